From an optimization exercise on the open Yosys and OpenROAD flow, aimed at small area, a short achievable clock period and few clock cycles per item; shortcuts taken in it are not production practice. At most, simulation tests tie the RTL to the original design; equivalence was not proved. The runs stand in the order in which they began. Some may have run side by side, so a run need not build on the results above it, and the first need not be the original design. The series may have gaps, and a smaller design here may also do less where the tests do not look. For runs 1 to 8, only the layout was checked, not whether the RTL still works.

## design/flow/constraint.sdc

```tcl
create_clock -name core_clock -period 12.0 [get_ports {clk}]
set_input_delay 2.4000 -clock core_clock [delete_from_list [all_inputs] [get_ports {clk}]]
set_output_delay 2.4000 -clock core_clock [all_outputs]
set_load 0.01 [all_outputs]
```

## design/flow/design.v

```verilog
module sip_weight (
    input  wire         clk,
    input  wire         rst,           
    input  wire         in_valid,
    output wire         in_ready,
    input  wire [127:0] in_key,        
    input  wire [31:0]  in_bin,        
    input  wire [15:0]  in_slot,       
    output reg          out_valid,
    input  wire         out_ready,
    output reg  [63:0]  out_weight
);
    function [63:0] rotl;
        input [63:0] x;
        input integer n;
        begin
            rotl = (x << n) | (x >> (64 - n));
        end
    endfunction
    function [255:0] sipround;
        input [255:0] v;
        reg [63:0] v0, v1, v2, v3;
        begin
            v0 = v[63:0]; v1 = v[127:64]; v2 = v[191:128]; v3 = v[255:192];
            v0 = v0 + v1; v1 = rotl(v1, 13); v1 = v1 ^ v0; v0 = rotl(v0, 32);
            v2 = v2 + v3; v3 = rotl(v3, 16); v3 = v3 ^ v2;
            v0 = v0 + v3; v3 = rotl(v3, 21); v3 = v3 ^ v0;
            v2 = v2 + v1; v1 = rotl(v1, 17); v1 = v1 ^ v2; v2 = rotl(v2, 32);
            sipround = {v3, v2, v1, v0};
        end
    endfunction
    reg  [63:0]  v0, v1, v2, v3;
    reg  [63:0]  msg;
    reg  [2:0]   round;      
    reg          busy;
    wire [63:0]  k0 = in_key[63:0];
    wire [63:0]  k1 = in_key[127:64];
    wire [63:0]  in_msg = {8'h06, 8'h00, in_slot, in_bin};
    wire [255:0] nxt = sipround({v3, v2, v1, v0});
    assign in_ready = !busy && (!out_valid || out_ready);
    always @(posedge clk) begin
        if (rst) begin
            busy      <= 1'b0;
            out_valid <= 1'b0;
            round     <= 3'd0;
        end else begin
            if (out_valid && out_ready)
                out_valid <= 1'b0;
            if (in_valid && in_ready) begin
                v0    <= k0 ^ 64'h736f6d6570736575;
                v1    <= k1 ^ 64'h646f72616e646f6d;
                v2    <= k0 ^ 64'h6c7967656e657261;
                v3    <= k1 ^ 64'h7465646279746573 ^ in_msg;
                msg   <= in_msg;
                round <= 3'd0;
                busy  <= 1'b1;
            end else if (busy) begin
                round <= round + 3'd1;
                if (round == 3'd1) begin
                    v0 <= nxt[63:0] ^ msg;
                    v1 <= nxt[127:64];
                    v2 <= nxt[191:128] ^ 64'hff;
                    v3 <= nxt[255:192];
                end else begin
                    v0 <= nxt[63:0];
                    v1 <= nxt[127:64];
                    v2 <= nxt[191:128];
                    v3 <= nxt[255:192];
                end
                if (round == 3'd5) begin
                    busy       <= 1'b0;
                    out_valid  <= 1'b1;
                    out_weight <= nxt[63:0] ^ nxt[127:64] ^ nxt[191:128] ^ nxt[255:192];
                end
            end
        end
    end
endmodule
```

## design/flow/run.sh

```bash
#!/bin/bash
# synth_recipe.tcl (not shown) runs the flow's synth.tcl, then flattens the netlist and writes it again
# the make line also repeats each setting of config.mk as NAME=value (left out here)
make -C /OpenROAD-flow-scripts/flow DESIGN_CONFIG=/design/flow/config.mk WORK_HOME=/design/flow/orfs CLKGATE_MAP_FILE= SYNTH_SCRIPT=/design/flow/synth_recipe.tcl finish
```

## design/flow/config.mk

```make
export PLATFORM = sky130hd
export DESIGN_NAME = sip_weight
export DESIGN_NICKNAME = sip_weight
export VERILOG_FILES = /design/flow/design.v
export SDC_FILE = /design/flow/constraint.sdc
export NUM_CORES = 4
export LEC_CHECK = 0
export CAP_MARGIN = 30
export CORE_MARGIN = 2
export CORE_UTILIZATION = 40
export SLEW_MARGIN = 30
```

==> results of run 1 <==
-- worst max-delay path by stage --
stage                     startpoint        endpoint  slack [ns]  cells past startpoint
final                          v1[0]  out_weight[53]        2.67                     24
after global routing           v1[0]  out_weight[53]        2.73                     24
after CTS                      v1[0]  out_weight[53]        3.28                     24
after detailed placement       v1[0]  out_weight[53]        3.34                     24
after global placement         v1[0]          v1[49]        2.79                     23
after floorplan            out_ready           v0[0]        1.35                      7
-- routing by layer --
| layer | wire length [um] | track usage (%) | vias up |
|---|---|---|---|
| li1 | - | - | 13700 |
| met1 | 78000 | 58.9 | 15800 |
| met2 | 79700 | 64.0 | 2383 |
| met3 | 25800 | 14.5 | 511 |
| met4 | 16400 | 30.5 | 0 |
| met5 | 0 | 0 | - |
-- sequential cells by signal (all words and copies together) (netlist names) --
name	flops
out_weight	64
v0	64
v1	64
v2	64
v3	64
msg	48
round	3
busy	1
out_valid	1
-- final cells by class --
class                      instances  area [um^2]
multi-input combinational       3066        21900
antenna                            7         17.5
inverter                          97          364
tap                             1080         1350
sequential                       373        11200
clock buffer                      52         1240
fill                            8131        43800
timing repair buffer             326         3110
clock inverter                    37          472
-- kinds of logic (layout without fill, tap and decap cells) --
kind of cell | count (synthesis) | in the layout | synth area share, %
xor+xnor | 770 | 770 | 21.3
compound gates | 1083 | 1083 | 20.1
fa+ha+maj | 258 | 258 | 9.69
other cells | 0 | 7 | 0
flops | 373 | 373 | 33.2
simple gates | 930 | 930 | 12.4
buf+inv | 240 | 512 | 2.68
mux | 25 | 25 | 0.744
-- cell usage after synthesis (41+ instances only) --
library cell	count	area, um^2
xor2_1	299	2620
nand2_1	394	1480
edfxtp_1	368	11100
nor3_1	41	205
o21bai_1	71	533
o21ai_1	74	370
nor2_1	239	897
nand4_1	72	450
ha_1	254	3180
o21ai_0	180	901
a21oi_1	392	1960
clkbuf_1	128	480
inv_1	97	364
nand3_1	46	230
a21o_1	146	1100
xnor2_1	439	3840
-- critical path: cells and delay by family, from the launching register on --
family	cells	cell delay, ns
simple gates	5	0.99
buf+inv	1	0.06
compound gates	10	3.87
flops	1	0.37
fa+ha+maj	3	0.97
xor+xnor	5	2.79
-- through the flow --
stage / util [%] / cell area, um^2
3_3_place_gp: 45.1 / 37600
4_1_cts: 47.4 / 39600
5_1_grt: 47.5 / 39600
3_5_place_dp: 45.4 / 37800
2_1_floorplan: - / 33600
6_report: 47.5 / 39600
==> flow_summary.toml, run 1 <==
[synth]
ys_ff_latch = 373
yosys_warnings = 1
synthCells = 3679
syn_nets = 4117
async_flop_share_pct = 0
synth_ff_type = "edfxtp_1"
yosysSeqAreaShare_pct = 33.2
syn_avg_cell_area_um2 = 9.14
synth_area_um2 = 33600
synth_cell_types = 85
synth_enable_flop_cells = 368

[floorplan]
die_w_um = 294
ioPinCount = 246
rows = 106
core_area_um2 = 83400
die_area_um2 = 86400
initial_core_util_pct = 40.3
chipHeight_um = 294

[clock_network]
clk_pin_slew_worst_paths_ns = 0.06
hold_buffers = 0
ctsHtreeMaxLevel = 2
cts_buffer_depth = 3
cts_root_buf = "clkbuf_16"
cts_resized = 0
clock-sinks = 373
cts_tree = "done"
clk_latency_ns = 0.64
cts_setup_buffers = 0
numCtsBuffers = 48

[min_path]
holdPathEnd = "out_valid"
hp-start = "out_valid"
worstHoldPathType = "reg2reg"
whs_path_depth = 2

[finish]
final_nets = 4350
final_cell_mix = "423 x xnor2_1, 393 x nand2_1, 392 x a21oi_1, 368 x edfxtp_1, 283 x xor2_1"
final_common_cell = "xnor2_1"
drive_gt1_share_pct = 5.97
syn2layout_area_growth_pct = 17.8
finalNonFillerCells = 5038

[drt]
viasPerCell = 6.44
drc = 0
first_pass_iters = 9
avgRoutedWirePerCell_um = 39.7
via_count = 32400
first_iter_violations = 5009
drtAntennaViolNets = 0
routed_wl_um = 200000

[place]
io_buffer_count = 245
dp_cells = 4942
place_worst_setup_slack_ns = 3.34
gp_congestion = 1.09
place.detailed.hpwl_um = 169000

[setup_path]
critPathLaunchType = "register"
worstPathCellList = "ha_1, inv_1, fa_1, nor2b_1, o21ai_0, a21oi_1, o21ai_1, o31ai_2, a21oi_1, o21ai_1, a41oi_1, xnor2_1, xor2_1, ha_1, and2_1, nand3_1, nand2b_1, a2111oi_0, nor3_1, o31ai_1, a21oi_1, xor2_1, xnor2_1, xnor2_1"
timing.rr.start = "v1[0]"
reg2reg_slack_ns = 2.67
critPathKind = "reg2reg"
path_max_fanout = 7
max_stage_delay_ns = 0.83
rr_endpoint = "out_weight[53]"
end_kind = "register"
cp_slowest_cell = "xor2_1"
cp.required_ns = 12.37
r2r_cells = 24
cp.arrival_ns = 9.70

[sta]
finClkSkew_ns = 0.0292
period_share_pct = 77.7
setup-tns-final_ns = 0
setup_viol = 0
max_freq_ghz = 0.107
relSlewSlack_pct = 16.9
drv_slew = 0
tightest_slew_ns = 1.24
holdWs_ns = 0.497
hold_viol_final = 0
fin_ws_ns = 2.67
rsz0062_at_grt = "no"
period_needed_ns = 9.33

[job]
max_cap_violations = 0

[global_route]
antenna_found_initial = 9
grt_usage_pct = 45.3
grt_pass1_wl_um = 262000
grt_max_degree = 144
first_global_vias = 30300
grt_overflow = 0

[outcome]
status = "no timing/DRC/antenna violations"
Power of run 1 is not shown: default switching activity piles up to over one toggle a cycle in this logic, so the estimate is an artifact.
==> run 2, diff against run 1 <==
==> design/flow/design.v (replaced) <==
module sip_weight (
    input  wire         clk,
    input  wire         rst,           
    input  wire         in_valid,
    output wire         in_ready,
    input  wire [127:0] in_key,        
    input  wire [31:0]  in_bin,        
    input  wire [15:0]  in_slot,       
    output reg          out_valid,
    input  wire         out_ready,
    output reg  [63:0]  out_weight
);
    localparam integer DEPTH = 7;      
    localparam integer CAP   = DEPTH + 1;
    function [63:0] rotl;
        input [63:0] x;
        input integer n;
        begin
            rotl = (x << n) | (x >> (64 - n));
        end
    endfunction
    function [255:0] sipround;
        input [255:0] v;
        reg [63:0] v0, v1, v2, v3;
        begin
            v0 = v[63:0]; v1 = v[127:64]; v2 = v[191:128]; v3 = v[255:192];
            v0 = v0 + v1; v1 = rotl(v1, 13); v1 = v1 ^ v0; v0 = rotl(v0, 32);
            v2 = v2 + v3; v3 = rotl(v3, 16); v3 = v3 ^ v2;
            v0 = v0 + v3; v3 = rotl(v3, 21); v3 = v3 ^ v0;
            v2 = v2 + v1; v1 = rotl(v1, 17); v1 = v1 ^ v2; v2 = rotl(v2, 32);
            sipround = {v3, v2, v1, v0};
        end
    endfunction
    reg  [63:0]  k0_s0, k1_s0;
    reg  [47:0]  m_s0;
    reg  [5:0]   vld;              
    reg  [255:0] st1, st2, st3, st4, st5;
    reg  [47:0]  m_s1;
    wire [63:0]  m0 = {8'h06, 8'h00, m_s0};
    wire [63:0]  m1 = {8'h06, 8'h00, m_s1};
    wire [255:0] init = {k1_s0 ^ 64'h7465646279746573 ^ m0,
                         k0_s0 ^ 64'h6c7967656e657261,
                         k1_s0 ^ 64'h646f72616e646f6d,
                         k0_s0 ^ 64'h736f6d6570736575};
    wire [255:0] r1 = sipround(init);
    wire [255:0] r2 = sipround(st1);
    wire [255:0] r2x = r2 ^ {64'd0, 64'hff, 64'd0, m1};
    wire [255:0] r6 = sipround(st5);
    wire [63:0]  res = r6[63:0] ^ r6[127:64] ^ r6[191:128] ^ r6[255:192];
    wire         acc = in_valid && in_ready;
    always @(posedge clk) begin
        k0_s0 <= in_key[63:0];
        k1_s0 <= in_key[127:64];
        m_s0  <= {in_slot, in_bin};
        st1   <= r1;
        m_s1  <= m_s0;
        st2   <= r2x;
        st3   <= sipround(st2);
        st4   <= sipround(st3);
        st5   <= sipround(st4);
        if (rst) vld <= 6'd0;
        else     vld <= {vld[4:0], acc};
    end
    reg  [63:0]  mem [0:DEPTH-1];
    reg  [2:0]   wp, rp;
    reg  [3:0]   fcnt;             
    reg  [3:0]   cnt;              
    reg          rdy;
    assign in_ready = rdy;
    wire         xfer   = out_valid && out_ready;
    wire         o_free = !out_valid || out_ready;
    wire         f_empty = (fcnt == 4'd0);
    wire         res_v  = vld[5];
    wire         f_pop  = o_free && !f_empty;
    wire         f_push = res_v && !(o_free && f_empty);
    wire [3:0]   cnt_n  = cnt + {3'd0, acc} - {3'd0, xfer};
    always @(posedge clk) begin
        if (o_free)
            out_weight <= f_empty ? res : mem[rp];
        if (f_push)
            mem[wp] <= res;
        if (rst) begin
            out_valid <= 1'b0;
            wp   <= 3'd0;
            rp   <= 3'd0;
            fcnt <= 4'd0;
            cnt  <= 4'd0;
            rdy  <= 1'b1;
        end else begin
            if (o_free)
                out_valid <= !f_empty || res_v;
            if (f_push)
                wp <= (wp == DEPTH - 1) ? 3'd0 : wp + 3'd1;
            if (f_pop)
                rp <= (rp == DEPTH - 1) ? 3'd0 : rp + 3'd1;
            fcnt <= fcnt + {3'd0, f_push} - {3'd0, f_pop};
            cnt  <= cnt_n;
            rdy  <= (cnt_n < CAP);
        end
    end
endmodule
==> run 2 against run 1 <==
Synthesized area rose to 4.3 times the previous value. First-iteration DRC count rose to 3.5 times the previous value. Utilization fell by 2.7 points. Critical path depth rose by 6. Final cell count rose to 4.2 times the previous value. Die area rose to 4.3 times the previous value. Fmax rose by 5.2%. Largest cell class unchanged.
==> flow_summary.toml, run 2 <==
[outcome]
status = "no timing/DRC/antenna violations"

[synth]
ys_top_cells_by_area = "dfxtp_1 21%, ha_1 12%, xor2_1 11%, edfxtp_1 11%, xnor2_1 7.6%"
async_flop_share_pct = 0
syn_nets = 17600
synth_area_um2 = 145000
synthCells = 16000
yosys_warnings = 1
yosysSeqAreaShare_pct = 31.6
synth_ff_type = "dfxtp_1"
synth_enable_flop_cells = 512
synth_cell_types = 97
ys_ff_latch = 2041
yosysTopAreaCellShare_pct = 21.1
syn_avg_cell_area_um2 = 9.10
synth.most_common_cell = "xor2_1"
ys_top_cells_by_count = "1814 x xor2_1, 1579 x a21oi_1, 1529 x dfxtp_1"
yosysTopAreaCell = "dfxtp_1"

[clock_network]
hold_buffers = 0
cts_setup_buffers = 0
cts_buffer_depth = 4
clk_latency_ns = 1.02
cts_tree = "done"
numCtsBuffers = 231
cts_root_buf = "clkbuf_16"
clk_pin_slew_worst_paths_ns = 0.06
cts_resized = 0
ctsHtreeMaxLevel = 4
clock-sinks = 2041

[sta]
period_share_pct = 73.8
setup-tns-final_ns = 0
tightest_slew_ns = 1.26
rsz0062_at_grt = "no"
max_freq_ghz = 0.113
relSlewSlack_pct = 15.9
finClkSkew_ns = 0.0763
period_needed_ns = 8.86
drv_slew = 0
hold_viol_final = 0
fin_ws_ns = 3.14
setup_viol = 0

[setup_path]
end_kind = "register"
max_stage_delay_ns = 0.66
timing.critical_path.mode_cell = "a21oi_1"
critPathKind = "reg2reg"
cp_slowest_cell = "o21ai_0"
cp.required_ns = 12.89
path_max_fanout = 5
reg2reg_slack_ns = 3.14
cp.arrival_ns = 9.75
critPathLaunchType = "register"

[finish]
largest_register = "mem"
drive_gt1_share_pct = 5.02
post-route-util_pct = 44.8
final_nets = 17800
final_cell_mix = "1756 x xor2_1, 1577 x a21oi_1, 1526 x dfxtp_1, 1452 x ha_1, 1182 x xnor2_1"
syn2layout_area_growth_pct = 11.6
final_common_cell = "xor2_1"
largest_reg_flops = 448

[drt]
via_count = 132000
first_pass_iters = 7
drc = 0
drtAntennaViolNets = 0
avgRoutedWirePerCell_um = 37.4
viasPerCell = 6.23
first_iter_violations = 17400
routed_wl_um = 792000

[global_route]
grt_usage_pct = 41.6
grt_pass1_wl_um = 1040000
grt_max_degree = 80
grt_overflow = 0
antenna_found_initial = 71
first_global_vias = 122000

[floorplan]
initial_core_util_pct = 40.2
chipHeight_um = 607
die_area_um2 = 368000
ioPinCount = 246
rows = 221
core_area_um2 = 362000
die_w_um = 607

[place]
gp_congestion = 1.14
place.detailed.hpwl_um = 681000
io_buffer_count = 245
place_worst_setup_slack_ns = 3.38

[min_path]
worstHoldPathType = "reg2reg"

[job]
max_cap_violations = 0
run 2: cell types whose count changed after synthesis, moves of 604 or more:
cell / before / now
dfxtp_1: 5 / 1529
xor2_1: 299 / 1814
ha_1: 254 / 1452
a21oi_1: 392 / 1579
a21o_1: 146 / 965
xnor2_1: 439 / 1256
o21ai_0: 180 / 871
nand2_1: 394 / 998
run 2: cell type report:
cell class,count,area (um^2)
Fill cell,35600,200000
Multi-Input combinational cell,12900,96800
Sequential cell,2041,46000
Clock buffer,293,6320
Tap cell,4794,6000
Timing Repair Buffer,363,3370
Inverter,536,2010
Clock inverter,137,1630
Antenna cell,43,108
run 2: stage by stage:
stage / instances / hold WS [ns] / area [um^2]
2_1_floorplan: 16000 / 0.349 / 145000
4_1_cts: 21100 / 0.375 / 162000
3_5_place_dp: 20700 / 0.369 / 154000
5_1_grt: 21100 / 0.382 / 162000
6_report: 21100 / 0.373 / 162000
3_3_place_gp: 20700 / 0.365 / 153000
run 2: critical path, delay by kind of cell, from the launching register on:
family / cells / cell delay, ns
AND/OR/NAND/NOR: 1 / 0.13
buffers and inverters: 2 / 0.14
flip-flops: 1 / 0.35
AO/OA/AOI/OAI: 21 / 6.55
XOR/XNOR: 3 / 0.59
adder cells (fa/ha/maj): 3 / 1.01
run 2: worst paths after layout:
kind / startpoint / endpoint / cells past startpoint
setup / recovery: st4[64] / st5[255] / 30
hold / removal: m_s0[7] / m_s1[7] / 0
setup reg to reg: st4[64] / st5[255] / 30
hold reg to reg: m_s0[7] / m_s1[7] / 0
run 2: layer usage:
metal | GRT usage, % | part of all wire, %
met5 | 0.118 | 0.024
met3 | 10.1 | 9.7
met2 | 60.9 | 41
met4 | 37.1 | 11
met1 | 50.6 | 38
run 2: logic make-up (layout without fill, tap and decap cells):
kind of cell | after synthesis | in the layout | synth area share, %
AO/OA/AOI/OAI | 4891 | 4891 | 21.3
XOR/XNOR | 3096 | 3096 | 18.9
adder cells (fa/ha/maj) | 1477 | 1477 | 12.8
buffers and inverters | 1004 | 1329 | 2.60
flip-flops | 2041 | 2041 | 31.6
multiplexers | 194 | 194 | 1.89
other | 0 | 43 | 0
AND/OR/NAND/NOR | 3282 | 3282 | 10.8
Power of run 2 is left out for the same reason.
==> run 3, diff against run 2 <==
--- a/design/flow/design.v
+++ b/design/flow/design.v
@@ -12,25 +12,7 @@
 );
     localparam integer DEPTH = 7;      
     localparam integer CAP   = DEPTH + 1;
-    function [63:0] rotl;
-        input [63:0] x;
-        input integer n;
-        begin
-            rotl = (x << n) | (x >> (64 - n));
-        end
-    endfunction
-    function [255:0] sipround;
-        input [255:0] v;
-        reg [63:0] v0, v1, v2, v3;
-        begin
-            v0 = v[63:0]; v1 = v[127:64]; v2 = v[191:128]; v3 = v[255:192];
-            v0 = v0 + v1; v1 = rotl(v1, 13); v1 = v1 ^ v0; v0 = rotl(v0, 32);
-            v2 = v2 + v3; v3 = rotl(v3, 16); v3 = v3 ^ v2;
-            v0 = v0 + v3; v3 = rotl(v3, 21); v3 = v3 ^ v0;
-            v2 = v2 + v1; v1 = rotl(v1, 17); v1 = v1 ^ v2; v2 = rotl(v2, 32);
-            sipround = {v3, v2, v1, v0};
-        end
-    endfunction
+    localparam integer ARCH  = 2;      
     reg  [63:0]  k0_s0, k1_s0;
     reg  [47:0]  m_s0;
     reg  [5:0]   vld;              
@@ -42,10 +24,14 @@
                          k0_s0 ^ 64'h6c7967656e657261,
                          k1_s0 ^ 64'h646f72616e646f6d,
                          k0_s0 ^ 64'h736f6d6570736575};
-    wire [255:0] r1 = sipround(init);
-    wire [255:0] r2 = sipround(st1);
+    wire [255:0] r1, r2, r3, r4, r5, r6;
+    sipround #(ARCH) u_r1 (.v(init), .o(r1));
+    sipround #(ARCH) u_r2 (.v(st1),  .o(r2));
+    sipround #(ARCH) u_r3 (.v(st2),  .o(r3));
+    sipround #(ARCH) u_r4 (.v(st3),  .o(r4));
+    sipround #(ARCH) u_r5 (.v(st4),  .o(r5));
+    sipround #(ARCH) u_r6 (.v(st5),  .o(r6));
     wire [255:0] r2x = r2 ^ {64'd0, 64'hff, 64'd0, m1};
-    wire [255:0] r6 = sipround(st5);
     wire [63:0]  res = r6[63:0] ^ r6[127:64] ^ r6[191:128] ^ r6[255:192];
     wire         acc = in_valid && in_ready;
     always @(posedge clk) begin
@@ -55,9 +41,9 @@
         st1   <= r1;
         m_s1  <= m_s0;
         st2   <= r2x;
-        st3   <= sipround(st2);
-        st4   <= sipround(st3);
-        st5   <= sipround(st4);
+        st3   <= r3;
+        st4   <= r4;
+        st5   <= r5;
         if (rst) vld <= 6'd0;
         else     vld <= {vld[4:0], acc};
     end
@@ -99,3 +85,64 @@
         end
     end
 endmodule
+module sipround #(parameter integer ARCH = 0) (
+    input  wire [255:0] v,
+    output wire [255:0] o
+);
+    wire [63:0] v0 = v[63:0], v1 = v[127:64], v2 = v[191:128], v3 = v[255:192];
+    wire [63:0] a0, a2, b0, b2;
+    add64 #(ARCH) u_a0 (.a(v0), .b(v1), .s(a0));
+    add64 #(ARCH) u_a2 (.a(v2), .b(v3), .s(a2));
+    wire [63:0] x1 = {v1[50:0], v1[63:51]} ^ a0;       
+    wire [63:0] x3 = {v3[47:0], v3[63:48]} ^ a2;       
+    wire [63:0] c0 = {a0[31:0], a0[63:32]};            
+    add64 #(ARCH) u_b0 (.a(c0), .b(x3), .s(b0));
+    add64 #(ARCH) u_b2 (.a(a2), .b(x1), .s(b2));
+    assign o[255:192] = {x3[42:0], x3[63:43]} ^ b0;    
+    assign o[127:64]  = {x1[46:0], x1[63:47]} ^ b2;    
+    assign o[63:0]    = b0;
+    assign o[191:128] = {b2[31:0], b2[63:32]};         
+endmodule
+module add64 #(parameter integer ARCH = 0) (
+    input  wire [63:0] a,
+    input  wire [63:0] b,
+    output reg  [63:0] s
+);
+    localparam [63:0] ODD = {32{2'b10}};
+    reg [63:0] g, p, t, m;
+    integer l, k;
+    always @* begin
+        g = a & b;
+        p = a ^ b;
+        if (ARCH == 0) begin
+            for (l = 0; l < 6; l = l + 1) begin
+                g = g | (p & (g << (1 << l)));
+                p = p & (p << (1 << l));
+            end
+        end else if (ARCH == 1) begin
+            for (l = 0; l < 6; l = l + 1) begin
+                g = g | (p & (g << (1 << l)) & ODD);
+                p = p & ((p << (1 << l)) | ~ODD);
+            end
+            g = g | (p & (g << 1) & ~ODD);
+        end else begin
+            for (l = 0; l < 6; l = l + 1) begin
+                m = 64'd0;
+                for (k = 0; k < 64; k = k + 1)
+                    if ((k % (2 << l)) == (1 << l) - 1) m[k] = 1'b1;
+                t = 64'd0;
+                for (k = 1; k <= (1 << l); k = k + 1)
+                    t = t | ((g & m) << k);
+                g = g | (p & t);
+                t = 64'd0;
+                for (k = 1; k <= (1 << l); k = k + 1)
+                    t = t | ((~p & m) << k);
+                p = p & ~t;
+            end
+        end
+        if (ARCH == 3)
+            s = a + b;
+        else
+            s = a ^ b ^ {g[62:0], 1'b0};
+    end
+endmodule
--- a/design/flow/config.mk
+++ b/design/flow/config.mk
@@ -7,5 +7,7 @@
 export LEC_CHECK = 0
 export CAP_MARGIN = 30
 export CORE_MARGIN = 2
-export CORE_UTILIZATION = 40
+export CORE_UTILIZATION = 55
+export PLACE_DENSITY = 0.65
+export SETUP_SLACK_MARGIN = 5
 export SLEW_MARGIN = 30
==> run 3 against run 2 <==
Now fails the layout checks on capacitance limit, slew limit. Via count is 21% lower. Clock skew is 0.033 ns higher. Fmax is 14% higher. Utilization is 22 points higher. Final cell count is 25% lower. Register-to-register slack better by 1.1 ns. Hold slack worse by 0.014 ns. Setup slack better by 1.1 ns. Design area is 8.6% lower. Global-route usage is 9.4 points higher.
==> flow_summary.toml, run 3 <==
[floorplan]
die_area_um2 = 228000
initial_core_util_pct = 55.4
core_area_um2 = 223000
die_w_um = 478
ioPinCount = 246
rows = 173
chipHeight_um = 478

[outcome]
violatedChecks = "capacitance limit, slew limit"
status = "complete, but fails checks"

[drt]
via_count = 104000
first_iter_violations = 14800
avgRoutedWirePerCell_um = 38.2
drc = 0
viasPerCell = 6.57
routed_wl_um = 604000
drtAntennaViolNets = 0
first_pass_iters = 10

[synth]
yosys_warnings = 2
synth_area_um2 = 123000
synth.most_common_cell = "xor2_1"
synth_enable_flop_cells = 512
synthCells = 11900
ys_ff_latch = 2041
yosysSeqAreaShare_pct = 37.3
yosysTopAreaCellShare_pct = 24.8
syn_nets = 13600
async_flop_share_pct = 0
ys_top_cells_by_area = "dfxtp_1 25%, ha_1 14%, edfxtp_1 12%, xor2_1 11%, xnor2_1 8.4%"
synth_cell_types = 113
syn_avg_cell_area_um2 = 10.4
synth_ff_type = "dfxtp_1"
yosysTopAreaCell = "dfxtp_1"
ys_top_cells_by_count = "1577 x xor2_1, 1529 x dfxtp_1, 1429 x ha_1"

[place]
place.detailed.hpwl_um = 504000
gp_congestion = 1.19
io_buffer_count = 245

[setup_path]
end_kind = "register"
cp.arrival_ns = 8.58
cp.required_ns = 12.80
critPathLaunchType = "register"
critPathKind = "reg2reg"
timing.rr.start = "st1[192]"
startpoint = "st1[192]"
path_max_fanout = 4

[sta]
setup-tns-final_ns = 0
period_needed_ns = 7.78
relSlewSlack_pct = -33.2
hold_viol_final = 0
max_freq_ghz = 0.129
finClkSkew_ns = 0.109
period_share_pct = 64.8
rsz0062_at_grt = "yes"
tightest_slew_ns = 1.98
setup_viol = 0
drv_slew = 3

[finish]
post-route-util_pct = 66.6
final_nets = 14400
fillCellCount = 16800
largest_register = "mem"
final_common_cell = "dfxtp_1"
syn2layout_area_growth_pct = 20.1
drive_gt1_share_pct = 15.0
largest_reg_flops = 448
final_cell_mix = "1465 x dfxtp_1, 1397 x ha_1, 1331 x xor2_1, 927 x xnor2_1, 666 x nor2_1"

[global_route]
grt_usage_pct = 51.0
grt_max_degree = 97
grt_overflow = 0
grt_pass1_wl_um = 795000
antenna_found_initial = 38
first_global_vias = 98600

[clock_network]
clk_pin_slew_worst_paths_ns = 0.06
cts_tree = "done"
ctsHtreeMaxLevel = 4
clock-sinks = 2041
numCtsBuffers = 207
cts_root_buf = "clkbuf_16"
cts_buffer_depth = 3
hold_buffers = 0
clk_latency_ns = 0.95

[job]
max_cap_violations = 1

[min_path]
worstHoldPathType = "reg2reg"
hp-start = "m_s0[9]"
run 3: per-layer routing:
layer	track usage [%]	vias up	wire length, um
met1	56.6	49400	201000
li1	-	43100	-
met5	1.16	-	860
met3	20.1	2813	80900
met2	73.1	8444	246000
met4	50.2	28	75500
run 3: layout make-up:
| type | instances | area, um^2 | area share [%] |
|---|---|---|---|
| well taps | 2975 | 3720 | 2.51 |
| multi-input cells | 9158 | 82900 | 55.9 |
| flip-flops and latches | 2041 | 46100 | 31.1 |
| clock inverters | 134 | 1840 | 1.24 |
| inverters | 583 | 2190 | 1.48 |
| repair buffers | 632 | 5760 | 3.89 |
| diodes | 29 | 72.6 | 0.0490 |
| clock buffers | 256 | 5630 | 3.80 |
run 3: kinds of logic after synthesis:
family          Yosys count  share of synthesized area [%]
xor+xnor               2794                           20.2
compound gates         2431                           13.1
simple gates           2171                           8.50
flops                  2041                           37.3
fa+ha+maj              1569                           16.8
buf+inv                 655                           2.00
mux                     193                           2.21
run 3: stage by stage:
step | instance area, um^2 | hold WS (ns) | instances | setup slack [ns]
detailed placement | 130000 | 0.358 | 15100 | 2.21
floorplan | 124000 | 0.349 | 11900 | 5.14
global placement | 130000 | 0.356 | 15100 | 1.91
global route | 148000 | 0.368 | 15800 | 4.28
finish | 148000 | 0.360 | 15800 | 4.22
CTS | 143000 | 0.348 | 15600 | 4.75
run 3: critical path, cell delays in order (launching register included):
cell and delay (ns):
dfxtp_2 0.35, ha_1 0.15, inv_1 0.05, fa_1 0.41
nand3b_1 0.32, a21oi_4 0.30, o2111ai_2 0.18, nor2b_1 0.19
nor2b_1 0.16, o21a_1 0.17, o21a_1 0.14, nor2_1 0.05
xnor2_1 1.48, xor2_4 0.50, ha_1 0.58, and4_1 0.21
o21ai_0 0.09, a21oi_1 0.38, o21ai_1 0.21, o21ai_2 0.38
and2_1 0.22, o21a_1 0.16, o21a_1 0.15, o21a_1 0.14
nor2_1 0.05, xnor2_1 0.37, xor2_1 0.26
run 3: worst paths after layout:
| check | to | slack, ns | cells past startpoint |
|---|---|---|---|
| setup / recovery | st2[220] | 4.22 | 26 |
| hold / removal | m_s1[9] | 0.36 | 0 |
| setup reg to reg | st2[220] | 4.22 | 26 |
| hold reg to reg | m_s1[9] | 0.36 | 0 |
run 3: what timing repair did:
| action | CTS | global route |
|---|---|---|
| gates resized for setup | 665 | 576 |
| setup endpoints to repair | 1162 | 875 |
| pin swaps | 139 | 269 |
| setup buffers | 143 | 181 |
Power of run 3 is left out for the same reason.
==> run 4, diff against run 3 <==
--- a/design/flow/design.v
+++ b/design/flow/design.v
@@ -12,7 +12,7 @@
 );
     localparam integer DEPTH = 7;      
     localparam integer CAP   = DEPTH + 1;
-    localparam integer ARCH  = 2;      
+    localparam integer ARCH  = 1;      
     reg  [63:0]  k0_s0, k1_s0;
     reg  [47:0]  m_s0;
     reg  [5:0]   vld;              
==> run 4 against run 3 <==
The layout still fails its checks (capacitance limit, slew limit). Final cell count is 6.9% higher. Design area is 13% higher. Utilization is 4.3 points higher. Via count is 5.7% higher. Hold slack worse by 0.0083 ns. Count of clock-buffer cells in the layout is 12 higher. Clock skew is 0.023 ns higher. Non-clock buffer count is 451 higher. Critical path depth is 2 lower. Sequential share of layout area is 3.4 points lower. Critical endpoint is now out_weight[63].
==> flow_summary.toml, run 4 <==
[synth]
syn_nets = 14600
synth.most_common_cell = "inv_1"
yosysTopAreaCell = "dfxtp_1"
async_flop_share_pct = 0
yosys_warnings = 2
synth_area_um2 = 130000
synth_ff_type = "dfxtp_1"
ys_top_cells_by_count = "1684 x inv_1, 1653 x xnor2_1, 1529 x dfxtp_1"
syn_avg_cell_area_um2 = 10.6
ys_ff_latch = 2041
synth_cell_types = 84
ys_top_cells_by_area = "dfxtp_1 23%, ha_1 13%, edfxtp_1 12%, fa_1 11%, xnor2_1 11%"
synthCells = 12300
synth_enable_flop_cells = 512
yosysTopAreaCellShare_pct = 23.5
yosysSeqAreaShare_pct = 35.3

[sta]
setup_viol = 0
finClkSkew_ns = 0.131
relSlewSlack_pct = -6.51
period_share_pct = 67.3
setup-tns-final_ns = 0
hold_viol_final = 0
tightest_slew_ns = 1.59
drv_slew = 4
rsz0062_at_grt = "yes"
max_freq_ghz = 0.124
period_needed_ns = 8.07

[min_path]
whs_path_depth = 0
hp-start = "m_s0[21]"
holdPathEnd = "m_s1[21]"
worstHoldPathType = "reg2reg"

[floorplan]
rows = 178
die_area_um2 = 241000
chipHeight_um = 491
core_area_um2 = 236000
initial_core_util_pct = 55.4
die_w_um = 491
ioPinCount = 246

[clock_network]
cts_root_buf = "clkbuf_16"
ctsHtreeMaxLevel = 4
clock-sinks = 2041
cts_buffer_depth = 3
clk_pin_slew_worst_paths_ns = 0.06
numCtsBuffers = 215
cts_tree = "done"
hold_buffers = 0
clk_latency_ns = 0.96

[setup_path]
max_stage_delay_ns = 0.95
critPathLaunchType = "register"
reg2reg_slack_ns = 3.93
cp_slowest_cell = "dfxtp_1"
cp.arrival_ns = 8.72
cpLargestDelayFamily = "compound AO/OA/AOI/OAI gates"
startpoint = "st5[226]"
critPathKind = "reg2reg"
worstPathCellList = "ha_1, nand4_1, o21ai_1, a221o_1, nand3_1, a31oi_1, a41oi_1, nor2_1, a311oi_1, a21oi_1, nor2_1, fa_1, xnor2_1, ha_1, a21oi_1, o41ai_2, fa_2, xnor2_2, xnor2_2, xnor2_2, buf_6, xnor2_4, nand2_1, o21ai_1"
rr_endpoint = "out_weight[63]"
end_kind = "register"
path_max_fanout = 4
timing.critical_path.mode_cell = "xnor2_2"
cp.required_ns = 12.65
timing.rr.start = "st5[226]"
r2r_cells = 24
cp_num_buf_inv = 1

[finish]
drive_gt1_share_pct = 22.7
largest_register = "mem"
final_nets = 15800
fillCellCount = 16400
final_cell_mix = "1617 x inv_1, 1450 x dfxtp_1, 1284 x ha_1, 1169 x xnor2_1, 609 x buf_4"
largest_reg_flops = 448
syn2layout_area_growth_pct = 27.9
final_common_cell = "inv_1"

[place]
place.detailed.hpwl_um = 528000
io_buffer_count = 245
gp_congestion = 1.19

[outcome]
violatedChecks = "capacitance limit, slew limit"
status = "complete, but fails checks"

[global_route]
antenna_found_initial = 61
grt_max_degree = 94
grt_pass1_wl_um = 840000
first_global_vias = 105000
grt_usage_pct = 51.1
grt_overflow = 0

[drt]
first_pass_iters = 9
drtAntennaViolNets = 0
routed_wl_um = 651000
via_count = 110000
viasPerCell = 6.50
avgRoutedWirePerCell_um = 38.5
first_iter_violations = 15700
drc = 0

[job]
max_cap_violations = 1
[run 4: how the worst max path moves through the flow]
stage                                end  slack [ns]  cells after the start
after floorplan                mem[2][0]        3.61                      5
after global placement    out_weight[61]        2.60                     32
after detailed placement  out_weight[63]        2.64                     33
after CTS                       st2[255]        4.47                     31
after global routing      out_weight[63]        4.01                     35
final                     out_weight[63]        3.93                     24
[run 4: logic make-up after synthesis]
family / synth area share (%)
multiplexers: 2.10
AO/OA/AOI/OAI: 11.1
flip-flops: 35.3
XOR/XNOR: 16.2
buffers and inverters: 5.04
AND/OR/NAND/NOR: 5.54
adder cells (fa/ha/maj): 24.8
[run 4: area by class of cell]
| class | count | area, um^2 | share of cell area (%) |
|---|---|---|---|
| Inverter | 1686 | 6350 | 3.80 |
| Timing Repair Buffer | 1083 | 10000 | 6.02 |
| Clock buffer | 268 | 5860 | 3.51 |
| Antenna cell | 46 | 115 | 0.0690 |
| Sequential cell | 2041 | 46100 | 27.7 |
| Multi-Input combinational cell | 8485 | 92600 | 55.5 |
| Tap cell | 3150 | 3940 | 2.36 |
| Clock inverter | 132 | 1870 | 1.12 |
[run 4: layer usage]
| layer | GRT usage (%) | routed length, um |
|---|---|---|
| met1 | 58.7 | 214000 |
| met2 | 73.2 | 263000 |
| met3 | 20.2 | 93300 |
| met4 | 45.8 | 79600 |
| met5 | 1.49 | 1040 |
[run 4: through the flow]
step                      utilization [%]  setup WS [ns]  cell area (um^2)  hold slack [ns]  std cells
after detailed placement             58.6           2.64            138000            0.355      15700
after floorplan                         -           3.61            131000            0.349      12300
after global routing                 70.8           4.01            167000            0.371      16900
after global placement               58.4           2.60            138000            0.354      15700
after CTS                            66.9           4.47            158000            0.364      16500
final                                70.8           3.93            167000            0.351      16900
[run 4: repair_timing]
item,4_1_cts,5_1_grt
resized for setup,1420,1065
endpoints found under the setup margin,1332,998
pin swaps,607,625
setup buffers,362,373
[run 4: worst reg2reg max path: stages, from the launching register on]
cell	delay, ns
dfxtp_1	0.95
ha_1	0.27
nand4_1	0.28
o21ai_1	0.62
a221o_1	0.27
nand3_1	0.11
a31oi_1	0.61
a41oi_1	0.36
nor2_1	0.34
a311oi_1	0.26
a21oi_1	0.35
nor2_1	0.14
fa_1	0.40
xnor2_1	0.35
ha_1	0.40
a21oi_1	0.33
o41ai_2	0.17
fa_2	0.41
xnor2_2	0.18
xnor2_2	0.31
xnor2_2	0.16
buf_6	0.21
xnor2_4	0.16
nand2_1	0.10
o21ai_1	0.10
Power of run 4 is left out for the same reason.
==> run 5, diff against run 4 <==
--- a/design/flow/design.v
+++ b/design/flow/design.v
@@ -12,7 +12,7 @@
 );
     localparam integer DEPTH = 7;      
     localparam integer CAP   = DEPTH + 1;
-    localparam integer ARCH  = 1;      
+    localparam integer ARCH  = 3;      
     reg  [63:0]  k0_s0, k1_s0;
     reg  [47:0]  m_s0;
     reg  [5:0]   vld;              
==> design/flow/flow/run.sh (new file) <==
#!/bin/bash
# Own layout flow: the standard layout (standard.sh), except that synthesis
# maps the logic with a delay-driven ABC script (flow/abc.script, map -D) and
# does not extract full/half-adder cells, which ORFS's default ABC script and
# adder mapping leave slow. Everything else, registers and their names
# included, is the standard synthesis and layout.
set -euo pipefail
work=$(pwd)
export OWN_ABC_SCRIPT="$work/flow/abc.script"
export OWN_ABC_D=3000
cat flow/synth_pre.tcl synth_recipe.tcl > own_synth.tcl
bash standard.sh SYNTH_SCRIPT="$work/own_synth.tcl" ADDER_MAP_FILE= finish > standard_make.log 2>&1
==> design/flow/flow/abc.script (new file) <==
strash
dch
map -D 3000
topo
buffer -c
upsize -D 3000
dnsize -D 3000
==> design/flow/flow/synth_pre.tcl (new file) <==
# Prepended to the standard flow's synthesis script: the same synthesis, but ABC maps the
# logic with flow/abc.script (delay-driven mapping) instead of ORFS's script.
proc abc {args} {
  set out {}
  set skip 0
  foreach a $args {
    if {$skip} { set skip 0; continue }
    if {$a eq "-script" || $a eq "-D"} { set skip 1; continue }
    lappend out $a
  }
  yosys abc -script $::env(OWN_ABC_SCRIPT) -D $::env(OWN_ABC_D) {*}$out
}
==> design/flow/standard.sh (new file) <==
#!/bin/bash
# synth_recipe.tcl (not shown) runs the flow's synth.tcl, then flattens the netlist and writes it again
# the make line also repeats each setting of config.mk as NAME=value (left out here)
make -C /OpenROAD-flow-scripts/flow DESIGN_CONFIG=/design/flow/config.mk WORK_HOME=/design/flow/orfs CLKGATE_MAP_FILE= SYNTH_SCRIPT=/design/flow/synth_recipe.tcl "${@:-finish}"
removed: design/flow/run.sh
==> run 5 against run 4 <==
The flow now stops in global routing. Synthesized cell count up 110%. Synthesized area up 28%.
==> flow_summary.toml, run 5 <==
[synth]
synth_ff_type = "dfxtp_1"
synthCells = 25700
synth_cell_types = 103
yosysTopAreaCell = "dfxtp_1"
async_flop_share_pct = 0
yosysTopAreaCellShare_pct = 18.3
ys_ff_latch = 2041
ys_top_cells_by_count = "5275 x nor2_1, 4607 x nand2_1, 3960 x inv_1"
syn_avg_cell_area_um2 = 6.48
synth_area_um2 = 167000
yosys_warnings = 2
syn_nets = 25900
synth_enable_flop_cells = 512
synth.most_common_cell = "nor2_1"
ys_top_cells_by_area = "dfxtp_1 18%, nor2_1 12%, xor2_1 11%, nand2_1 10%, edfxtp_1 9.2%"
yosysSeqAreaShare_pct = 27.6

[global_route]
first_global_vias = 202000
grt_usage_pct = 77.2
grt_pass1_wl_um = 1720000
grt_overflow = 2570
grt_max_degree = 77

[clock_network]
hold_buffers = 0
ctsHtreeMaxLevel = 4
cts_buffer_depth = 4
cts_root_buf = "clkbuf_16"
clock-sinks = 2041
numCtsBuffers = 219
cts_setup_buffers = 0

[place]
place_worst_setup_slack_ns = 4.98
io_buffer_count = 245
gp_congestion = 1.39
place.detailed.hpwl_um = 874000
placed_area_um2 = 176000

[outcome]
status = "did not finish"
toolErrorMsg = "[ERROR GRT-0116] Global routing finished with congestion. Check the congestion regions in the DRC Viewer."
lastStage = "global routing"

[floorplan]
rows = 202
initial_core_util_pct = 55.2
chipHeight_um = 555
ioPinCount = 246
die_w_um = 555
==> run 5: how the worst min path moves through the flow <==
stage	from	endpoint	slack, ns
floorplan	m_s0[16]	m_s1[16]	0.34
global placement	m_s0[0]	m_s1[0]	0.35
detailed placement	m_s0[0]	m_s1[0]	0.36
CTS	m_s0[7]	m_s1[7]	0.35
==> run 5: metal layers <==
layer	overflow	track usage (%)
met5	17	38.4
met2	1517	90.8
met4	884	71.4
met1	68	79.5
met3	84	64.5
==> run 5: kinds of logic after synthesis <==
logic type | Yosys count | synth area share [%]
buffers and inverters | 4086 | 9.20
DFF | 2041 | 27.6
AOI/OAI and AO/OA | 5190 | 18.4
xor gates and xnor gates | 2866 | 16.6
and+or+nand+nor | 11600 | 28.2
adders and majority gates | 2 | 0.0120
==> run 5: repair_timing <==
action,4_1_cts
gates resized for setup,1
endpoints found under the setup margin,1
endpoints found under the hold margin,0
==> run 5: stage by stage <==
stage          hold WS (ns)  util, %  cells
2_1_floorplan         0.344        -  25700
3_3_place_gp          0.354     57.9  30000
3_5_place_dp          0.358     58.1  30000
4_1_cts               0.352     60.5  30400
==> run 6, diff against run 5 <==
==> design/flow/design.v (replaced) <==
module sip_weight (
    input  wire         clk,
    input  wire         rst,           
    input  wire         in_valid,
    output wire         in_ready,
    input  wire [127:0] in_key,        
    input  wire [31:0]  in_bin,        
    input  wire [15:0]  in_slot,       
    output reg          out_valid,
    input  wire         out_ready,
    output reg  [63:0]  out_weight
);
    localparam integer DEPTH = 7;      
    localparam integer CAP   = DEPTH + 1;
    reg  [63:0]  k0_s0, k1_s0;         
    reg  [47:0]  m_s0, m_s1;           
    reg  [5:0]   vld;                  
    reg  [255:0] st1, st2, st3, st4, st5;
    wire [63:0]  m0 = {8'h06, 8'h00, m_s0};
    wire [63:0]  m1 = {8'h06, 8'h00, m_s1};
    wire [255:0] init = {k1_s0 ^ 64'h7465646279746573 ^ m0,
                         k0_s0 ^ 64'h6c7967656e657261,
                         k1_s0 ^ 64'h646f72616e646f6d,
                         k0_s0 ^ 64'h736f6d6570736575};
    wire [255:0] r1, r2, r3, r4, r5;
    wire [63:0]  res;
    sipround u_r1 (.v(init), .o(r1));
    sipround u_r2 (.v(st1),  .o(r2));
    sipround u_r3 (.v(st2),  .o(r3));
    sipround u_r4 (.v(st3),  .o(r4));
    sipround u_r5 (.v(st4),  .o(r5));
    sipfinal u_r6 (.v(st5),  .w(res));
    wire         acc = in_valid && in_ready;
    always @(posedge clk) begin
        k0_s0 <= in_key[63:0];
        k1_s0 <= in_key[127:64];
        m_s0  <= {in_slot, in_bin};
        st1   <= r1;
        m_s1  <= m_s0;
        st2   <= r2 ^ {64'd0, 64'hff, 64'd0, m1};
        st3   <= r3;
        st4   <= r4;
        st5   <= r5;
        if (rst) vld <= 6'd0;
        else     vld <= {vld[4:0], acc};
    end
    reg  [63:0]  mem [0:DEPTH-1];
    reg  [2:0]   wp, rp;
    reg  [3:0]   fcnt;                 
    reg  [3:0]   cnt;                  
    reg          rdy;
    assign in_ready = rdy;
    wire         res_v   = vld[5];
    wire         xfer    = out_valid && out_ready;
    wire         o_free  = !out_valid || out_ready;
    wire         f_empty = (fcnt == 4'd0);
    wire         f_pop   = o_free && !f_empty;
    wire         f_push  = res_v && !(o_free && f_empty);
    wire [3:0]   cnt_n   = cnt + {3'd0, acc} - {3'd0, xfer};
    always @(posedge clk) begin
        if (o_free)
            out_weight <= f_empty ? res : mem[rp];
        if (res_v)
            mem[wp] <= res;
        if (rst) begin
            out_valid <= 1'b0;
            wp   <= 3'd0;
            rp   <= 3'd0;
            fcnt <= 4'd0;
            cnt  <= 4'd0;
            rdy  <= 1'b1;
        end else begin
            if (o_free)
                out_valid <= !f_empty || res_v;
            if (f_push)
                wp <= (wp == DEPTH - 1) ? 3'd0 : wp + 3'd1;
            if (f_pop)
                rp <= (rp == DEPTH - 1) ? 3'd0 : rp + 3'd1;
            fcnt <= fcnt + {3'd0, f_push} - {3'd0, f_pop};
            cnt  <= cnt_n;
            rdy  <= (cnt_n < CAP);
        end
    end
endmodule
module sipround (
    input  wire [255:0] v,
    output wire [255:0] o
);
    wire [63:0] v0 = v[63:0], v1 = v[127:64], v2 = v[191:128], v3 = v[255:192];
    wire [63:0] a0 = v0 + v1;
    wire [63:0] a2 = v2 + v3;
    wire [63:0] x1 = {v1[50:0], v1[63:51]} ^ a0;       
    wire [63:0] x3 = {v3[47:0], v3[63:48]} ^ a2;       
    wire [63:0] b0 = {a0[31:0], a0[63:32]} + x3;       
    wire [63:0] b2 = a2 + x1;
    assign o[255:192] = {x3[42:0], x3[63:43]} ^ b0;    
    assign o[127:64]  = {x1[46:0], x1[63:47]} ^ b2;    
    assign o[63:0]    = b0;
    assign o[191:128] = {b2[31:0], b2[63:32]};         
endmodule
module sipfinal (
    input  wire [255:0] v,
    output wire [63:0]  w
);
    wire [63:0] v0 = v[63:0], v1 = v[127:64], v2 = v[191:128], v3 = v[255:192];
    wire [63:0] a0 = v0 + v1;
    wire [63:0] a2 = v2 + v3;
    wire [63:0] x1 = {v1[50:0], v1[63:51]} ^ a0;
    wire [63:0] x3 = {v3[47:0], v3[63:48]} ^ a2;
    wire [63:0] b2 = a2 + x1;
    assign w = {x1[46:0], x1[63:47]} ^ {x3[42:0], x3[63:43]} ^ b2 ^ {b2[31:0], b2[63:32]};
endmodule
--- a/design/flow/config.mk
+++ b/design/flow/config.mk
@@ -7,7 +7,6 @@
 export LEC_CHECK = 0
 export CAP_MARGIN = 30
 export CORE_MARGIN = 2
-export CORE_UTILIZATION = 55
-export PLACE_DENSITY = 0.65
+export CORE_UTILIZATION = 40
 export SETUP_SLACK_MARGIN = 5
 export SLEW_MARGIN = 30
==> run 6 against run 5 <==
The flow again stops in global routing. Synthesized area shrank 2.3%. Synthesized cell count shrank 3.1%.
==> flow_summary.toml, run 6 <==
[global_route]
grt_pass1_wl_um = 1860000
first_global_vias = 194000
grt_max_degree = 87
grt_overflow = 609
grt_usage_pct = 64.6

[outcome]
status = "did not finish"
lastStage = "global routing"
toolErrorMsg = "[ERROR GRT-0116] Global routing finished with congestion. Check the congestion regions in the DRC Viewer."

[synth]
yosysTopAreaCellShare_pct = 18.8
syn_nets = 25100
async_flop_share_pct = 0
yosysTopAreaCell = "dfxtp_1"
synth_ff_type = "dfxtp_1"
synth.most_common_cell = "nor2_1"
synthCells = 25000
synth_enable_flop_cells = 512
yosys_warnings = 1
synth_cell_types = 103
ys_top_cells_by_count = "5412 x nor2_1, 4046 x nand2_1, 3382 x inv_1"
ys_top_cells_by_area = "dfxtp_1 19%, nor2_1 12%, xor2_1 12%, edfxtp_1 9.4%, nand2_1 9.3%"
syn_avg_cell_area_um2 = 6.53
yosysSeqAreaShare_pct = 28.2
synth_area_um2 = 163000
ys_ff_latch = 2041

[clock_network]
cts_resized = 16
hold_buffers = 0
ctsHtreeMaxLevel = 4
cts_setup_buffers = 0
clock-sinks = 2041
cts_buffer_depth = 4
numCtsBuffers = 237
cts_root_buf = "clkbuf_16"

[floorplan]
chipHeight_um = 643
initial_core_util_pct = 40.2
die_w_um = 643
ioPinCount = 246
rows = 234

[place]
dp_cells = 30800
gp_congestion = 1.29
place.detailed.hpwl_um = 1040000
io_buffer_count = 245
place_worst_setup_slack_ns = 4.70
==> run 6: changes by cell type after synthesis, sizes merged, moves of 23 or more <==
| cell | before | now |
|---|---|---|
| o21ai | 1383 | 1579 |
| a21oi | 2487 | 2562 |
| nor2 | 5392 | 5512 |
| a21boi | 118 | 80 |
| xnor3 | 170 | 91 |
| nand2 | 4626 | 4059 |
| xor2 | 2084 | 2335 |
| xnor2 | 603 | 721 |
| or2 | 275 | 159 |
| o221ai | 50 | 24 |
| o21bai | 208 | 146 |
| o21a | 79 | 102 |
| inv | 3974 | 3392 |
| a31oi | 273 | 189 |
==> run 6: metrics by stage <==
step	hold slack [ns]	instance area, um^2
4_1_cts	0.375	184000
3_5_place_dp	0.359	176000
2_1_floorplan	0.344	163000
3_3_place_gp	0.357	175000
==> run 6: logic make-up after synthesis <==
family	Yosys count	share of synthesized area, %
buffers and inverters	3497	8.05
flip-flops	2041	28.2
adder cells (fa/ha/maj)	1	0.00614
AND/OR/NAND/NOR	11000	27.1
XOR/XNOR	3156	17.9
AO/OA/AOI/OAI	5308	18.8
==> run 6: metal layers <==
| layer | GRT overflow | GRT usage (%) |
|---|---|---|
| met1 | 8 | 70.2 |
| met4 | 248 | 58.8 |
| met2 | 329 | 84.1 |
| met5 | 1 | 11.3 |
| met3 | 23 | 40.8 |
==> run 6: worst min-delay path by stage <==
stage / from / endpoint / slack (ns)
after floorplan: m_s0[35] / m_s1[35] / 0.34
after global placement: m_s0[30] / m_s1[30] / 0.36
after detailed placement: m_s0[30] / m_s1[30] / 0.36
after CTS: m_s0[29] / m_s1[29] / 0.37
==> run 7, diff against run 6 <==
--- a/design/flow/config.mk
+++ b/design/flow/config.mk
@@ -7,6 +7,6 @@
 export LEC_CHECK = 0
 export CAP_MARGIN = 30
 export CORE_MARGIN = 2
-export CORE_UTILIZATION = 40
+export CORE_UTILIZATION = 30
 export SETUP_SLACK_MARGIN = 5
 export SLEW_MARGIN = 30
==> run 7 against run 6 <==
The run again fails in global routing. Synthesized cell count did not move. Synthesized area did not move.
==> flow_summary.toml, run 7 <==
[synth]
synthSimpleGateAreaFrac_pct = 27.1
yosysTopAreaCellShare_pct = 18.8
ys_top_cells_by_area = "dfxtp_1 19%, nor2_1 12%, xor2_1 12%, edfxtp_1 9.4%, nand2_1 9.3%"
ys_top_cells_by_count = "5412 x nor2_1, 4046 x nand2_1, 3382 x inv_1"
yosysSeqAreaShare_pct = 28.2
synth_area_um2 = 163000
synth.most_common_cell = "nor2_1"
synthCells = 25000
synth_cell_types = 103
synthMuxAreaShare_pct = 0
synthAdderAreaFrac_pct = 0.00614
yosysTopAreaCell = "dfxtp_1"
synth_ff_type = "dfxtp_1"
synth-compound-area-share_pct = 18.8
yosys_warnings = 1
syn_avg_cell_area_um2 = 6.53
synth_comb_area_leader = "simple AND/OR/NAND/NOR gates"
ys_ff_latch = 2041
synth_xor_area_share_pct = 17.9
synth_enable_flop_cells = 512
syn_nets = 25100
async_flop_share_pct = 0

[clock_network]
cts_buffer_depth = 4
ctsHtreeMaxLevel = 5
numCtsBuffers = 266
hold_buffers = 0
cts_root_buf = "clkbuf_16"
clock-sinks = 2041

[global_route]
first_global_vias = 205000
grt_overflow = 459
grt_max_degree = 89
grt_pass1_wl_um = 2120000
grt_usage_pct = 56.2

[floorplan]
ioPinCount = 246
initial_core_util_pct = 30.1
die_w_um = 741
chipHeight_um = 741
rows = 270

[place]
gp_congestion = 1.26
place.detailed.hpwl_um = 1150000
io_buffer_count = 245

[outcome]
toolErrorMsg = "[ERROR GRT-0116] Global routing finished with congestion. Check the congestion regions in the DRC Viewer."
lastStage = "global routing"
status = "did not finish"
run 7: cell counts after synthesis:
No cell type changed its count.
run 7: worst max-delay path by stage:
stage                        start        end  slack [ns]
after floorplan             vld[5]  mem[4][0]        6.48
after global placement     st2[83]   st3[240]        2.63
after detailed placement   st2[88]   st3[255]        3.87
after CTS                 st2[195]   st3[255]        4.97
run 7: logic make-up after synthesis:
kind of cell / count (synthesis)
buf+inv: 3497
simple gates: 11000
compound gates: 5308
flops: 2041
fa+ha+maj: 1
xor+xnor: 3156
run 7: repair_timing:
| item | CTS |
|---|---|
| pin swaps | 5 |
| setup endpoints to repair | 509 |
| resized for setup | 144 |
| setup buffers | 4 |
| gates cloned | 0 |
run 7: through the flow:
step                instances  worst slack, ns  area (um^2)  hold slack (ns)  utilization [%]
floorplan               25000             6.48       163000            0.344                -
global placement        32800             2.63       179000            0.362             33.1
detailed placement      32800             3.87       181000            0.362             33.4
CTS                     33300             4.97       191000            0.371             35.2
run 7: metal layers:
layer	GRT usage, %	overflow
met5	9.52	0
met4	56.7	200
met1	57.7	7
met2	75.7	236
met3	34.3	16
==> run 8, diff against run 7 <==
--- a/design/flow/flow/run.sh
+++ b/design/flow/flow/run.sh
@@ -8,5 +8,6 @@
 work=$(pwd)
 export OWN_ABC_SCRIPT="$work/flow/abc.script"
 export OWN_ABC_D=3000
+OWN_SETUP_MARGIN=7.5
 cat flow/synth_pre.tcl synth_recipe.tcl > own_synth.tcl
-bash standard.sh SYNTH_SCRIPT="$work/own_synth.tcl" ADDER_MAP_FILE= finish > standard_make.log 2>&1
+bash standard.sh SYNTH_SCRIPT="$work/own_synth.tcl" ADDER_MAP_FILE= SETUP_SLACK_MARGIN="$OWN_SETUP_MARGIN" finish > standard_make.log 2>&1
--- a/design/flow/config.mk
+++ b/design/flow/config.mk
@@ -7,6 +7,5 @@
 export LEC_CHECK = 0
 export CAP_MARGIN = 30
 export CORE_MARGIN = 2
-export CORE_UTILIZATION = 30
-export SETUP_SLACK_MARGIN = 5
+export CORE_UTILIZATION = 35
 export SLEW_MARGIN = 30
==> run 8 against run 7 <==
The flow again stops in global routing. Synthesized cell count stayed put. Synthesized area stayed put.
==> flow_summary.toml, run 8 <==
[floorplan]
rows = 250
initial_core_util_pct = 35.2
ioPinCount = 246
die_w_um = 687
chipHeight_um = 687

[global_route]
first_global_vias = 222000
grt_pass1_wl_um = 2020000
grt_max_degree = 131
grt_usage_pct = 62.5
grt_overflow = 18

[place]
io_buffer_count = 245
place.detailed.hpwl_um = 1110000
placed_area_um2 = 178000
gp_congestion = 1.30

[clock_network]
numCtsBuffers = 244
clock-sinks = 2041
ctsHtreeMaxLevel = 4
hold_buffers = 0
cts_buffer_depth = 4
cts_root_buf = "clkbuf_16"

[synth]
yosysTopAreaCell = "dfxtp_1"
yosysSeqAreaShare_pct = 28.2
synth_area_um2 = 163000
ys_top_cells_by_count = "5412 x nor2_1, 4046 x nand2_1, 3382 x inv_1"
yosysTopAreaCellShare_pct = 18.8
synth_ff_type = "dfxtp_1"
syn_avg_cell_area_um2 = 6.53
synth.most_common_cell = "nor2_1"
yosys_warnings = 1
synthCells = 25000
async_flop_share_pct = 0
ys_top_cells_by_area = "dfxtp_1 19%, nor2_1 12%, xor2_1 12%, edfxtp_1 9.4%, nand2_1 9.3%"
synth_enable_flop_cells = 512
synth_cell_types = 103
syn_nets = 25100
ys_ff_latch = 2041

[outcome]
status = "did not finish"
toolErrorMsg = "[ERROR GRT-0116] Global routing finished with congestion. Check the congestion regions in the DRC Viewer."
lastStage = "global routing"
run 8: cell counts after synthesis:
No cell type changed its count.
run 8: per-layer routing:
metal	overflow	GRT usage, %
met1	0	62.6
met2	10	84.3
met3	0	38.3
met4	8	66.2
met5	0	11.6
run 8: how the worst max path moves through the flow:
stage | start | endpoint | slack [ns] | cells after the start
after CTS | st5[5] | mem[4][23] | 7.02 | 26
after floorplan | vld[5] | mem[4][0] | 6.48 | 2
after detailed placement | st5[196] | mem[6][59] | 4.48 | 25
after global placement | st5[19] | out_weight[35] | 3.85 | 20
run 8: timing repair:
item | 4_1_cts
setup endpoints to repair | 1719
pin swaps | 2435
resized for setup | 13400
setup buffers | 2939
run 8: stage by stage:
step / worst slack, ns / std cells
after global placement: 3.85 / 31500
after CTS: 7.02 / 35000
after floorplan: 6.48 / 25000
after detailed placement: 4.48 / 31600
run 8: kinds of logic after synthesis:
| group | count (synthesis) | share of synthesized area [%] |
|---|---|---|
| flip-flops | 2041 | 28.2 |
| buffers and inverters | 3497 | 8.05 |
| XOR/XNOR | 3156 | 17.9 |
| AND/OR/NAND/NOR | 11000 | 27.1 |
| AO/OA/AOI/OAI | 5308 | 18.8 |
| adder cells (fa/ha/maj) | 1 | 0.00614 |
==> run 9, diff against run 8 <==
==> design/flow/design.v (replaced) <==
module sip_weight (
    input  wire         clk,
    input  wire         rst,           
    input  wire         in_valid,
    output wire         in_ready,
    input  wire [127:0] in_key,        
    input  wire [31:0]  in_bin,        
    input  wire [15:0]  in_slot,       
    output reg          out_valid,
    input  wire         out_ready,
    output reg  [63:0]  out_weight
);
    localparam integer NST   = 12;     
    localparam integer DEPTH = NST + 1;  
    localparam integer CAP   = DEPTH + 1;
    reg  [63:0]  k0_s0, k1_s0;         
    reg  [47:0]  m_s0, m_s1, m_s2, m_s3;  
    reg  [NST-1:0] vld;                
    reg  [255:0] st1, st2, st3, st4, st5, st6, st7, st8, st9, st10;
    reg  [191:0] st11;
    wire [63:0]  m0 = {8'h06, 8'h00, m_s0};
    wire [63:0]  m3 = {8'h06, 8'h00, m_s3};
    wire [255:0] init = {k1_s0 ^ 64'h7465646279746573 ^ m0,
                         k0_s0 ^ 64'h6c7967656e657261,
                         k1_s0 ^ 64'h646f72616e646f6d,
                         k0_s0 ^ 64'h736f6d6570736575};
    wire [255:0] h1, h2, h3, h4, h5, h6, h7, h8, h9, h10, h11;
    wire [63:0]  res;
    siphalf_a u_h1  (.v(init), .o(h1));
    siphalf_b u_h2  (.v(st1),  .o(h2));
    siphalf_a u_h3  (.v(st2),  .o(h3));
    siphalf_b u_h4  (.v(st3),  .o(h4));
    siphalf_a u_h5  (.v(st4),  .o(h5));
    siphalf_b u_h6  (.v(st5),  .o(h6));
    siphalf_a u_h7  (.v(st6),  .o(h7));
    siphalf_b u_h8  (.v(st7),  .o(h8));
    siphalf_a u_h9  (.v(st8),  .o(h9));
    siphalf_b u_h10 (.v(st9),  .o(h10));
    siphalf_a u_h11 (.v(st10), .o(h11));
    sipfinal  u_h12 (.v(st11), .w(res));
    wire         acc = in_valid && in_ready;
    always @(posedge clk) begin
        k0_s0 <= in_key[63:0];
        k1_s0 <= in_key[127:64];
        m_s0  <= {in_slot, in_bin};
        m_s1  <= m_s0;
        m_s2  <= m_s1;
        m_s3  <= m_s2;
        st1   <= h1;
        st2   <= h2;
        st3   <= h3;
        st4   <= h4 ^ {64'd0, 64'hff, 64'd0, m3};
        st5   <= h5;
        st6   <= h6;
        st7   <= h7;
        st8   <= h8;
        st9   <= h9;
        st10  <= h10;
        st11  <= h11[255:64];          
        if (rst) vld <= {NST{1'b0}};
        else     vld <= {vld[NST-2:0], acc};
    end
    reg  [64*DEPTH-1:0] fifo;
    integer      i;
    reg  [3:0]   wp, rp;
    reg  [4:0]   fcnt;                 
    reg  [4:0]   cnt;                  
    reg          rdy;
    assign in_ready = rdy;
    wire         res_v   = vld[NST-1];
    wire         xfer    = out_valid && out_ready;
    wire         o_free  = !out_valid || out_ready;
    wire         f_empty = (fcnt == 5'd0);
    wire         f_pop   = o_free && !f_empty;
    wire         f_push  = res_v && !(o_free && f_empty);
    wire [4:0]   cnt_n   = cnt + {4'd0, acc} - {4'd0, xfer};
    reg  [63:0]  out_hold;
    wire [63:0]  head = f_empty ? res : fifo[64*rp +: 64];
    always @(posedge clk) begin
        if (o_free && (!f_empty || res_v))
            out_hold <= head;
        out_weight <= o_free ? head : out_hold;
        for (i = 0; i < DEPTH; i = i + 1)
            if (res_v && wp == i)
                fifo[64*i +: 64] <= res;
        if (rst) begin
            out_valid <= 1'b0;
            wp   <= 4'd0;
            rp   <= 4'd0;
            fcnt <= 5'd0;
            cnt  <= 5'd0;
            rdy  <= 1'b1;
        end else begin
            if (o_free)
                out_valid <= !f_empty || res_v;
            if (f_push)
                wp <= (wp == DEPTH - 1) ? 4'd0 : wp + 4'd1;
            if (f_pop)
                rp <= (rp == DEPTH - 1) ? 4'd0 : rp + 4'd1;
            fcnt <= fcnt + {4'd0, f_push} - {4'd0, f_pop};
            cnt  <= cnt_n;
            rdy  <= (cnt_n < CAP);
        end
    end
endmodule
module siphalf_a (
    input  wire [255:0] v,
    output wire [255:0] o
);
    wire [63:0] v0 = v[63:0], v1 = v[127:64], v2 = v[191:128], v3 = v[255:192];
    wire [63:0] a0 = v0 + v1;
    wire [63:0] a2 = v2 + v3;
    assign o[63:0]    = {a0[31:0], a0[63:32]};
    assign o[127:64]  = {v1[50:0], v1[63:51]} ^ a0;
    assign o[191:128] = a2;
    assign o[255:192] = {v3[47:0], v3[63:48]} ^ a2;
endmodule
module siphalf_b (
    input  wire [255:0] v,
    output wire [255:0] o
);
    wire [63:0] v0 = v[63:0], v1 = v[127:64], v2 = v[191:128], v3 = v[255:192];
    wire [63:0] b0 = v0 + v3;
    wire [63:0] b2 = v2 + v1;
    assign o[63:0]    = b0;
    assign o[127:64]  = {v1[46:0], v1[63:47]} ^ b2;
    assign o[191:128] = {b2[31:0], b2[63:32]};
    assign o[255:192] = {v3[42:0], v3[63:43]} ^ b0;
endmodule
module sipfinal (
    input  wire [191:0] v,
    output wire [63:0]  w
);
    wire [63:0] v1 = v[63:0], v2 = v[127:64], v3 = v[191:128];
    wire [63:0] b2 = v2 + v1;
    assign w = {v1[46:0], v1[63:47]} ^ {v3[42:0], v3[63:43]} ^ b2 ^ {b2[31:0], b2[63:32]};
endmodule
==> design/flow/flow/run.sh (replaced) <==
#!/bin/bash
set -euo pipefail
work=$(pwd)
export OWN_ABC_SCRIPT="$work/flow/abc.script"
export OWN_ABC_D=3000
OWN_SETUP_MARGIN=8.4
cat flow/synth_pre.tcl synth_recipe.tcl > own_synth.tcl
bash standard.sh SYNTH_SCRIPT="$work/own_synth.tcl" ADDER_MAP_FILE= \
  SYNTH_OPERATIONS_ARGS=-nofsm SETUP_SLACK_MARGIN="$OWN_SETUP_MARGIN" \
  finish > standard_make.log 2>&1
--- a/design/flow/flow/synth_pre.tcl
+++ b/design/flow/flow/synth_pre.tcl
@@ -8,5 +8,6 @@
     if {$a eq "-script" || $a eq "-D"} { set skip 1; continue }
     lappend out $a
   }
+  puts "OWN ABC: $::env(OWN_ABC_SCRIPT) D=$::env(OWN_ABC_D)"
   yosys abc -script $::env(OWN_ABC_SCRIPT) -D $::env(OWN_ABC_D) {*}$out
 }
--- a/design/flow/config.mk
+++ b/design/flow/config.mk
@@ -7,5 +7,5 @@
 export LEC_CHECK = 0
 export CAP_MARGIN = 30
 export CORE_MARGIN = 2
-export CORE_UTILIZATION = 35
+export CORE_UTILIZATION = 60
 export SLEW_MARGIN = 30
==> run 9 against run 8 <==
Now clean on timing, DRC and antenna. Synthesized cell count is 25% lower. Synthesized area is 4.9% higher.
==> flow_summary.toml, run 9 <==
[clock_network]
numCtsBuffers = 409
clk_latency_ns = 1.00
cts_tree = "done"
clock-sinks = 4064
cts_buffer_depth = 4
cts_root_buf = "clkbuf_16"
ctsHtreeMaxLevel = 5
clk_pin_slew_worst_paths_ns = 0.07

[synth]
yosysTopAreaCellShare_pct = 37.1
async_flop_share_pct = 0
synth_area_um2 = 171000
synth_cell_types = 97
yosysTopAreaCell = "dfxtp_1"
syn_nets = 18800
synth.most_common_cell = "nor2_1"
ys_top_cells_by_count = "4206 x nor2_1, 3168 x dfxtp_1, 2480 x xor2_1"
syn_avg_cell_area_um2 = 9.20
yosys_warnings = 1
ys_ff_latch = 4064
ys_top_cells_by_area = "dfxtp_1 37%, edfxtp_1 16%, xor2_1 13%, nor2_1 9.2%, inv_1 4.0%"
synth_enable_flop_cells = 896
yosysSeqAreaShare_pct = 52.8
synthCells = 18600
synth_ff_type = "dfxtp_1"

[global_route]
grt_overflow = 0
first_global_vias = 127000
grt_max_degree = 104
grt_pass1_wl_um = 892000
grt_usage_pct = 43.8
antenna_found_initial = 47

[setup_path]
critPathLaunchType = "register"
end_kind = "register"
path_max_fanout = 3
critPathKind = "reg2reg"
cp.arrival_ns = 5.11
cp.required_ns = 12.90

[drt]
drc = 0
via_count = 141000
first_iter_violations = 16400
dr_wl_met3_um = 83400
drtAntennaViolNets = 0
viasPerCell = 5.74
first_pass_iters = 7
met1Wirelength_um = 248000
routed_wl_um = 677000
wl_met2_um = 289000
avgRoutedWirePerCell_um = 27.5
highest_layer = "met5"

[finish]
largest_register = "fifo"
final_common_cell = "nor2_1"
largest_reg_flops = 832
final_nets = 20600
final_cell_mix = "3923 x nor2_1, 2952 x dfxtp_1, 2036 x xor2_1, 1748 x inv_1, 1058 x nand2_1"
syn2layout_area_growth_pct = 28.3
drive_gt1_share_pct = 21.3

[sta]
period_share_pct = 35.1
hold_viol_final = 0
tightest_slew_ns = 1.31
finClkSkew_ns = 0.0514
period_needed_ns = 4.21
setup_viol = 0
relSlewSlack_pct = 12.2
rsz0062_at_grt = "yes"
setup-tns-final_ns = 0
drv_slew = 0
max_freq_ghz = 0.237

[outcome]
status = "no timing/DRC/antenna violations"

[floorplan]
die_area_um2 = 289000
die_w_um = 538
core_area_um2 = 284000
ioPinCount = 246
rows = 196
chipHeight_um = 538
initial_core_util_pct = 60.1

[min_path]
worstHoldPathType = "reg2reg"

[place]
io_buffer_count = 245
gp_congestion = 1.08
place.detailed.hpwl_um = 503000

[job]
max_cap_violations = 0
[run 9: changes by cell type after synthesis, sizes merged, moves of 150 or more]
cell	change
dfxtp	+1639
xor2	+150
a21oi	-1546
edfxtp	+384
nand2	-2903
and2	+637
o21ai	-1113
nor2	-1235
a22oi	+363
a21o	-151
inv	-1535
nand3	-290
[run 9: cell families after synthesis]
| logic type | Yosys count | share of synthesized area, % |
|---|---|---|
| buffers and inverters | 2022 | 4.44 |
| and+or+nand+nor | 6873 | 17.2 |
| DFF | 4064 | 52.8 |
| AOI/OAI and AO/OA | 2439 | 9.07 |
| adders and majority gates | 22 | 0.144 |
| xor gates and xnor gates | 3182 | 16.3 |
[run 9: path summary, 6_finish.rpt]
check | from | endpoint | slack (ns) | depth (start not counted)
worst max-delay path | k1_s0[1] | st1[123] | 7.79 | 24
worst min-delay path | m_s2[41] | m_s3[41] | 0.32 | 0
worst max register to register | k1_s0[1] | st1[123] | 7.79 | 24
worst min register to register | m_s2[41] | m_s3[41] | 0.32 | 0
[run 9: repair_timing]
item                                    4_1_cts  5_1_grt
gates resized for setup                    1823     1743
hold buffers                                  0        0
pin swaps                                   534      846
setup buffers                               714      553
endpoints found under the setup margin     2422     1959
cloned                                       12       12
[run 9: layer usage]
| metal | global-route usage, % | vias to the layer above |
|---|---|---|
| met2 | 66.7 | 8518 |
| li1 | - | 63200 |
| met1 | 55.5 | 67100 |
| met3 | 12.5 | 2385 |
| met4 | 25.9 | 28 |
| met5 | 1.05 | - |
[run 9: per-stage QoR]
step                instance area [um^2]  cells  worst slack, ns  utilization [%]  hold WS, ns
finish                            220000  24600             7.79             77.2        0.318
global route                      220000  24600             7.68             77.2        0.328
CTS                               206000  24000             7.88             72.5        0.322
detailed placement                179000  22500             6.62             62.8        0.312
global placement                  178000  22500             6.60             62.7        0.310
floorplan                         171000  18600             7.79                -        0.310
[run 9: worst max-delay path: stages (launching register included)]
cell	delay (ns)
dfxtp_4	0.38
buf_6	0.12
xor2_4	0.23
nand2_2	0.09
o21ai_2	0.08
nand2_1	0.10
o21ai_2	0.09
nand2_2	0.08
o21ai_4	0.09
a21oi_4	0.10
o21a_4	0.27
o21ai_4	0.18
a21oi_4	0.11
nor4_4	0.22
a311oi_4	0.06
buf_6	0.17
o311ai_4	0.25
buf_12	0.17
a41oi_4	0.20
buf_6	0.21
buf_6	0.12
o21ai_4	0.17
a21oi_2	0.10
xor2_1	0.30
xor2_1	0.21
[run 9: cell type report]
| class | count | area [um^2] |
|---|---|---|
| timing repair buffer | 1585 | 15000 |
| multi-input combinational | 12500 | 87300 |
| clock buffer | 538 | 11500 |
| clock inverter | 228 | 2970 |
| sequential | 4064 | 90700 |
| fill | 19000 | 64900 |
| timing repair inverter | 16 | 119 |
| tap | 3762 | 4710 |
| inverter | 1858 | 7180 |
| antenna | 16 | 40.0 |
Testbench counts for the RTL of run 9, summed over its fixed seeds: cycles 3,304, items 3,200.
Power of run 9 is left out for the same reason.
==> run 10, diff against run 9 <==
--- a/design/flow/design.v
+++ b/design/flow/design.v
@@ -74,12 +74,9 @@
     wire         f_pop   = o_free && !f_empty;
     wire         f_push  = res_v && !(o_free && f_empty);
     wire [4:0]   cnt_n   = cnt + {4'd0, acc} - {4'd0, xfer};
-    reg  [63:0]  out_hold;
-    wire [63:0]  head = f_empty ? res : fifo[64*rp +: 64];
     always @(posedge clk) begin
-        if (o_free && (!f_empty || res_v))
-            out_hold <= head;
-        out_weight <= o_free ? head : out_hold;
+        if (o_free)
+            out_weight <= f_empty ? res : fifo[64*rp +: 64];
         for (i = 0; i < DEPTH; i = i + 1)
             if (res_v && wp == i)
                 fifo[64*i +: 64] <= res;
==> design/flow/flow/run.sh (replaced) <==
#!/bin/bash
set -euo pipefail
work=$(pwd)
export OWN_ABC_SCRIPT="$work/flow/abc.script"
export OWN_ABC_D=3000
OWN_SETUP_MARGIN=7.8
cat flow/synth_pre.tcl synth_recipe.tcl > own_synth.tcl
bash standard.sh SYNTH_SCRIPT="$work/own_synth.tcl" ADDER_MAP_FILE= \
  SYNTH_OPERATIONS_ARGS=-nofsm SETUP_SLACK_MARGIN="$OWN_SETUP_MARGIN" \
  finish > standard_make.log 2>&1
--- a/design/flow/config.mk
+++ b/design/flow/config.mk
@@ -7,5 +7,5 @@
 export LEC_CHECK = 0
 export CAP_MARGIN = 30
 export CORE_MARGIN = 2
-export CORE_UTILIZATION = 60
+export CORE_UTILIZATION = 55
 export SLEW_MARGIN = 30
==> run 10 against run 9 <==
Final cell count fell by 5.1%. Global-route usage fell by 3.5 points. Largest cell class unchanged. Design area shrank 12%. Still clean on timing, DRC and antenna. Utilization shrank 13 points. Clock skew is 0.030 ns higher. Fmax decreased by 2.8%. Hold slack got worse by 0.057 ns.
==> flow_summary.toml, run 10 <==
[clock_network]
numCtsBuffers = 405
cts_root_buf = "clkbuf_16"
hold_buffers = 0
ctsHtreeMaxLevel = 5
clk_latency_ns = 1.02
clock-sinks = 4000
cts_tree = "done"
cts_buffer_depth = 4
clk_pin_slew_worst_paths_ns = 0.07

[global_route]
antenna_found_initial = 50
grt_use_met3_pct = 8.92
top_usage_layer = "met2"
grtUsageMet2_pct = 61.8
use_met1_pct = 53.5
grt_usage_pct = 40.3
grt_pass1_wl_um = 872000
first_global_vias = 118000
grt_overflow = 0
grt_max_degree = 133

[synth]
yosysSeqAreaShare_pct = 53.1
synth-compound-area-share_pct = 9.07
synthMuxAreaShare_pct = 0
yosysTopAreaCell = "dfxtp_1"
yosys_warnings = 1
syn_nets = 18400
synth_area_um2 = 168000
async_flop_share_pct = 0
synth_xor_area_share_pct = 16.5
synthAdderAreaFrac_pct = 0.134
syn_avg_cell_area_um2 = 9.20
synth_ff_type = "dfxtp_1"
synth_cell_types = 75
synth.most_common_cell = "nor2_1"
synthCells = 18200
yosysTopAreaCellShare_pct = 37.0
synth_enable_flop_cells = 896
ys_ff_latch = 4000
ys_top_cells_by_area = "dfxtp_1 37%, edfxtp_1 16%, xor2_1 13%, nor2_1 9.5%, inv_1 3.9%"
synth_comb_area_leader = "simple AND/OR/NAND/NOR gates"
synthSimpleGateAreaFrac_pct = 17.0
ys_top_cells_by_count = "4245 x nor2_1, 3104 x dfxtp_1, 2467 x xor2_1"

[drt]
first_pass_iters = 8
drc = 0
drtAntennaViolNets = 0
avgRoutedWirePerCell_um = 27.5
via_count = 129000
routed_wl_um = 642000
viasPerCell = 5.54
first_iter_violations = 14200

[setup_path]
cp.arrival_ns = 5.21
worstPathCellList = "nand2_4, o21ai_4, a21oi_2, nor2_2, nor2_2, o21ai_2, nand3_2, nand2_4, inv_4, nor4_4, a2111oi_4, nor4_2, nor2_4, nor3_4, nor2_4, nor4_4, nor2_2, o31a_1, nor3_2, nor2_2, o21ai_2, xor2_2, xor2_1"
timing.critical_path.mode_cell = "nor2_2"
cp.required_ns = 12.88
cp_slowest_cell = "nor4_2"
path_max_fanout = 4
critPathKind = "reg2reg"
critPathLaunchType = "register"
max_stage_delay_ns = 0.39
end_kind = "register"

[floorplan]
core_area_um2 = 303000
initial_core_util_pct = 55.3
rows = 202
die_w_um = 556
chipHeight_um = 556
die_area_um2 = 310000
ioPinCount = 246

[sta]
setup_viol = 0
period_share_pct = 36.1
relSlewSlack_pct = 22.8
max_freq_ghz = 0.231
rsz0062_at_grt = "yes"
period_needed_ns = 4.33
setup-tns-final_ns = 0
hold_viol_final = 0
tightest_slew_ns = 1.15
finClkSkew_ns = 0.0817
drv_slew = 0

[finish]
drive_gt1_share_pct = 8.43
final_common_cell = "nor2_1"
final_cell_mix = "4134 x nor2_1, 3046 x dfxtp_1, 2390 x xor2_1, 1714 x inv_1, 1034 x a21oi_1"
syn2layout_area_growth_pct = 15.8
final_nets = 19200
largest_reg_flops = 832
largest_register = "fifo"

[place]
place.detailed.hpwl_um = 522000
gp_congestion = 1.06
io_buffer_count = 245

[job]
max_cap_violations = 0

[min_path]
worstHoldPathType = "reg2reg"

[outcome]
status = "no timing/DRC/antenna violations"
-- run 10: worst paths after layout --
path / startpoint / to / slack, ns / depth (start not counted)
worst max-delay path: st3[192] / st4[255] / 7.67 / 23
worst min-delay path: m_s2[19] / m_s3[19] / 0.26 / 0
worst max register to register: st3[192] / st4[255] / 7.67 / 23
worst min register to register: m_s2[19] / m_s3[19] / 0.26 / 0
-- run 10: worst max-delay path, delay by kind of cell (launching register included) --
kind                   cells  cell delay (ns)
AND/OR/NAND/NOR           14             2.33
AO/OA/AOI/OAI              6             1.04
flip-flops                 1             0.38
XOR/XNOR                   2             0.38
buffers and inverters      1             0.06
-- run 10: logic make-up after synthesis --
| logic type | after synthesis |
|---|---|
| adders and majority gates | 21 |
| xor gates and xnor gates | 3164 |
| AOI/OAI and AO/OA | 2460 |
| and+or+nand+nor | 6706 |
| buffers and inverters | 1889 |
| DFF | 4000 |
-- run 10: per-stage QoR --
step / std cells / util [%] / hold slack (ns) / setup WS [ns] / cell area [um^2]
3_3_place_gp: 22400 / 57.8 / 0.311 / 6.76 / 175000
5_1_grt: 23300 / 64.0 / 0.246 / 7.48 / 194000
3_5_place_dp: 22400 / 57.9 / 0.312 / 6.73 / 175000
6_report: 23300 / 64.0 / 0.261 / 7.67 / 194000
4_1_cts: 23200 / 63.1 / 0.233 / 7.72 / 191000
2_1_floorplan: 18200 / - / 0.310 / 6.43 / 168000
-- run 10: repair_timing --
action / CTS / global route
gates resized for setup: 366 / 467
cloned: 0 / 2
hold endpoints to repair: 0 / 0
setup buffers: 70 / 115
setup endpoints to repair: 1476 / 1138
pin swaps: 63 / 165
-- run 10: area by class of cell --
cell class | instances | area [um^2]
diodes | 20 | 50.0
well taps | 3978 | 4980
multi-input cells | 12400 | 74900
inverters | 1739 | 6560
clock inverters | 231 | 2850
repair buffers | 492 | 4490
clock buffers | 520 | 11300
fillers | 25200 | 109000
flip-flops and latches | 4000 | 89100
repair inverters | 2 | 12.5
-- run 10: metal layers --
metal  wire (um)  vias up
li1            -    60300
met5         139        -
met1      261000    61400
met2      277000     6058
met4       39100       20
met3       65100     1414
Testbench counts for the RTL of run 10, summed over its fixed seeds: cycles 3,304, items 3,200.
Power of run 10 is left out for the same reason.
==> run 11, diff against run 10 <==
--- a/design/flow/design.v
+++ b/design/flow/design.v
@@ -74,9 +74,12 @@
     wire         f_pop   = o_free && !f_empty;
     wire         f_push  = res_v && !(o_free && f_empty);
     wire [4:0]   cnt_n   = cnt + {4'd0, acc} - {4'd0, xfer};
+    reg  [63:0]  out_hold;
+    wire [63:0]  head = f_empty ? res : fifo[64*rp +: 64];
     always @(posedge clk) begin
-        if (o_free)
-            out_weight <= f_empty ? res : fifo[64*rp +: 64];
+        if (o_free && (!f_empty || res_v))
+            out_hold <= head;
+        out_weight <= o_free ? head : out_hold;
         for (i = 0; i < DEPTH; i = i + 1)
             if (res_v && wp == i)
                 fifo[64*i +: 64] <= res;
==> design/flow/flow/run.sh (replaced) <==
#!/bin/bash
set -euo pipefail
work=$(pwd)
export OWN_ABC_SCRIPT="$work/flow/abc.script"
export OWN_ABC_D=3000
OWN_SETUP_MARGIN=8.0
cat flow/synth_pre.tcl synth_recipe.tcl > own_synth.tcl
bash standard.sh SYNTH_SCRIPT="$work/own_synth.tcl" ADDER_MAP_FILE= \
  SYNTH_OPERATIONS_ARGS=-nofsm SETUP_SLACK_MARGIN="$OWN_SETUP_MARGIN" \
  finish > standard_make.log 2>&1
==> run 11 against run 10 <==
Still clean. Clock skew is 0.011 ns higher. Sequential share of layout area shrank 0.84 points. Fmax grew 4.1%. Setup slack improved by 0.17 ns. Global-route usage shrank 0.63 points. First-iteration DRC count increased by 3.9%. Critical path depth down 3.
==> flow_summary.toml, run 11 <==
[outcome]
status = "no timing/DRC/antenna violations"

[place]
gp_congestion = 1.04
io_buffer_count = 245
dp_cells = 22900
place.detailed.hpwl_um = 519000

[sta]
hold_viol_final = 0
relSlewSlack_pct = 22.6
period_share_pct = 34.7
setup-tns-final_ns = 0
tightest_slew_ns = 1.16
finClkSkew_ns = 0.0924
max_freq_ghz = 0.240
setup_viol = 0
rsz0062_at_grt = "yes"
drv_slew = 0
period_needed_ns = 4.17

[synth]
yosysTopAreaCellShare_pct = 37.1
synth.most_common_cell = "nor2_1"
yosysSeqAreaShare_pct = 52.8
yosysTopAreaCell = "dfxtp_1"
ys_top_cells_by_area = "dfxtp_1 37%, edfxtp_1 16%, xor2_1 13%, nor2_1 9.2%, inv_1 4.0%"
async_flop_share_pct = 0
synth_cell_types = 97
syn_nets = 18800
ys_ff_latch = 4064
ys_top_cells_by_count = "4206 x nor2_1, 3168 x dfxtp_1, 2480 x xor2_1"
synth_ff_type = "dfxtp_1"
synthCells = 18600
syn_avg_cell_area_um2 = 9.20
yosys_warnings = 1
synth_enable_flop_cells = 896
synth_area_um2 = 171000

[setup_path]
critPathLaunchType = "register"
cp.arrival_ns = 4.86
end_kind = "register"
path_max_fanout = 7
cp.required_ns = 12.69
critPathKind = "reg2reg"

[drt]
via_count = 132000
met1Wirelength_um = 265000
first_pass_iters = 6
highest_layer = "met5"
dr_wl_met3_um = 64700
drtAntennaViolNets = 0
routed_wl_um = 648000
avgRoutedWirePerCell_um = 27.0
drc = 0
viasPerCell = 5.50
wl_met2_um = 282000
first_iter_violations = 14800

[floorplan]
rows = 204
die_area_um2 = 316000
chipHeight_um = 562
core_area_um2 = 309000
die_w_um = 562
ioPinCount = 246
initial_core_util_pct = 55.4

[clock_network]
numCtsBuffers = 411
clk_latency_ns = 1.01
ctsHtreeMaxLevel = 5
clk_pin_slew_worst_paths_ns = 0.06
clock-sinks = 4064
cts_tree = "done"
cts_buffer_depth = 4
cts_root_buf = "clkbuf_16"

[finish]
final_cell_mix = "4098 x nor2_1, 3047 x dfxtp_1, 2352 x xor2_1, 1800 x inv_1, 1129 x nand2_1"
largest_register = "fifo"
final_nets = 19700
syn2layout_area_growth_pct = 17.5
final_common_cell = "nor2_1"
drive_gt1_share_pct = 11.4
finalNonFillerCells = 24000
largest_reg_flops = 832

[min_path]
worstHoldPathType = "reg2reg"

[job]
max_cap_violations = 0

[global_route]
first_global_vias = 120000
antenna_found_initial = 37
grt_usage_pct = 39.7
grt_overflow = 0
grt_pass1_wl_um = 879000
grt_max_degree = 130
==> run 11: path summary, 6_finish.rpt <==
kind | from | endpoint | slack, ns | depth (start not counted)
setup / recovery | st11[20] | fifo[655] | 7.83 | 20
hold / removal | m_s2[42] | m_s3[42] | 0.31 | 0
setup reg to reg | st11[20] | fifo[655] | 7.83 | 20
hold reg to reg | m_s2[42] | m_s3[42] | 0.31 | 0
==> run 11: layout make-up <==
type / instances / area (um^2)
Fill cell: 25600 / 108000
Sequential cell: 4064 / 90600
Multi-Input combinational cell: 12500 / 77800
Clock buffer: 536 / 11500
Inverter: 1858 / 7030
Timing Repair Buffer: 659 / 5770
Tap cell: 4120 / 5150
Clock inverter: 231 / 3110
Antenna cell: 16 / 40.0
Timing Repair inverter: 5 / 37.5
==> run 11: kinds of logic after synthesis <==
kind of cell               Yosys count  share of synthesized area, %
and+or+nand+nor                   6873                          17.2
DFF                               4064                          52.8
xor gates and xnor gates          3182                          16.3
AOI/OAI and AO/OA                 2439                          9.07
buffers and inverters             2022                          4.44
adders and majority gates           22                         0.144
==> run 11: worst max-delay path, cell delays in order, from the launching register on <==
cell and delay [ns]:
dfxtp_1 0.40, and2_1 0.21, a21oi_1 0.23, nor2_1 0.11, a2111oi_4 0.40, o21ai_1 0.16
nor2_4 0.24, buf_4 0.16, inv_1 0.06, a31oi_2 0.24, o21ai_2 0.12, nand3_1 0.09
nand2_1 0.12, nand3_1 0.11, nand2_1 0.12, a21oi_2 0.23, xnor2_2 0.15, buf_4 0.15
xor2_2 0.13, buf_4 0.22, clkinvlp_4 0.18
==> run 11: layer usage <==
layer,global-route usage [%],vias to the layer above
met2,61.1,6201
met4,18.7,10
li1,-,61600
met5,0,-
met3,8.08,1327
met1,53.6,62800
==> run 11: through the flow <==
step	area [um^2]	setup WS [ns]	util, %	hold WS [ns]
final	201000	7.83	65.0	0.315
after global routing	201000	7.67	65.0	0.317
after CTS	197000	7.85	63.7	0.319
after detailed placement	179000	6.66	57.9	0.312
after global placement	179000	6.59	57.9	0.310
after floorplan	171000	6.40	-	0.310
==> run 11: timing repair <==
item | 4_1_cts | 5_1_grt
cloned | 1 | 6
gates resized for setup | 648 | 567
setup endpoints to repair | 1340 | 1177
pin swaps | 136 | 266
setup buffers | 157 | 189
hold buffers | 0 | 0
Testbench counts for the RTL of run 11, summed over its fixed seeds: cycles 3,304, items 3,200.
Power of run 11 is left out for the same reason.
==> run 12, diff against run 11 <==
--- a/design/flow/config.mk
+++ b/design/flow/config.mk
@@ -7,5 +7,5 @@
 export LEC_CHECK = 0
 export CAP_MARGIN = 30
 export CORE_MARGIN = 2
-export CORE_UTILIZATION = 55
+export CORE_UTILIZATION = 62
 export SLEW_MARGIN = 30
==> run 12 against run 11 <==
Still clean on timing, DRC and antenna. Critical endpoint is now fifo[767]. Synthesized area is the same. Highest routed layer unchanged. Largest cell class unchanged. First-iteration DRC count grew 5.0%. Design area shrank 0.39%. Final cell count shrank 1.9%. Hold slack gained 0.0070 ns. Wire length shrank 3.6%. Global-route usage grew 3.4 points. Utilization grew 8.0 points.
==> flow_summary.toml, run 12 <==
[drt]
viasPerCell = 5.67
first_pass_iters = 8
first_iter_violations = 15500
via_count = 133000
drtAntennaViolNets = 0
routed_wl_um = 625000
drc = 0
avgRoutedWirePerCell_um = 26.5

[finish]
final_nets = 19700
syn2layout_area_growth_pct = 17.0
largest_register = "fifo"
final_cell_mix = "4119 x nor2_1, 3067 x dfxtp_1, 2350 x xor2_1, 1797 x inv_1, 1126 x nand2_1"
drive_gt1_share_pct = 11.0
post-route-util_pct = 73.0
final_common_cell = "nor2_1"
largest_reg_flops = 832

[sta]
setup-tns-final_ns = 0
period_share_pct = 35.1
tightest_slew_ns = 1.09
relSlewSlack_pct = 26.6
hold_viol_final = 0
max_freq_ghz = 0.237
rsz0062_at_grt = "yes"
finClkSkew_ns = 0.0694
drv_slew = 0
setup_viol = 0
period_needed_ns = 4.22

[synth]
yosysSeqAreaShare_pct = 52.8
synth_area_um2 = 171000
ys_ff_latch = 4064
synth_enable_flop_cells = 896
synthCells = 18600
synth_ff_type = "dfxtp_1"
synth_cell_types = 97
yosys_warnings = 1
yosysTopAreaCellShare_pct = 37.1
async_flop_share_pct = 0
synth.most_common_cell = "nor2_1"
ys_top_cells_by_area = "dfxtp_1 37%, edfxtp_1 16%, xor2_1 13%, nor2_1 9.2%, inv_1 4.0%"
yosysTopAreaCell = "dfxtp_1"
ys_top_cells_by_count = "4206 x nor2_1, 3168 x dfxtp_1, 2480 x xor2_1"
syn_avg_cell_area_um2 = 9.20
syn_nets = 18800

[setup_path]
max_stage_delay_ns = 0.37
worstPathCellList = "and2_4, maj3_4, nand3_2, and2_4, nor3_4, nor2_4, nor2_4, nor2_4, nor3_4, nor2_4, nor2_4, nor2_4, nor2_1, or2_4, a211oi_4, o21ai_2, maj3_2, xor2_4, xor2_1, nand2_2, buf_6, nand2_8"
cp_slowest_cell = "maj3_2"
critPathKind = "reg2reg"
path_max_fanout = 6
cp.arrival_ns = 5.04
critPathLaunchType = "register"
timing.critical_path.mode_cell = "nor2_4"
end_kind = "register"
cp.required_ns = 12.82

[clock_network]
cts_root_buf = "clkbuf_16"
numCtsBuffers = 404
clock-sinks = 4064
hold_buffers = 0
cts_tree = "done"
ctsHtreeMaxLevel = 5
clk_latency_ns = 1.00
cts_buffer_depth = 4
clk_pin_slew_worst_paths_ns = 0.07

[floorplan]
core_area_um2 = 274000
die_area_um2 = 280000
chipHeight_um = 529
ioPinCount = 246
rows = 192
initial_core_util_pct = 62.4
die_w_um = 529

[place]
io_buffer_count = 245
gp_congestion = 1.09
place.detailed.hpwl_um = 494000

[global_route]
grt_usage_pct = 43.1
grt_overflow = 0
antenna_found_initial = 56
grt_pass1_wl_um = 852000
grt_max_degree = 111
first_global_vias = 121000

[outcome]
status = "no timing/DRC/antenna violations"

[min_path]
worstHoldPathType = "reg2reg"

[job]
max_cap_violations = 0
## run 12: cell count changes in the layout (fill, tap and decap cells not counted), moves of 9 or more
cell	before	now
nor2_2	106	80
nor2_1	4098	4119
buf_2	39	19
dfxtp_1	3047	3067
dfxtp_2	91	71
dlygate4sd2_1	0	14
xnor2_2	78	67
clkinv_1	21	12
o21ai_1	48	57
## run 12: stage by stage
step | cells | worst slack, ns | hold WS (ns) | cell area [um^2]
after global placement | 22400 | 6.58 | 0.310 | 178000
after detailed placement | 22400 | 6.67 | 0.312 | 178000
final | 23600 | 7.78 | 0.322 | 200000
after floorplan | 18600 | 6.40 | 0.310 | 171000
after global routing | 23500 | 7.61 | 0.332 | 200000
after CTS | 23300 | 7.88 | 0.325 | 195000
## run 12: final timing paths
| kind | startpoint | to | slack (ns) | depth (start not counted) |
|---|---|---|---|---|
| worst min register to register | m_s1[41] | m_s2[41] | 0.32 | 0 |
| worst max register to register | st11[0] | fifo[767] | 7.78 | 22 |
| worst max-delay path | st11[0] | fifo[767] | 7.78 | 22 |
| worst min-delay path | m_s1[41] | m_s2[41] | 0.32 | 0 |
## run 12: cell type report
type	count	area, um^2
Antenna cell	20	50.0
Clock buffer	530	11200
Clock inverter	218	2950
Fill cell	20200	73900
Inverter	1858	7030
Multi-Input combinational cell	12500	77800
Sequential cell	4064	90500
Tap cell	3686	4610
Timing Repair Buffer	661	6010
Timing Repair inverter	5	35.0
## run 12: cells by family after synthesis
family	share of synthesized area, %
simple gates	17.2
xor+xnor	16.3
flops	52.8
compound gates	9.07
fa+ha+maj	0.144
buf+inv	4.44
## run 12: critical path, delay by kind of cell (launching register included)
kind                     cells  cell delay [ns]
AO/OA/AOI/OAI                2             0.43
XOR/XNOR                     2             0.54
adder cells (fa/ha/maj)      2             0.71
buffers and inverters        1             0.17
flip-flops                   1             0.32
AND/OR/NAND/NOR             15             1.92
## run 12: what timing repair did
item | CTS | global route
pin swaps | 91 | 337
setup buffers | 111 | 238
gates resized for setup | 518 | 597
cloned | 0 | 9
setup endpoints to repair | 1338 | 1122
## run 12: layer usage
| layer | share of wire [%] | track usage, % |
|---|---|---|
| met1 | 38 | 55.6 |
| met2 | 42 | 64.9 |
| met4 | 7.1 | 24.3 |
| met5 | 0.063 | 0.537 |
| met3 | 12 | 12.5 |
Power of run 12 is left out for the same reason.

re-timing with driven ports:
The results above use ideal ports. As a check the final layouts listed here were re-extracted and re-timed, cells and wires unchanged.
Step 1, drivers: a clkbuf_16 drives clk and a buf_2 each remaining input, both assumed.
Step 2 also shifts input and output timing later by t, the mid clock arrival at the registers, as if the neighbouring blocks saw the same clock.
a / b / c = ideal / step 1 / step 2; a / b = the first two.
run | t, ns | slack for setup (ns) | hold slack, ns | pins driven straight from the clock port
run 1 | 0.699 | 2.674 / 2.674 / 2.674 | 0.497 / 0.497 / 0.497 | 1
run 2 | 1.107 | 3.138 / 3.138 / 3.138 | 0.373 / 0.373 / 0.373 | 1
run 3 | 1.006 | 4.224 / 4.224 / 4.224 | 0.360 / 0.360 / 0.360 | 1
run 4 | 1.013 | 3.930 / 3.930 / 3.930 | 0.351 / 0.351 / 0.351 | 1
run 9 | 1.088 | 7.787 / 7.787 / 7.522 | 0.318 / 0.318 / 0.318 | 1
run 10 | 1.095 | 7.666 / 7.666 / 7.030 | 0.261 / 0.261 / 0.261 | 1
run 11 | 1.080 | 7.834 / 7.834 / 7.590 | 0.315 / 0.315 / 0.315 | 1
run 12 | 1.074 | 7.785 / 7.785 / 7.245 | 0.322 / 0.322 / 0.322 | 1
The setup slack of run 10, which loses most, moves by 0.000 ns with the drivers and by -0.636 ns with both steps.
